Source: an optimization exercise on an open RTL-to-GDS flow (aim: small area, a short achievable clock period and few clock cycles per item). Production flows keep margins and buffers that such runs may drop. Where RTL was checked, it was by simulation tests only, not by an equivalence proof against the original. Runs are listed by start time; runs that overlapped did not see each other's results, and the first one shown may already differ from the original design. Some runs may be left out. An edit can pass the tests and still lose a function that they never use. The RTL of runs 2 and 3 was laid out without a check of its function. Power is estimated from default activity; no workload was simulated.

==> design/flow/design.v <==
module pne_envelope (
    input              clk,
    input              rst,          
    input              in_valid,
    output             in_ready,
    input      [127:0] in_entry,     
    input      [31:0]  in_value,     
    input      [31:0]  in_vs,        
    input      [15:0]  in_age,       
    input      [4:0]   in_width,     
    output reg         out_valid,
    output reg [31:0]  out_value,    
    output reg [2:0]   out_status
);
    localparam ST_ACCEPT  = 3'd0,    
               ST_CLIP    = 3'd1,    
               ST_HOLDOFF = 3'd2,    
               ST_REFUSE  = 3'd3,    
               ST_RECORD  = 3'd4;    
    localparam FMT_UNSIGNED = 2'd0, FMT_SIGNED = 2'd1, FMT_MASK = 2'd2;
    assign in_ready = 1'b1;
    reg         s1_valid;
    reg [127:0] s1_entry;
    reg [31:0]  s1_value;
    reg [31:0]  s1_vs;
    reg [15:0]  s1_age;
    reg [4:0]   s1_width;
    always @(posedge clk) begin
        if (rst)
            s1_valid <= 1'b0;
        else
            s1_valid <= in_valid;
        if (in_valid) begin
            s1_entry <= in_entry;
            s1_value <= in_value;
            s1_vs    <= in_vs;
            s1_age   <= in_age;
            s1_width <= in_width;
        end
    end
    wire [31:0] e_min      = s1_entry[127:96];
    wire [31:0] e_max      = s1_entry[95:64];
    wire [31:0] e_failsafe = s1_entry[63:32];
    wire [7:0]  e_step_m   = s1_entry[31:24];
    wire [2:0]  e_step_e   = s1_entry[23:21];
    wire [11:0] e_lease    = s1_entry[20:9];
    wire [4:0]  e_hold_off = s1_entry[8:4];
    wire [1:0]  e_mode     = s1_entry[3:2];
    wire [1:0]  e_format   = s1_entry[1:0];
    wire is_signed = (e_format == FMT_SIGNED);
    wire [31:0] wmask = 32'hFFFF_FFFF >> (5'd31 - s1_width);
    wire [31:0] v_w   = s1_value & wmask;
    wire        lapsed  = (e_lease != 12'd0) && ({4'd0, e_lease} < s1_age);
    wire [16:0] holdend = {5'd0, e_lease} + {12'd0, e_hold_off};
    wire        holdoff = lapsed && ({1'b0, s1_age} <= holdend);
    wire [31:0] base_w = (lapsed ? e_failsafe : s1_vs) & wmask;
    wire [11:0] k = lapsed               ? 12'd1 :
                    (s1_age > 16'd4095)  ? 12'd4095 : s1_age[11:0];
    wire [35:0] step  = {28'd0, e_step_m} << {e_step_e, 2'b00};
    wire [47:0] delta = step * k;
    function signed [49:0] ext_w(input [31:0] x, input [4:0] wm1, input sgn);
        reg [31:0] m;
        begin
            m = 32'hFFFF_FFFF >> (5'd31 - wm1);
            if (sgn && x[wm1])
                ext_w = {18'h3FFFF, x | ~m};
            else
                ext_w = {18'd0, x & m};
        end
    endfunction
    function signed [49:0] ext32(input [31:0] x, input sgn);
        ext32 = sgn ? {{18{x[31]}}, x} : {18'd0, x};
    endfunction
    wire signed [49:0] num   = ext_w(v_w, s1_width, is_signed);
    wire signed [49:0] base  = ext_w(base_w, s1_width, is_signed);
    wire signed [49:0] lo0   = ext32(e_min, is_signed);
    wire signed [49:0] hi0   = ext32(e_max, is_signed);
    wire signed [49:0] dlt   = {2'b00, delta};
    wire signed [49:0] b_lo  = base - dlt;
    wire signed [49:0] b_hi  = base + dlt;
    wire signed [49:0] lo = (e_step_m != 8'd0 && b_lo > lo0) ? b_lo : lo0;
    wire signed [49:0] hi = (e_step_m != 8'd0 && b_hi < hi0) ? b_hi : hi0;
    wire below = num < lo;
    wire above = num > hi;
    wire [31:0] v_mask  = ((v_w & ~e_min) | e_max) & wmask;
    wire        mask_ch = (v_mask != v_w);
    reg [31:0] res_value;
    reg [2:0]  res_status;
    always @* begin
        res_value  = s1_vs & wmask;
        res_status = ST_ACCEPT;
        if (holdoff) begin
            res_status = ST_HOLDOFF;
        end else if (e_format == FMT_UNSIGNED || e_format == FMT_SIGNED) begin
            if (below || above) begin
                if (e_mode == 2'd0) begin
                    res_value  = (below ? lo[31:0] : hi[31:0]) & wmask;
                    res_status = ST_CLIP;
                end else begin
                    res_status = (e_mode == 2'd2) ? ST_RECORD : ST_REFUSE;
                end
            end else begin
                res_value = v_w;
            end
        end else if (e_format == FMT_MASK) begin
            if (mask_ch) begin
                if (e_mode == 2'd0) begin
                    res_value  = v_mask;
                    res_status = ST_CLIP;
                end else begin
                    res_status = (e_mode == 2'd2) ? ST_RECORD : ST_REFUSE;
                end
            end else begin
                res_value = v_w;
            end
        end else begin
            res_value = v_w;    
        end
    end
    always @(posedge clk) begin
        if (rst)
            out_valid <= 1'b0;
        else
            out_valid <= s1_valid;
        if (s1_valid) begin
            out_value  <= res_value;
            out_status <= res_status;
        end
    end
endmodule
==> design/flow/run.sh <==
#!/bin/bash
# synth_recipe.tcl (not shown) runs the flow's synth.tcl, then flattens the netlist and writes it again
# the make line also repeats each setting of config.mk as NAME=value (left out here)
make -C /OpenROAD-flow-scripts/flow DESIGN_CONFIG=/design/flow/config.mk WORK_HOME=/design/flow/orfs CLKGATE_MAP_FILE= SYNTH_SCRIPT=/design/flow/synth_recipe.tcl finish
==> design/flow/config.mk <==
export PLATFORM = sky130hd
export DESIGN_NAME = pne_envelope
export DESIGN_NICKNAME = pne_envelope
export VERILOG_FILES = /design/flow/design.v
export SDC_FILE = /design/flow/constraint.sdc
export NUM_CORES = 4
export LEC_CHECK = 0
export CAP_MARGIN = 20
export CORE_MARGIN = 2
export CORE_UTILIZATION = 40
export PLACE_DENSITY = 0.6
export SLEW_MARGIN = 20
==> design/flow/constraint.sdc <==
create_clock -name core_clock -period 17.0 [get_ports {clk}]
set_input_delay 3.4000 -clock core_clock [delete_from_list [all_inputs] [get_ports {clk}]]
set_output_delay 3.4000 -clock core_clock [all_outputs]
set_load 0.01 [all_outputs]
==> tab_implementation.tex, run 1 <==
\begin{tabular}{lr}
\hline
Metric & Value \\
\hline
\multicolumn{2}{l}{\textbf{STA}} \\
Max Clock Skew & around 36 ps \\
Tightest hold margin & roughly 710 ps \\
Final count of negative-setup-slack endpoints & 0 \\
Slew @ Worst Pin & around 1300 ps \\
Post-route minimum period & about 16000 ps \\
Count of endpoints failing hold in the final timing report & 0 \\
Fmax & roughly 0.06 GHz \\
Remaining max-slew budget at the tightest pin & between 10\% and 20\% \\
Fin crit share & between 90\% and 100\% \\
Final Max Slew Viols & 0 \\
\multicolumn{2}{l}{\textbf{Worst setup path}} \\
Arrival time of data at the critical path endpoint & 16680 ps \\
Worst Path Max Fanout & 25 \\
Critical path startpoint category & flip-flop \\
Data required time at the worst endpoint & about 17000 ps \\
Endpoint class of the critical path & flip-flop \\
Delay of the slowest cell on the worst path & approximately 570 ps \\
Highest-delay cell along the critical path & fa\_1 \\
Type of the worst setup path & reg2reg \\
\multicolumn{2}{l}{\textbf{GRT}} \\
First-pass GRT wire length & between 200000 and 250000 um \\
Final global-route overflow total & 0 \\
All-Layer GR Usage & 30.4\% \\
Via count of the first global-routing pass & between 30000 and 40000 \\
Maximum number of pins on one net before global-route repair & between 70 and 80 \\
Initial antenna violation count & 4 \\
\multicolumn{2}{l}{\textbf{Synth}} \\
Compound-Gate Fraction of Synth Area & between 15 and 20\% \\
Most used DFF post-synth & edfxtp\_1 \\
Proportion of register bits with asynchronous set or reset after synthesis & 0\% \\
Yosys warns & 1 \\
Simple logic cell fraction of the synthesized area & between 10\% and 20\% \\
Post-synth EDFFs & around 250 \\
Library cell with the highest instance count after synthesis & nand2\_1 \\
Multiplexer fraction of the synthesized cell area & around 3.7\% \\
Flip-flop and latch count after synthesis & 250 \\
Dominant cell type by area after synthesis & edfxtp\_1 \\
Ranking of synthesized cells by instance count & nand2\_1 (528), inv\_1 (507), ha\_1 (411), nor2\_1 (351), fa\_1 (343) \\
Area of the mapped netlist & 37700 sq um \\
Unique masters post-synth & 98 \\
Proportion of netlist area held by the largest area contributor & 19.7\% \\
Area share of xor/xnor cells in the synthesized design & between 3 and 4\% \\
Dominant combinational cell family by area after synthesis & adder cells \\
Dominant cells by area after synthesis & edfxtp\_1 (20\%), fa\_1 (18\%), ha\_1 (14\%) \\
Adder and majority cell fraction of the synthesized area & a little under a third \\
Syn\_area\_per\_cell & about 8.7 sq um \\
Mapped Cells & around 4300 \\
Post-synthesis sequential area ratio & about a fifth \\
Post-Synthesis Net Count & around 5300 \\
\multicolumn{2}{l}{\textbf{Clock tree}} \\
Worst skew pair latency & between 600 and 700 ps \\
Level count of the clock H-tree & 1 \\
Bufs on Longest Clock Path & 3 \\
Number of setup buffers added after CTS & 0 \\
Root buffer cell & clkbuf\_16 \\
Reg clk slew, reported paths & 70 ps \\
Number of CTS-inserted buffers & 30 \\
Clock tree sinks & 250 \\
CTS tree & done \\
\multicolumn{2}{l}{\textbf{Route}} \\
Number of optimization iterations in the first detailed-route pass & 6 \\
Highest metal used & met4 \\
Post-route DRC & 0 \\
Number of nets with antenna violations after detailed routing & 0 \\
Met1 WL & between 60000 and 70000 um \\
Detailed route wirelength on metal2 & 66500 um \\
Via total after detailed routing & between 30000 and 40000 \\
Total met3 wirelength after detailed routing & 12400 um \\
Starting DRT DRC Count & approximately 3700 \\
Mean routed wirelength per cell & $\sim$25 um \\
Via count normalized by instance count & slightly below 6 \\
Aggregate routed wire length & approximately 150000 um \\
\multicolumn{2}{l}{\textbf{Pwr}} \\
Power density over the cells & 96.8 nW/um\^{}2 \\
Max IR drop VDD & about 170 uV \\
Reported leakage power & approximately 19 nW \\
\multicolumn{2}{l}{\textbf{Floorplan}} \\
Overall die width & between 300 and 400 um \\
Die Height & 311 um \\
I/O pin cnt & 253 \\
Placement row count & around 110 \\
Die ar. & 96800 sq um \\
Area of the core region & just over 90000 sq um \\
Initial standard-cell utilization of the core & about two fifths \\
\multicolumn{2}{l}{\textbf{Place}} \\
Cell Count Post-Placement & slightly below 6000 \\
Hpwl dp & between 100000 and 150000 um \\
Placer congestion estimate & about 1 \\
Post-place instance area & 42400 sq um \\
Number of port buffers & 251 \\
\multicolumn{2}{l}{\textbf{Hold path}} \\
Path class of the lowest-slack min-delay path & reg2reg \\
\multicolumn{2}{l}{\textbf{Layout}} \\
Count of placed standard cells in the final layout, fillers left out & around 5900 \\
P\&R area growth vs syn & 15.2\% \\
Post-layout net count & 5570 \\
Core occupancy in the finished layout & 46.6\% \\
Share of post-route cells with drive strength above 1 & slightly below 7\% \\
Final Cell Area & approximately 43000 sq um \\
\multicolumn{2}{l}{\textbf{Run status}} \\
Result of the run & complete, no violations \\
\multicolumn{2}{l}{\textbf{Flow run}} \\
Max Cap Violations & 0 \\
\hline
\end{tabular}
-- worst paths after layout --
check | startpoint | to | slack [ps] | cells after the start
min reg2reg | s1_vs[22] | out_value[22] | 710 | 2
max | s1_age[7] | out_value[14] | 780 | 60
min | s1_vs[22] | out_value[22] | 710 | 2
max reg2reg | s1_age[7] | out_value[14] | 780 | 60
-- metal layers --
metal  GRT usage (%)  vias to the layer above
met3            5.05                      268
met4            11.2                        0
li1                -                    15700
met2            48.2                     1540
met1            41.6                    16800
met5               0                        -
-- power by group --
group / total (mW) / switching [mW] / internal [mW]
Sequential: 0.829 / 0.0767 / 0.752
Combinational: 2.72 / 1.69 / 1.03
Clock: 0.660 / 0.282 / 0.377
Total: 4.21 / 2.05 / 2.16
-- cells by family after synthesis --
logic type | Yosys count
compound gates | 997
xor+xnor | 149
fa+ha+maj | 754
buf+inv | 688
flops | 250
mux | 126
other cells | 1
simple gates | 1373
-- sequential cells by signal (all words and copies together) (netlist names) --
register / flops
out_status: 3
out_valid: 1
out_value: 32
s1_age: 16
s1_entry: 128
s1_valid: 1
s1_value: 32
s1_vs: 32
s1_width: 5
-- cell usage in the layout, fill, tap and decap left out, types with 36 or more instances in the layout --
| cell | n |
|---|---|
| xor2_1 | 45 |
| nand4_1 | 53 |
| inv_1 | 507 |
| mux2i_1 | 91 |
| xnor2_1 | 103 |
| ha_1 | 409 |
| o211ai_1 | 36 |
| buf_4 | 152 |
| and2_1 | 37 |
| nor2b_1 | 39 |
| a21oi_1 | 311 |
| clkdlybuf4s50_1 | 250 |
| fa_1 | 343 |
| a21o_1 | 57 |
| edfxtp_1 | 248 |
| a211oi_1 | 54 |
| o21bai_1 | 48 |
| nand2b_1 | 49 |
| nor2_1 | 350 |
| nor3_1 | 97 |
| o21ai_0 | 186 |
| nand2_1 | 528 |
| nand3_1 | 71 |
-- cell type report --
cell class                      count  area [sq um]
Tap cell                         1254          1570
Inverter                          510          1910
Clock buffer                       40           848
Multi-Input combinational cell   3400         27700
Fill cell                        9199         49900
Antenna cell                        1          2.50
Timing Repair Buffer              408          3750
Sequential cell                   250          7490
Clock inverter                     13           133
-- stage by stage --
stage               power (mW)  worst slack [ps]  TNS, ps
floorplan                 2.43              2000        0
global placement          3.48               255        0
detailed placement        3.46               148        0
CTS                       4.15              85.1        0
global route              4.45              -113     -430
finish                    4.21               777        0
-- timing repair --
action / in CTS / in global routing
hold buffers: 0 / 0
setup endpoints to repair: 0 / 35
resized for setup: 0 / 20
-- critical path: cells and delay by family, from the launching register on --
family,cells,cell delay [ps]
AOI/OAI and AO/OA,27,6550
xor gates and xnor gates,2,450
adders and majority gates,10,4400
buffers and inverters,7,920
DFF,1,440
and+or+nand+nor,14,3240
Testbench counts, summed over its fixed seeds: cycles 24,016, items 24,000.
==> run 2, diff against run 1 <==
==> design/flow/design.v (replaced) <==
module pne_envelope (
    input              clk,
    input              rst,          
    input              in_valid,
    output             in_ready,
    input      [127:0] in_entry,     
    input      [31:0]  in_value,     
    input      [31:0]  in_vs,        
    input      [15:0]  in_age,       
    input      [4:0]   in_width,     
    output reg         out_valid,
    output reg [31:0]  out_value,    
    output reg [2:0]   out_status
);
    localparam ST_ACCEPT  = 3'd0,    
               ST_CLIP    = 3'd1,    
               ST_HOLDOFF = 3'd2,    
               ST_REFUSE  = 3'd3,    
               ST_RECORD  = 3'd4;    
    assign in_ready = 1'b1;
    wire [31:0] e_min      = in_entry[127:96];
    wire [31:0] e_max      = in_entry[95:64];
    wire [31:0] e_failsafe = in_entry[63:32];
    wire [7:0]  e_step_m   = in_entry[31:24];
    wire [2:0]  e_step_e   = in_entry[23:21];
    wire [11:0] e_lease    = in_entry[20:9];
    wire [4:0]  e_hold_off = in_entry[8:4];
    wire [1:0]  e_mode     = in_entry[3:2];
    wire [1:0]  e_format   = in_entry[1:0];
    wire is_num    = ~e_format[1];
    wire is_signed = ~e_format[1] & e_format[0];
    wire is_mask   = e_format[1] & ~e_format[0];
    wire [31:0] wmask = 32'hFFFF_FFFF >> (~in_width);
    wire [16:0] t       = {1'b0, in_age} - {5'd0, e_lease};
    wire        lapsed  = (e_lease != 12'd0) && !t[16] && (t[15:0] != 16'd0);
    wire        holdoff = lapsed && (t[15:5] == 11'd0) && (t[4:0] <= e_hold_off);
    wire [11:0] k_age = in_age[11:0] | {12{|in_age[15:12]}};
    wire [19:0] p_age = e_step_m * k_age;
    wire [19:0] p     = lapsed ? {12'd0, e_step_m} : p_age;
    wire [47:0] d     = {28'd0, p} << {e_step_e, 2'b00};
    wire        step_on = (e_step_m != 8'd0) && (d[47:33] == 15'd0);
    wire [34:0] dlt     = {2'b00, d[32:0]};
    wire [31:0] base_raw = lapsed ? e_failsafe : in_vs;
    wire        v_sign   = is_signed & in_value[in_width];
    wire        b_sign   = is_signed & base_raw[in_width];
    wire [31:0] v_w      = in_value & wmask;
    wire signed [34:0] num  = {{3{v_sign}}, v_w | ({32{v_sign}} & ~wmask)};
    wire signed [34:0] base = {{3{b_sign}}, (base_raw & wmask) | ({32{b_sign}} & ~wmask)};
    wire signed [34:0] lo0  = {{3{is_signed & e_min[31]}}, e_min};
    wire signed [34:0] hi0  = {{3{is_signed & e_max[31]}}, e_max};
    wire signed [34:0] b_lo = base - dlt;
    wire signed [34:0] b_hi = base + dlt;
    wire signed [34:0] lo = (step_on && b_lo > lo0) ? b_lo : lo0;
    wire signed [34:0] hi = (step_on && b_hi < hi0) ? b_hi : hi0;
    wire below = num < lo;
    wire above = num > hi;
    wire [31:0] v_mask  = (in_value & ~e_min) | e_max;
    wire        mask_ch = |(wmask & ((in_value & e_min & ~e_max) | (e_max & ~in_value)));
    wire viol = is_num ? (below | above) : (is_mask & mask_ch);
    wire clip = viol & (e_mode == 2'd0);
    reg [31:0] res_value;
    reg [2:0]  res_status;
    always @* begin
        if (holdoff) begin
            res_status = ST_HOLDOFF;
            res_value  = in_vs;
        end else if (viol) begin
            if (e_mode == 2'd0) begin
                res_status = ST_CLIP;
                res_value  = is_num ? (below ? lo[31:0] : hi[31:0]) : v_mask;
            end else begin
                res_status = (e_mode == 2'd2) ? ST_RECORD : ST_REFUSE;
                res_value  = in_vs;
            end
        end else begin
            res_status = ST_ACCEPT;
            res_value  = in_value;
        end
    end
    always @(posedge clk) begin
        if (rst)
            out_valid <= 1'b0;
        else
            out_valid <= in_valid;
        out_value  <= res_value & wmask;
        out_status <= res_status;
    end
endmodule
==> run 2 against run 1 <==
  * Cell count decreased by 40%
  * Synthesized area is 54% lower
  * Combinational power is 7.4% lower
  * Wire length decreased by 46%
  * Global-route usage is 4.6 points higher
==> tab_implementation.tex, run 2 <==
\begin{tabular}{lr}
\hline
Metric & Value \\
\hline
\multicolumn{2}{l}{\textbf{GRT}} \\
Initial antenna violation count & 1 (was 4) \\
Global-route track usage on met2 & 58.2\% (was 48.2\%) \\
First-pass GRT wire length & 120000 um (was 223000 um) \\
Most Crowded Layer GR & met2 (unchanged) \\
Routing usage on met1 & 43.5\% (was 41.6\%) \\
Via count of the first global-routing pass & 20500 (was 34000) \\
All-Layer GR Usage & 35.0\% (was 30.4\%) \\
Maximum number of pins on one net before global-route repair & 36 (was 77) \\
Global-route met3 utilization & 6.55\% (was 5.05\%) \\
Final global-route overflow total & 0 (unchanged) \\
\multicolumn{2}{l}{\textbf{Floorplan}} \\
Die ar. & 45300 sq um (was 96800 sq um) \\
I/O pin cnt & 253 (unchanged) \\
Initial standard-cell utilization of the core & 40.5\% (was 40.4\%) \\
Die Height & 213 um (was 311 um) \\
Overall die width & 213 um (was 311 um) \\
Placement row count & 76 (was 112) \\
Area of the core region & 43100 sq um (was 93300 sq um) \\
\multicolumn{2}{l}{\textbf{Worst setup path}} \\
Delay of the slowest cell on the worst path & 580 ps (was 570 ps) \\
Data required time at the worst endpoint & 17210 ps (was 17460 ps) \\
Worst Path Max Fanout & 33 (was 25) \\
Type of the worst setup path & in2reg (was reg2reg) \\
Endpoint class of the critical path & flip-flop (unchanged) \\
Most numerous cell on the critical path & buf\_4 \\
Top Family by Delay on Critical Path & compound AO/OA/AOI/OAI gates (unchanged) \\
Highest-delay cell along the critical path & or4\_4 (was fa\_1) \\
Beginning of the critical path & in\_age[8] (was s1\_age[7]) \\
Arrival time of data at the critical path endpoint & 16750 ps (was 16680 ps) \\
Buf+Inv Stages, Crit Path & 11 (was 7) \\
Critical path startpoint category & input pin (was flip-flop) \\
\multicolumn{2}{l}{\textbf{STA}} \\
Final count of negative-setup-slack endpoints & 0 (unchanged) \\
Fin crit share & 97.2\% (was 95.4\%) \\
Remaining max-slew budget at the tightest pin & 34.7\% (was 13.9\%) \\
Count of endpoints failing hold in the final timing report & 0 (unchanged) \\
Post-route minimum period & 16530 ps (was 16220 ps) \\
Slew @ Worst Pin & 973 ps (was 1290 ps) \\
Fmax & 0.0605 GHz (was 0.0616 GHz) \\
Final Max Slew Viols & 0 (unchanged) \\
\multicolumn{2}{l}{\textbf{Route}} \\
Number of nets with antenna violations after detailed routing & 0 (unchanged) \\
Number of optimization iterations in the first detailed-route pass & 8 (was 6) \\
Post-route DRC & 0 (unchanged) \\
Aggregate routed wire length & 81100 um (was 149000 um) \\
Via total after detailed routing & 20500 (was 34300) \\
Starting DRT DRC Count & 1874 (was 3677) \\
Via count normalized by instance count & 5.85 (was 5.83) \\
Mean routed wirelength per cell & 23.2 um (was 25.3 um) \\
\multicolumn{2}{l}{\textbf{Run status}} \\
Result of the run & complete, no violations (unchanged) \\
\multicolumn{2}{l}{\textbf{Place}} \\
Hpwl dp & 68000 um (was 121000 um) \\
Placer congestion estimate & 1.04 (was 1.01) \\
Number of port buffers & 251 (unchanged) \\
\multicolumn{2}{l}{\textbf{Synth}} \\
Post-synthesis sequential area ratio & 4.13\% (was 19.8\%) \\
Syn\_area\_per\_cell & 7.42 sq um (was 8.70 sq um) \\
Yosys warns & 1 (unchanged) \\
Area of the mapped netlist & 17400 sq um (was 37700 sq um) \\
Dominant cells by area after synthesis & ha\_1 (19\%), mux2i\_1 (9.7\%), fa\_1 (7.2\%) (was edfxtp\_1 (20\%), fa\_1 (18\%), ha\_1 (14\%)) \\
Library cell with the highest instance count after synthesis & ha\_1 (was nand2\_1) \\
Ranking of synthesized cells by instance count & ha\_1 (263), inv\_1 (238), nor2\_1 (174), mux2i\_1 (169), nand2\_1 (151) (was nand2\_1 (528), inv\_1 (507), ha\_1 (411), nor2\_1 (351), fa\_1 (343)) \\
Most used DFF post-synth & dfxtp\_1 (was edfxtp\_1) \\
Flip-flop and latch count after synthesis & 36 (was 250) \\
Dominant cell type by area after synthesis & ha\_1 (was edfxtp\_1) \\
Mapped Cells & 2350 (was 4338) \\
Post-Synthesis Net Count & 2892 (was 5308) \\
Unique masters post-synth & 81 (was 98) \\
Proportion of netlist area held by the largest area contributor & 18.9\% (was 19.7\%) \\
Proportion of register bits with asynchronous set or reset after synthesis & 0\% (unchanged) \\
Post-synth EDFFs & 0 (was 248) \\
\multicolumn{2}{l}{\textbf{Clock tree}} \\
Level count of the clock H-tree & 2 (was 1) \\
Reg clk slew, reported paths & 70 ps (about the same) \\
Bufs on Longest Clock Path & 2 (was 3) \\
Number of CTS-inserted buffers & 5 (was 30) \\
Clock tree sinks & 36 (was 250) \\
Root buffer cell & clkbuf\_16 (unchanged) \\
CTS tree & done (unchanged) \\
\multicolumn{2}{l}{\textbf{Hold path}} \\
WHS Endpoint & out\_valid (was out\_value[22]) \\
Startpoint of the lowest-slack hold path & rst (was s1\_vs[22]) \\
Path class of the lowest-slack min-delay path & in2reg (was reg2reg) \\
Cells on Worst Hold Path & 2 (unchanged) \\
\multicolumn{2}{l}{\textbf{Pwr}} \\
Overall power of the completed layout & 2.74 mW (was 4.21 mW) \\
Max IR drop VDD & 109 uV (was 171 uV) \\
Reported leakage power & 11.6 nW (was 18.9 nW) \\
Power density over the cells & 113 nW/um\^{}2 (was 96.8 nW/um\^{}2) \\
\multicolumn{2}{l}{\textbf{Layout}} \\
Largest register FFs & 32 (was 128) \\
Largest reg by FF count & out\_value (was s1\_entry) \\
Combined area of the multi-input logic cells & 15800 sq um (was 27700 sq um) \\
Most used cells in the layout excluding fill and tap cells & buf\_4 (406), ha\_1 (256), clkdlybuf4s50\_1 (250), inv\_1 (237), nor2\_1 (165) (was nand2\_1 (528), inv\_1 (507), ha\_1 (409), nor2\_1 (350), fa\_1 (343)) \\
Share of post-route cells with drive strength above 1 & 20.2\% (was 6.88\%) \\
Post-layout net count & 3459 (was 5570) \\
Number of fill cells & 4120 (was 9199) \\
P\&R area growth vs syn & 38.8\% (was 15.2\%) \\
Most common library cell in the layout ignoring fill and taps & buf\_4 (was nand2\_1) \\
Core occupancy in the finished layout & 56.2\% (was 46.6\%) \\
Biggest regs & out\_value: 32 flops, out\_status: 3 flops, out\_valid: 1 flops \\
Register cell area after layout & 721 sq um (was 7490 sq um) \\
\multicolumn{2}{l}{\textbf{Flow run}} \\
Max Cap Violations & 0 (unchanged) \\
\hline
\end{tabular}
-- run 2: how the worst max path moves through the flow --
stage                    endpoint  slack, ps  cells past startpoint
finish              out_value[15]        470                     61
global route        out_value[29]        -60                     63
CTS                 out_value[15]          2                     62
detailed placement  out_value[15]      -1080                     63
global placement    out_value[15]       -990                     63
floorplan           out_value[17]       1380                     61
-- run 2: kinds of logic (layout without fill, tap and decap cells) --
family	after synthesis	after routing	share of synthesized area, %
AOI/OAI and AO/OA	641	641	23.6
xor gates and xnor gates	78	78	3.92
adders and majority gates	326	326	26.1
buffers and inverters	352	920	7.75
DFF	36	36	4.13
muxes	229	229	14.9
other	1	2	0.0215
and+or+nand+nor	687	687	19.6
-- run 2: what timing repair did --
item                                    4_1_cts  5_1_grt
resized for setup                            14       93
setup buffers                                 1       10
hold buffers                                  0        0
pin swaps                                     2       24
hold endpoints to repair                      0        0
endpoints found under the setup margin       35       35
gates cloned                                  0        1
-- run 2: power by group --
group | internal, mW | switching, mW | leakage [nW]
clock network | 0.0589 | 0.0505 | 0.0701
logic | 1.24 | 1.28 | 11.3
registers | 0.102 | 0.00843 | 0.299
-- run 2: per-stage QoR --
step	hold WS, ps	worst slack [ps]	instances	TNS (ps)	cell area, sq um
3_5_place_dp	3930	-1080	3483	-29810	23400
2_1_floorplan	3470	1380	2350	0	17400
3_3_place_gp	3940	-990	3483	-25290	23400
5_1_grt	3630	-59.3	3504	-320	24200
6_report	3620	469	3504	0	24200
4_1_cts	3620	2.42	3492	0	23700
-- run 2: per-layer routing --
layer  share of wire, %  vias to the layer above
met4                5.2                        0
met3                8.9                      183
met2                 45                     1001
met5                  0                        -
met1                 41                     9739
li1                   -                     9568
-- run 2: layout make-up --
class	instances	share of cell area (%)
clock inverters	1	0.0310
repair buffers	672	24.2
well taps	585	3.02
multi-input cells	1962	65.5
diodes	1	0.0103
flip-flops and latches	36	2.98
clock buffers	7	0.589
inverters	240	3.72
==> run 3, diff against run 2 <==
==> design/flow/design.v (replaced) <==
module pne_envelope (
    input              clk,
    input              rst,          
    input              in_valid,
    output             in_ready,
    input      [127:0] in_entry,     
    input      [31:0]  in_value,     
    input      [31:0]  in_vs,        
    input      [15:0]  in_age,       
    input      [4:0]   in_width,     
    output reg         out_valid,
    output reg [31:0]  out_value,    
    output reg [2:0]   out_status
);
    localparam ST_ACCEPT  = 3'd0,    
               ST_CLIP    = 3'd1,    
               ST_HOLDOFF = 3'd2,    
               ST_REFUSE  = 3'd3,    
               ST_RECORD  = 3'd4;    
    assign in_ready = 1'b1;
    wire [16:0] t_in       = {1'b0, in_age} - {5'd0, in_entry[20:9]};
    wire        lapsed_in  = (in_entry[20:9] != 12'd0) && !t_in[16] && (t_in[15:0] != 16'd0);
    wire        holdoff_in = lapsed_in && (t_in[15:5] == 11'd0) && (t_in[4:0] <= in_entry[8:4]);
    reg         s0_valid;
    reg [31:0]  s0_min, s0_max, s0_fs;
    reg [7:0]   s0_step_m;
    reg [2:0]   s0_step_e;
    reg [1:0]   s0_mode, s0_format;
    reg [31:0]  s0_value;
    reg [31:0]  s0_vs;
    reg [11:0]  s0_k;
    reg         s0_lapsed, s0_holdoff;
    reg [4:0]   s0_width;
    reg [31:0]  s0_wmask;
    reg         s0_v_top, s0_vs_top, s0_fs_top;    
    always @(posedge clk) begin
        if (rst)
            s0_valid <= 1'b0;
        else
            s0_valid <= in_valid;
        s0_min     <= in_entry[127:96];
        s0_max     <= in_entry[95:64];
        s0_fs      <= in_entry[63:32];
        s0_step_m  <= in_entry[31:24];
        s0_step_e  <= in_entry[23:21];
        s0_mode    <= in_entry[3:2];
        s0_format  <= in_entry[1:0];
        s0_value   <= in_value;
        s0_vs      <= in_vs;
        s0_k       <= in_age[11:0] | {12{|in_age[15:12]}};
        s0_lapsed  <= lapsed_in;
        s0_holdoff <= holdoff_in;
        s0_width   <= in_width;
        s0_wmask   <= 32'hFFFF_FFFF >> (~in_width);
        s0_v_top   <= in_value[in_width];
        s0_vs_top  <= in_vs[in_width];
        s0_fs_top  <= in_entry[32 + in_width];
    end
    wire [31:0] e_min    = s0_min;
    wire [31:0] e_max    = s0_max;
    wire [7:0]  e_step_m = s0_step_m;
    wire [2:0]  e_step_e = s0_step_e;
    wire [1:0]  e_mode   = s0_mode;
    wire [1:0]  e_format = s0_format;
    wire        lapsed   = s0_lapsed;
    wire        holdoff  = s0_holdoff;
    wire is_num    = ~e_format[1];
    wire is_signed = ~e_format[1] & e_format[0];
    wire is_mask   = e_format[1] & ~e_format[0];
    wire [31:0] wmask = s0_wmask;
    wire [19:0] p_age = e_step_m * s0_k;
    wire [19:0] p     = lapsed ? {12'd0, e_step_m} : p_age;
    wire [31:0] base_raw = lapsed ? s0_fs : s0_vs;
    wire        v_sign   = is_signed & s0_v_top;
    wire        b_sign   = is_signed & (lapsed ? s0_fs_top : s0_vs_top);
    wire [32:0] num  = {v_sign, (s0_value & wmask) | ({32{v_sign}} & ~wmask)};
    wire [32:0] base = {b_sign, (base_raw & wmask) | ({32{b_sign}} & ~wmask)};
    wire [32:0] lo0  = {is_signed & e_min[31], e_min};
    wire [32:0] hi0  = {is_signed & e_max[31], e_max};
    wire below_0 = $signed(num) < $signed(lo0);
    wire above_0 = $signed(num) > $signed(hi0);
    wire [33:0] xd  = {num[32], num} - {base[32], base};
    wire        neg = xd[33];
    wire [33:0] yd_lo = {base[32], base} - {lo0[32], lo0};
    wire [33:0] yd_hi = {hi0[32], hi0} - {base[32], base};
    wire [33:0] yd    = below_0 ? yd_lo : yd_hi;
    wire [31:0] v_mask  = (s0_value & ~e_min) | e_max;
    wire        mask_ch = |(wmask & ((s0_value & e_min & ~e_max) | (e_max & ~s0_value)));
    wire        refuse_v = holdoff | (e_mode != 2'd0);
    wire [31:0] alt_v    = refuse_v ? s0_vs : (is_num ? (below_0 ? e_min : e_max) : v_mask);
    reg         s1_valid;
    reg [19:0]  s1_p;
    reg [2:0]   s1_step_e;
    reg         s1_step_nz;
    reg [31:0]  s1_mxd;
    reg         s1_neg;
    reg [31:0]  s1_yd;
    reg         s1_ypos;
    reg [31:0]  s1_base;
    reg [31:0]  s1_alt;
    reg [31:0]  s1_value;
    reg [4:0]   s1_width;
    reg         s1_holdoff;
    reg         s1_is_num;
    reg         s1_mask_viol;
    reg [1:0]   s1_mode;
    reg         s1_below_0;
    reg         s1_above_0;
    always @(posedge clk) begin
        if (rst)
            s1_valid <= 1'b0;
        else
            s1_valid <= s0_valid;
        s1_p         <= p;
        s1_step_e    <= e_step_e;
        s1_step_nz   <= (e_step_m != 8'd0);
        s1_mxd       <= xd[31:0] ^ {32{neg}};
        s1_neg       <= neg;
        s1_yd        <= yd[31:0];
        s1_ypos      <= ~yd[33];
        s1_base      <= base[31:0];
        s1_alt       <= alt_v;
        s1_value     <= s0_value;
        s1_width     <= s0_width;
        s1_holdoff   <= holdoff;
        s1_is_num    <= is_num;
        s1_mask_viol <= is_mask & mask_ch;
        s1_mode      <= e_mode;
        s1_below_0   <= below_0;
        s1_above_0   <= above_0;
    end
    wire [47:0] d       = {28'd0, s1_p} << {s1_step_e, 2'b00};
    wire        step_on = s1_step_nz && (d[47:32] == 16'd0);
    wire [31:0] d32     = d[31:0];
    wire far   = step_on & ({s1_mxd, s1_neg} > {d32, 1'b0});
    wire below = s1_below_0 | (far & s1_neg);
    wire above = s1_above_0 | (far & ~s1_neg);
    wire win   = step_on & s1_ypos & (s1_yd > d32);
    wire use_bound = (below ? s1_below_0 : s1_above_0) & ~win;
    wire        side_lo = s1_below_0 | s1_neg;
    wire [31:0] edge_v  = side_lo ? s1_base - d32 : s1_base + d32;
    wire viol = s1_is_num ? (below | above) : s1_mask_viol;
    wire [31:0] wmask2 = 32'hFFFF_FFFF >> (~s1_width);
    reg [31:0] res_value;
    reg [2:0]  res_status;
    always @* begin
        if (s1_holdoff) begin
            res_status = ST_HOLDOFF;
            res_value  = s1_alt;
        end else if (viol) begin
            if (s1_mode == 2'd0) begin
                res_status = ST_CLIP;
                res_value  = (s1_is_num & ~use_bound) ? edge_v : s1_alt;
            end else begin
                res_status = (s1_mode == 2'd2) ? ST_RECORD : ST_REFUSE;
                res_value  = s1_alt;
            end
        end else begin
            res_status = ST_ACCEPT;
            res_value  = s1_value;
        end
    end
    always @(posedge clk) begin
        if (rst)
            out_valid <= 1'b0;
        else
            out_valid <= s1_valid;
        out_value  <= res_value & wmask2;
        out_status <= res_status;
    end
endmodule
==> run 3 against run 2 <==
  * Count of clock-buffer cells in the layout is 61 higher
  * Power is 59% higher
  * Die area is 66% higher
  * First-iteration DRC count is 35% higher
  * Synthesized area is 67% higher
  * Sequential cell count is 427 higher
  * Core utilization is 8.2 points lower
  * Hold slack worse by 3300 ps
  * Design area is 42% higher
  * Non-clock buffer count is 402 lower
  * Via count is 22% higher
  * Setup slack better by 11000 ps
  * Critical endpoint is now out_value[30]
  * Largest power group unchanged
==> tab_implementation.tex, run 3 <==
\begin{tabular}{lr}
\hline
Metric & Value \\
\hline
\multicolumn{2}{l}{\textbf{Synth}} \\
Syn\_area\_per\_cell & 8.97 sq um (was 7.42 sq um) \\
Unique masters post-synth & 86 (was 81) \\
Post-synthesis sequential area ratio & 31.8\% (was 4.13\%) \\
Mapped Cells & 3246 (was 2350) \\
Most used DFF post-synth & dfxtp\_1 (unchanged) \\
Yosys warns & 1 (unchanged) \\
Post-Synthesis Net Count & 3844 (was 2892) \\
Area of the mapped netlist & 29100 sq um (was 17400 sq um) \\
Flip-flop and latch count after synthesis & 463 (was 36) \\
Proportion of register bits with asynchronous set or reset after synthesis & 0\% (unchanged) \\
Post-synth EDFFs & 0 (unchanged) \\
Dominant cells by area after synthesis & dfxtp\_1 (32\%), ha\_1 (14\%), fa\_1 (4.5\%) (was ha\_1 (19\%), mux2i\_1 (9.7\%), fa\_1 (7.2\%)) \\
Proportion of netlist area held by the largest area contributor & 31.8\% (was 18.9\%) \\
Library cell with the highest instance count after synthesis & dfxtp\_1 (was ha\_1) \\
Ranking of synthesized cells by instance count & dfxtp\_1 (463), ha\_1 (317), nand2\_1 (263), inv\_1 (238), nor2\_1 (215) (was ha\_1 (263), inv\_1 (238), nor2\_1 (174), mux2i\_1 (169), nand2\_1 (151)) \\
Dominant cell type by area after synthesis & dfxtp\_1 (was ha\_1) \\
\multicolumn{2}{l}{\textbf{GRT}} \\
Maximum number of pins on one net before global-route repair & 65 (was 36) \\
Initial antenna violation count & 1 (unchanged) \\
All-Layer GR Usage & 26.0\% (was 35.0\%) \\
Via count of the first global-routing pass & 23700 (was 20500) \\
First-pass GRT wire length & 148000 um (was 120000 um) \\
Final global-route overflow total & 0 (unchanged) \\
\multicolumn{2}{l}{\textbf{Route}} \\
Via count normalized by instance count & 5.60 (was 5.85) \\
Number of optimization iterations in the first detailed-route pass & 5 (was 8) \\
Mean routed wirelength per cell & 22.3 um (was 23.2 um) \\
Via total after detailed routing & 25000 (was 20500) \\
Aggregate routed wire length & 99400 um (was 81100 um) \\
Post-route DRC & 0 (unchanged) \\
Number of nets with antenna violations after detailed routing & 0 (unchanged) \\
Starting DRT DRC Count & 2527 (was 1874) \\
\multicolumn{2}{l}{\textbf{Clock tree}} \\
Number of CTS-inserted buffers & 53 (was 5) \\
CTS tree & done (unchanged) \\
Reg clk slew, reported paths & 60 ps (was 70 ps) \\
Level count of the clock H-tree & 2 (unchanged) \\
Total of cells resized after clock tree synthesis & 0 (was 14) \\
Number of setup buffers added after CTS & 0 (was 1) \\
Bufs on Longest Clock Path & 3 (was 2) \\
Clock tree sinks & 463 (was 36) \\
CTS hold repair buffers & 0 (unchanged) \\
Worst skew pair latency & 640 ps \\
Root buffer cell & clkbuf\_16 (unchanged) \\
\multicolumn{2}{l}{\textbf{Worst setup path}} \\
Top Family by Delay on Critical Path & compound AO/OA/AOI/OAI gates (unchanged) \\
Worst Path Max Fanout & 35 (was 33) \\
Endpoint class of the critical path & flip-flop (unchanged) \\
Critical path startpoint category & flip-flop (was input pin) \\
Delay of the slowest cell on the worst path & 840 ps (was 580 ps) \\
Buf+Inv Stages, Crit Path & 1 (was 11) \\
Most numerous cell on the critical path & nand3\_1 (was buf\_4) \\
Type of the worst setup path & reg2reg (was in2reg) \\
Arrival time of data at the critical path endpoint & 6510 ps (was 16750 ps) \\
Cells along the critical path & buf\_4 -> mux2\_2 -> a22oi\_1 -> o21ai\_0 -> nor2\_1 -> nand3\_1 -> nor4\_1 -> nand3\_1 -> nor2b\_1 -> a21oi\_1 -> xor2\_1 -> ha\_1 -> nand3\_1 -> a2111oi\_0 -> o31a\_1 -> o21ai\_0 -> nand3\_1 -> a31oi\_1 \\
Highest-delay cell along the critical path & a2111oi\_0 (was or4\_4) \\
Data required time at the worst endpoint & 17520 ps (was 17210 ps) \\
\multicolumn{2}{l}{\textbf{Floorplan}} \\
Placement row count & 98 (was 76) \\
Die Height & 274 um (was 213 um) \\
Area of the core region & 71700 sq um (was 43100 sq um) \\
Initial standard-cell utilization of the core & 40.6\% (was 40.5\%) \\
I/O pin cnt & 253 (unchanged) \\
Overall die width & 274 um (was 213 um) \\
Die ar. & 75000 sq um (was 45300 sq um) \\
\multicolumn{2}{l}{\textbf{Hold path}} \\
Path class of the lowest-slack min-delay path & reg2reg (was in2reg) \\
\multicolumn{2}{l}{\textbf{STA}} \\
Fmax & 0.167 GHz (was 0.0605 GHz) \\
Remaining max-slew budget at the tightest pin & 27.8\% (was 34.7\%) \\
Slew @ Worst Pin & 1080 ps (was 973 ps) \\
Fin crit share & 35.2\% (was 97.2\%) \\
Aggregate negative setup slack & 0 ps (unchanged) \\
Final count of negative-setup-slack endpoints & 0 (unchanged) \\
Unrepaired setup endpoints after global routing & false \\
Final Max Slew Viols & 0 (unchanged) \\
Post-route minimum period & 5990 ps (was 16530 ps) \\
Max Clock Skew & 67.0 ps \\
Count of endpoints failing hold in the final timing report & 0 (unchanged) \\
\multicolumn{2}{l}{\textbf{Pwr}} \\
Internal power & 2.74 mW (was 1.40 mW) \\
Net switching power of the design & 1.61 mW (was 1.34 mW) \\
Max IR drop VDD & 82.1 uV (was 109 uV) \\
Reported leakage power & 15.4 nW (was 11.6 nW) \\
Register share of total power & 30.7\% (was 4.0\%) \\
Power density over the cells & 126 nW/um\^{}2 (was 113 nW/um\^{}2) \\
Clock network fraction of design power & 28.6\% (was 4.0\%) \\
Comb pwr share & 40.7\% (was 92.0\%) \\
Switching power as a share of total power & 37.0\% (was 49.0\%) \\
\multicolumn{2}{l}{\textbf{Layout}} \\
Most used cells in the layout excluding fill and tap cells & dfxtp\_1 (462), ha\_1 (317), nand2\_1 (263), clkdlybuf4s50\_1 (250), inv\_1 (238) (was buf\_4 (406), ha\_1 (256), clkdlybuf4s50\_1 (250), inv\_1 (237), nor2\_1 (165)) \\
Most common library cell in the layout ignoring fill and taps & dfxtp\_1 (was buf\_4) \\
Diodes inserted & 0 (was 1) \\
Post-layout net count & 4064 (was 3459) \\
Combined area of the multi-input logic cells & 18500 sq um (was 15800 sq um) \\
P\&R area growth vs syn & 18.3\% (was 38.8\%) \\
Final Cell Area & 34400 sq um (was 24200 sq um) \\
Register cell area after layout & 9270 sq um (was 721 sq um) \\
Number of fill cells & 6869 (was 4120) \\
Share of post-route cells with drive strength above 1 & 6.18\% (was 20.2\%) \\
Core occupancy in the finished layout & 48.0\% (was 56.2\%) \\
\multicolumn{2}{l}{\textbf{Place}} \\
Post-place instance area & 32500 sq um (was 23400 sq um) \\
Number of port buffers & 251 (unchanged) \\
Placer congestion estimate & 0.978 (was 1.04) \\
Hpwl dp & 80800 um (was 68000 um) \\
\multicolumn{2}{l}{\textbf{Flow run}} \\
Max Cap Violations & 0 (unchanged) \\
\multicolumn{2}{l}{\textbf{Run status}} \\
Result of the run & complete, no violations (unchanged) \\
\hline
\end{tabular}
## run 3: changes by cell type after synthesis, sizes merged, moves of 44 or more
cell / before / now
dfxtp: 36 / 463
nand2: 151 / 263
mux2i: 169 / 74
xnor2: 62 / 124
nor2b: 100 / 42
ha: 263 / 317
and2: 13 / 58
a21oi: 148 / 192
## run 3: final timing paths
| kind | startpoint | to | slack [ps] | cells past startpoint |
|---|---|---|---|---|
| hold reg to reg | s0_width[3] | s1_width[3] | 330 | 0 |
| hold / removal | s0_width[3] | s1_width[3] | 330 | 0 |
| setup reg to reg | s1_step_e[0] | out_value[30] | 11010 | 18 |
| setup / recovery | s1_step_e[0] | out_value[30] | 11010 | 18 |
## run 3: final cells by class
| class | count | share of cell area (%) |
|---|---|---|
| Clock buffer | 68 | 4.16 |
| Clock inverter | 30 | 1.41 |
| Multi-Input combinational cell | 2439 | 53.8 |
| Inverter | 239 | 2.61 |
| Timing Repair Buffer | 270 | 7.70 |
| Sequential cell | 463 | 26.9 |
| Tap cell | 950 | 3.45 |
## run 3: layer usage
metal  share of wire [%]  vias to the layer above  routed length, um  GRT usage (%)
met3                 6.6                      175               6580           3.40
met2                  45                      889              45000           41.9
met1                  44                    11900              44200           35.8
met5               0.013                        -                 13              0
li1                    -                    12000                  -              -
met4                 3.6                        2               3600           9.10
## run 3: cells by family after synthesis
family          count (synthesis)  share of synthesized area (%)
other cells                     1                         0.0129
flops                         463                           31.8
compound gates                833                           18.7
fa+ha+maj                     382                           18.1
xor+xnor                      180                           5.41
mux                           129                           6.09
simple gates                  914                           15.2
buf+inv                       344                           4.67
## run 3: power groups by stage
stage / Combinational, mW / Clock [mW] / Sequential (mW)
6_report: 1.77 / 1.25 / 1.34
5_1_grt: 1.97 / 1.31 / 1.35
4_1_cts: 1.76 / 1.26 / 1.34
3_5_place_dp: 1.74 / 0 / 1.36
3_3_place_gp: 1.74 / 0 / 1.36
2_1_floorplan: 1.27 / 0 / 1.31
## run 3: stage by stage
stage               hold WS, ps  std cells  power, mW  setup slack (ps)
floorplan                   310       3246       2.57             11310
global route                334       4459       4.62             10800
global placement            311       4361       3.10             10610
finish                      330       4459       4.35             11010
detailed placement          316       4361       3.10             10500
CTS                         330       4459       4.36             11110
==> run 4, diff against run 3 <==
--- a/design/flow/design.v
+++ b/design/flow/design.v
@@ -77,8 +77,8 @@
     wire [32:0] base = {b_sign, (base_raw & wmask) | ({32{b_sign}} & ~wmask)};
     wire [32:0] lo0  = {is_signed & e_min[31], e_min};
     wire [32:0] hi0  = {is_signed & e_max[31], e_max};
-    wire below_0 = $signed(num) < $signed(lo0);
-    wire above_0 = $signed(num) > $signed(hi0);
+    wire below_0 = {~num[32], num[31:0]} < {~lo0[32], lo0[31:0]};
+    wire above_0 = {~num[32], num[31:0]} > {~hi0[32], hi0[31:0]};
     wire [33:0] xd  = {num[32], num} - {base[32], base};
     wire        neg = xd[33];
     wire [33:0] yd_lo = {base[32], base} - {lo0[32], lo0};
==> run 4 against run 3 <==
  * Power fell by 2.1%
  * Design area rose by 0.26%
  * Via count fell by 0.99%
  * Synthesized area barely moved
  * Clock skew fell by 18 ps
  * Clock power barely moved
  * Sequential share of layout area fell by 0.066 points
  * Largest cell class unchanged
==> tab_implementation.tex, run 4 <==
\begin{tabular}{lr}
\hline
Metric & Value \\
\hline
\multicolumn{2}{l}{\textbf{Worst setup path}} \\
Most numerous cell on the critical path & o21ai\_0 (was nand3\_1) \\
Arrival time of data at the critical path endpoint & 6670 ps (was 6510 ps) \\
Cells along the critical path & mux2\_2 -> nand2b\_1 -> o21ai\_0 -> ha\_1 -> and3\_1 -> a221o\_1 -> a221oi\_1 -> o21ai\_0 -> nor2\_1 -> a21oi\_1 -> o22ai\_2 -> nand2\_1 -> o221ai\_1 -> a211oi\_2 (was buf\_4 -> mux2\_2 -> a22oi\_1 -> o21ai\_0 -> nor2\_1 -> nand3\_1 -> nor4\_1 -> nand3\_1 -> nor2b\_1 -> a21oi\_1 -> xor2\_1 -> ha\_1 -> nand3\_1 -> a2111oi\_0 -> o31a\_1 -> o21ai\_0 -> nand3\_1 -> a31oi\_1) \\
Endpoint class of the critical path & flip-flop (unchanged) \\
Data required time at the worst endpoint & 17500 ps (was 17520 ps) \\
Critical path startpoint category & flip-flop (unchanged) \\
Worst Path Max Fanout & 43 (was 35) \\
Highest-delay cell along the critical path & dfxtp\_2 (was a2111oi\_0) \\
Delay of the slowest cell on the worst path & 960 ps (was 840 ps) \\
Type of the worst setup path & reg2reg (unchanged) \\
\multicolumn{2}{l}{\textbf{Synth}} \\
Yosys warns & 1 (unchanged) \\
Unique masters post-synth & 96 (was 86) \\
Compound-Gate Fraction of Synth Area & 19.4\% (was 18.7\%) \\
Adder and majority cell fraction of the synthesized area & 18.1\% (about the same) \\
Proportion of netlist area held by the largest area contributor & 31.8\% (about the same) \\
Dominant cells by area after synthesis & dfxtp\_1 (32\%), ha\_1 (14\%), fa\_1 (4.5\%) (unchanged) \\
Mapped Cells & 3220 (was 3246) \\
Dominant combinational cell family by area after synthesis & compound AO/OA/AOI/OAI gates (unchanged) \\
Syn\_area\_per\_cell & 9.05 sq um (was 8.97 sq um) \\
Library cell with the highest instance count after synthesis & dfxtp\_1 (unchanged) \\
Most used DFF post-synth & dfxtp\_1 (unchanged) \\
Proportion of register bits with asynchronous set or reset after synthesis & 0\% (unchanged) \\
Multiplexer fraction of the synthesized cell area & 6.15\% (was 6.09\%) \\
Area share of xor/xnor cells in the synthesized design & 5.38\% (was 5.41\%) \\
Post-synthesis sequential area ratio & 31.8\% (about the same) \\
Ranking of synthesized cells by instance count & dfxtp\_1 (463), ha\_1 (317), nand2\_1 (242), inv\_1 (239), nor2\_1 (229) (was dfxtp\_1 (463), ha\_1 (317), nand2\_1 (263), inv\_1 (238), nor2\_1 (215)) \\
Area of the mapped netlist & 29100 sq um (about the same) \\
Post-synth EDFFs & 0 (unchanged) \\
Dominant cell type by area after synthesis & dfxtp\_1 (unchanged) \\
Flip-flop and latch count after synthesis & 463 (unchanged) \\
Post-Synthesis Net Count & 3818 (was 3844) \\
Simple logic cell fraction of the synthesized area & 14.5\% (was 15.2\%) \\
\multicolumn{2}{l}{\textbf{Layout}} \\
Post-layout net count & 4048 (was 4064) \\
Core occupancy in the finished layout & 48.0\% (about the same) \\
Count of placed standard cells in the final layout, fillers left out & 4443 (was 4459) \\
Most used cells in the layout excluding fill and tap cells & dfxtp\_1 (461), ha\_1 (317), clkdlybuf4s50\_1 (250), nand2\_1 (242), inv\_1 (239) (was dfxtp\_1 (462), ha\_1 (317), nand2\_1 (263), clkdlybuf4s50\_1 (250), inv\_1 (238)) \\
Share of post-route cells with drive strength above 1 & 6.13\% (was 6.18\%) \\
Most common library cell in the layout ignoring fill and taps & dfxtp\_1 (unchanged) \\
P\&R area growth vs syn & 18.5\% (was 18.3\%) \\
\multicolumn{2}{l}{\textbf{Pwr}} \\
Max IR drop VDD & 97.1 uV (was 82.1 uV) \\
Reported leakage power & 15.4 nW (about the same) \\
Power density over the cells & 123 nW/um\^{}2 (was 126 nW/um\^{}2) \\
\multicolumn{2}{l}{\textbf{GRT}} \\
Final global-route overflow total & 0 (unchanged) \\
All-Layer GR Usage & 26.0\% (about the same) \\
First-pass GRT wire length & 147000 um (was 148000 um) \\
Most Crowded Layer GR & met2 (unchanged) \\
Via count of the first global-routing pass & 23900 (was 23700) \\
Global-route track usage on met2 & 41.4\% (was 41.9\%) \\
Global-route met3 utilization & 5.18\% (was 3.40\%) \\
Routing usage on met1 & 35.1\% (was 35.8\%) \\
Initial antenna violation count & 5 (was 1) \\
Maximum number of pins on one net before global-route repair & 65 (unchanged) \\
\multicolumn{2}{l}{\textbf{STA}} \\
Fmax & 0.162 GHz (was 0.167 GHz) \\
Remaining max-slew budget at the tightest pin & 31.2\% (was 27.8\%) \\
Final count of negative-setup-slack endpoints & 0 (unchanged) \\
Final Max Slew Viols & 0 (unchanged) \\
Unrepaired setup endpoints after global routing & false (unchanged) \\
Count of endpoints failing hold in the final timing report & 0 (unchanged) \\
Max Clock Skew & 48.6 ps (was 67.0 ps) \\
Fin crit share & 36.3\% (was 35.2\%) \\
Tightest hold margin & 324 ps (was 330 ps) \\
Aggregate negative setup slack & 0 ps (unchanged) \\
Worst Slack Setup Final & 10830 ps (was 11010 ps) \\
Slew @ Worst Pin & 1030 ps (was 1080 ps) \\
Post-route minimum period & 6170 ps (was 5990 ps) \\
\multicolumn{2}{l}{\textbf{Clock tree}} \\
Clock tree sinks & 463 (unchanged) \\
Level count of the clock H-tree & 2 (unchanged) \\
Worst skew pair latency & 640 ps (about the same) \\
Bufs on Longest Clock Path & 3 (unchanged) \\
CTS tree & done (unchanged) \\
CTS hold repair buffers & 0 (unchanged) \\
Number of CTS-inserted buffers & 53 (unchanged) \\
Reg clk slew, reported paths & 60 ps (about the same) \\
Number of setup buffers added after CTS & 0 (unchanged) \\
Root buffer cell & clkbuf\_16 (unchanged) \\
Total of cells resized after clock tree synthesis & 0 (unchanged) \\
\multicolumn{2}{l}{\textbf{Place}} \\
Cell Count Post-Placement & 4344 (was 4361) \\
Place WS & 10450 ps (was 10500 ps) \\
Number of port buffers & 251 (unchanged) \\
Hpwl dp & 82000 um (was 80800 um) \\
Placer congestion estimate & 0.979 (was 0.978) \\
\multicolumn{2}{l}{\textbf{Route}} \\
Via total after detailed routing & 24700 (was 25000) \\
Via count normalized by instance count & 5.57 (was 5.60) \\
Aggregate routed wire length & 100000 um (was 99400 um) \\
Number of nets with antenna violations after detailed routing & 0 (unchanged) \\
Starting DRT DRC Count & 2067 (was 2527) \\
Number of optimization iterations in the first detailed-route pass & 5 (unchanged) \\
Post-route DRC & 0 (unchanged) \\
Mean routed wirelength per cell & 22.6 um (was 22.3 um) \\
\multicolumn{2}{l}{\textbf{Floorplan}} \\
Area of the core region & 71900 sq um (was 71700 sq um) \\
Die ar. & 75000 sq um (about the same) \\
Die Height & 274 um (about the same) \\
Initial standard-cell utilization of the core & 40.5\% (was 40.6\%) \\
I/O pin cnt & 253 (unchanged) \\
Placement row count & 98 (unchanged) \\
Overall die width & 274 um (about the same) \\
\multicolumn{2}{l}{\textbf{Flow run}} \\
Max Cap Violations & 0 (unchanged) \\
\multicolumn{2}{l}{\textbf{Hold path}} \\
Path class of the lowest-slack min-delay path & reg2reg (unchanged) \\
\multicolumn{2}{l}{\textbf{Run status}} \\
Result of the run & complete, no violations (unchanged) \\
\hline
\end{tabular}
run 4: cell count changes in the layout (fill, tap and decap cells not counted), sizes merged, moves of 8 or more:
cell    before  now
mux2        19   11
mux2i       74   84
nand2      263  242
nand2b      53   44
nor2       216  234
nor3        47   30
o21ai      210  200
o21bai      15   26
o221a       16    0
o221ai       2   17
o22ai        4   15
xnor2      124  110
xor2        56   69
run 4: path summary, 6_finish.rpt:
path	startpoint	endpoint	slack, ps	depth (start not counted)
setup / recovery	s1_step_e[0]	out_value[21]	10830	14
hold / removal	s0_step_e[2]	s1_step_e[2]	320	0
setup reg to reg	s1_step_e[0]	out_value[21]	10830	14
hold reg to reg	s0_step_e[2]	s1_step_e[2]	320	0
run 4: layout make-up:
cell class	count	area (sq um)
clock inverters	27	474
clock buffers	70	1470
multi-input cells	2418	18500
repair buffers	273	2680
diodes	1	2.50
flip-flops and latches	463	9270
inverters	241	905
well taps	950	1190
fillers	6949	37300
run 4: metrics by stage:
stage	power, mW	cell area [sq um]
6_report	4.26	34500
5_1_grt	4.53	34500
4_1_cts	4.27	34500
3_5_place_dp	3.00	32600
3_3_place_gp	3.00	32600
2_1_floorplan	2.51	29100
run 4: logic make-up after synthesis:
group | after synthesis
buffers and inverters | 339
AO/OA/AOI/OAI | 850
AND/OR/NAND/NOR | 875
XOR/XNOR | 179
flip-flops | 463
multiplexers | 131
other | 1
adder cells (fa/ha/maj) | 382
run 4: routing by layer:
metal | wire length [um] | up-vias
met3 | 7690 | 173
met2 | 45700 | 888
met4 | 3550 | 6
li1 | - | 12000
met1 | 43300 | 11700
met5 | 35 | -
run 4: worst max-delay path, delay by kind of cell, from the launching register on:
family                   cells  cell delay (ps)
flip-flops                   1              960
AND/OR/NAND/NOR              4             1380
adder cells (fa/ha/maj)      1              380
multiplexers                 1              420
AO/OA/AOI/OAI                8             2890
run 4: where the power goes:
part,internal (mW),total (mW),switching (mW),leakage [nW]
logic,0.724,1.67,0.948,10.6
clock network,0.766,1.26,0.493,0.932
registers,1.23,1.33,0.102,3.89
total,2.72,4.26,1.54,15.4
Testbench counts for the RTL of run 4, summed over its fixed seeds: cycles 24,024, items 24,000.
==> run 5, diff against run 4 <==
--- a/design/flow/design.v
+++ b/design/flow/design.v
@@ -18,6 +18,23 @@
                ST_REFUSE  = 3'd3,    
                ST_RECORD  = 3'd4;    
     assign in_ready = 1'b1;
+    function [33:0] add34(input [33:0] a, input [33:0] b, input ci);
+        reg [33:0] g, p, x;
+        integer l, i;
+        begin
+            x = a ^ b;
+            g = a & b;
+            p = x;
+            g[0] = g[0] | (x[0] & ci);
+            for (l = 0; l < 6; l = l + 1)
+                for (i = 0; i < 34; i = i + 1)
+                    if ((i >> l) & 1) begin
+                        g[i] = g[i] | (p[i] & g[((i >> l) << l) - 1]);
+                        p[i] = p[i] & p[((i >> l) << l) - 1];
+                    end
+            add34 = x ^ {g[32:0], ci};
+        end
+    endfunction
     wire [16:0] t_in       = {1'b0, in_age} - {5'd0, in_entry[20:9]};
     wire        lapsed_in  = (in_entry[20:9] != 12'd0) && !t_in[16] && (t_in[15:0] != 16'd0);
     wire        holdoff_in = lapsed_in && (t_in[15:5] == 11'd0) && (t_in[4:0] <= in_entry[8:4]);
@@ -79,10 +96,10 @@
     wire [32:0] hi0  = {is_signed & e_max[31], e_max};
     wire below_0 = {~num[32], num[31:0]} < {~lo0[32], lo0[31:0]};
     wire above_0 = {~num[32], num[31:0]} > {~hi0[32], hi0[31:0]};
-    wire [33:0] xd  = {num[32], num} - {base[32], base};
+    wire [33:0] xd  = add34({num[32], num}, ~{base[32], base}, 1'b1);
     wire        neg = xd[33];
-    wire [33:0] yd_lo = {base[32], base} - {lo0[32], lo0};
-    wire [33:0] yd_hi = {hi0[32], hi0} - {base[32], base};
+    wire [33:0] yd_lo = add34({base[32], base}, ~{lo0[32], lo0}, 1'b1);
+    wire [33:0] yd_hi = add34({hi0[32], hi0}, ~{base[32], base}, 1'b1);
     wire [33:0] yd    = below_0 ? yd_lo : yd_hi;
     wire [31:0] v_mask  = (s0_value & ~e_min) | e_max;
     wire        mask_ch = |(wmask & ((s0_value & e_min & ~e_max) | (e_max & ~s0_value)));
@@ -138,7 +155,8 @@
     wire win   = step_on & s1_ypos & (s1_yd > d32);
     wire use_bound = (below ? s1_below_0 : s1_above_0) & ~win;
     wire        side_lo = s1_below_0 | s1_neg;
-    wire [31:0] edge_v  = side_lo ? s1_base - d32 : s1_base + d32;
+    wire [33:0] edge_s  = add34({2'b00, s1_base}, {2'b00, d32 ^ {32{side_lo}}}, side_lo);
+    wire [31:0] edge_v  = edge_s[31:0];
     wire viol = s1_is_num ? (below | above) : s1_mask_viol;
     wire [31:0] wmask2 = 32'hFFFF_FFFF >> (~s1_width);
     reg [31:0] res_value;
==> design/flow/flow/run.sh (new file) <==
#!/bin/bash
# Layout flow: the standard flow (standard.sh, its own synthesis and the
# ORFS steps through finish), with two changes to how the layout is made:
#  - timing repair (floorplan, CTS and global-route steps) aims for a setup
#    slack of 11.5 ns at the design's 17 ns clock, so that it sizes up the
#    critical paths instead of stopping as soon as 17 ns is met;
#  - the port buffers are sky130_fd_sc_hd__buf_1 cells.
# Constraints (constraint.sdc) and all other settings are the standard flow's. Everything
# the tools print goes to standard.log; ORFS keeps its per-step logs under orfs/logs.
set -euo pipefail
bash standard.sh SETUP_SLACK_MARGIN=11.5 "BUFFER_PORTS_ARGS=-buffer_cell sky130_fd_sc_hd__buf_1" finish > standard.log 2>&1
==> design/flow/standard.sh (new file) <==
#!/bin/bash
# synth_recipe.tcl (not shown) runs the flow's synth.tcl, then flattens the netlist and writes it again
# the make line also repeats each setting of config.mk as NAME=value (left out here)
make -C /OpenROAD-flow-scripts/flow DESIGN_CONFIG=/design/flow/config.mk WORK_HOME=/design/flow/orfs CLKGATE_MAP_FILE= SYNTH_SCRIPT=/design/flow/synth_recipe.tcl "${@:-finish}"
--- a/design/flow/config.mk
+++ b/design/flow/config.mk
@@ -7,6 +7,6 @@
 export LEC_CHECK = 0
 export CAP_MARGIN = 20
 export CORE_MARGIN = 2
-export CORE_UTILIZATION = 40
-export PLACE_DENSITY = 0.6
+export CORE_UTILIZATION = 60
+export PLACE_DENSITY = 0.75
 export SLEW_MARGIN = 20
removed: design/flow/run.sh
==> run 5 against run 4 <==
  * Still clean
  * Power decreased by 4.8%
  * Non-clock buffer count up 7
  * Global-route usage grew 13 points
  * Core utilization is 20 points higher
  * Combinational power decreased by 6%
  * Hold slack better by 9.4 ps
  * Via count decreased by 4.4%
  * Critical path type is now in2reg
==> tab_implementation.tex, run 5 <==
\begin{tabular}{lr}
\hline
Metric & Value \\
\hline
\multicolumn{2}{l}{\textbf{STA}} \\
Unrepaired setup endpoints after global routing & false (unchanged) \\
Post-route minimum period & 5410 ps (was 6170 ps) \\
Fin crit share & 31.8\% (was 36.3\%) \\
Slew @ Worst Pin & 994 ps (was 1030 ps) \\
Worst Slack Setup Final & 11590 ps (was 10830 ps) \\
Count of endpoints failing hold in the final timing report & 0 (unchanged) \\
Remaining max-slew budget at the tightest pin & 33.1\% (was 31.2\%) \\
Fmax & 0.185 GHz (was 0.162 GHz) \\
Aggregate negative setup slack & 0 ps (unchanged) \\
Final Max Slew Viols & 0 (unchanged) \\
Max Clock Skew & 29.3 ps (was 48.6 ps) \\
Final count of negative-setup-slack endpoints & 0 (unchanged) \\
\multicolumn{2}{l}{\textbf{Layout}} \\
P\&R area growth vs syn & 13.0\% (was 18.5\%) \\
Core occupancy in the finished layout & 68.3\% (was 48.0\%) \\
Diodes inserted & 0 (was 1) \\
Final Cell Area & 30800 sq um (was 34500 sq um) \\
Most common library cell in the layout ignoring fill and taps & dfxtp\_1 (unchanged) \\
Post-layout net count & 3773 (was 4048) \\
Most used cells in the layout excluding fill and tap cells & dfxtp\_1 (451), ha\_1 (310), buf\_1 (247), inv\_1 (227), nand2\_1 (213) (was dfxtp\_1 (461), ha\_1 (317), clkdlybuf4s50\_1 (250), nand2\_1 (242), inv\_1 (239)) \\
Share of post-route cells with drive strength above 1 & 7.40\% (was 6.13\%) \\
Number of fill cells & 3621 (was 6949) \\
Combined area of the multi-input logic cells & 17000 sq um (was 18500 sq um) \\
Register cell area after layout & 9290 sq um (was 9270 sq um) \\
\multicolumn{2}{l}{\textbf{Route}} \\
Starting DRT DRC Count & 2954 (was 2067) \\
Aggregate routed wire length & 93200 um (was 100000 um) \\
Via count normalized by instance count & 6.22 (was 5.57) \\
Post-route DRC & 0 (unchanged) \\
Via total after detailed routing & 23700 (was 24700) \\
Number of nets with antenna violations after detailed routing & 0 (unchanged) \\
Mean routed wirelength per cell & 24.5 um (was 22.6 um) \\
Number of optimization iterations in the first detailed-route pass & 8 (was 5) \\
\multicolumn{2}{l}{\textbf{Worst setup path}} \\
Arrival time of data at the critical path endpoint & 5860 ps (was 6670 ps) \\
Highest-delay cell along the critical path & a2111oi\_4 (was dfxtp\_2) \\
Cells along the critical path & buf\_2 -> inv\_12 -> ha\_4 -> inv\_2 -> fa\_2 -> nand2\_1 -> nand2\_1 -> a21oi\_2 -> o21bai\_2 -> a2111oi\_4 -> nor3\_2 -> nand3\_1 -> a31oi\_2 -> and3\_1 -> o31a\_1 -> nor4b\_2 (was mux2\_2 -> nand2b\_1 -> o21ai\_0 -> ha\_1 -> and3\_1 -> a221o\_1 -> a221oi\_1 -> o21ai\_0 -> nor2\_1 -> a21oi\_1 -> o22ai\_2 -> nand2\_1 -> o221ai\_1 -> a211oi\_2) \\
Critical path startpoint category & input pin (was flip-flop) \\
Worst reg-to-reg setup slack & 11610 ps (was 10830 ps) \\
Worst R2R End & s1\_yd[14] (was out\_value[21]) \\
FF-to-FF Start & s0\_format[1] (was s1\_step\_e[0]) \\
Worst Path Max Fanout & 4 (was 43) \\
Data required time at the worst endpoint & 17450 ps (was 17500 ps) \\
Type of the worst setup path & in2reg (was reg2reg) \\
Worst reg2reg path depth & 15 (was 14) \\
Endpoint class of the critical path & flip-flop (unchanged) \\
Most numerous cell on the critical path & nand2\_1 (was o21ai\_0) \\
Delay of the slowest cell on the worst path & 370 ps (was 960 ps) \\
\multicolumn{2}{l}{\textbf{Hold path}} \\
Cells on Worst Hold Path & 0 (unchanged) \\
Startpoint of the lowest-slack hold path & s0\_step\_e[0] (was s0\_step\_e[2]) \\
WHS Endpoint & s1\_step\_e[0] (was s1\_step\_e[2]) \\
Path class of the lowest-slack min-delay path & reg2reg (unchanged) \\
\multicolumn{2}{l}{\textbf{Synth}} \\
Yosys warns & 1 (unchanged) \\
Post-synthesis sequential area ratio & 34.0\% (was 31.8\%) \\
Ranking of synthesized cells by instance count & dfxtp\_1 (463), ha\_1 (311), inv\_1 (231), nand2\_1 (213), nor2\_1 (196) (was dfxtp\_1 (463), ha\_1 (317), nand2\_1 (242), inv\_1 (239), nor2\_1 (229)) \\
Area of the mapped netlist & 27300 sq um (was 29100 sq um) \\
Dominant cells by area after synthesis & dfxtp\_1 (34\%), ha\_1 (14\%), fa\_1 (5.9\%) (was dfxtp\_1 (32\%), ha\_1 (14\%), fa\_1 (4.5\%)) \\
Library cell with the highest instance count after synthesis & dfxtp\_1 (unchanged) \\
Most used DFF post-synth & dfxtp\_1 (unchanged) \\
Flip-flop and latch count after synthesis & 463 (unchanged) \\
Proportion of register bits with asynchronous set or reset after synthesis & 0\% (unchanged) \\
Proportion of netlist area held by the largest area contributor & 34.0\% (was 31.8\%) \\
Syn\_area\_per\_cell & 9.33 sq um (was 9.05 sq um) \\
Dominant cell type by area after synthesis & dfxtp\_1 (unchanged) \\
Unique masters post-synth & 86 (was 96) \\
Post-synth EDFFs & 0 (unchanged) \\
Post-Synthesis Net Count & 3530 (was 3818) \\
Mapped Cells & 2922 (was 3220) \\
\multicolumn{2}{l}{\textbf{Pwr}} \\
Max IR drop VDD & 187 uV (was 97.1 uV) \\
Reported leakage power & 14.0 nW (was 15.4 nW) \\
Overall power of the completed layout & 4.06 mW (was 4.26 mW) \\
Power density over the cells & 132 nW/um\^{}2 (was 123 nW/um\^{}2) \\
\multicolumn{2}{l}{\textbf{GRT}} \\
First-pass GRT wire length & 137000 um (was 147000 um) \\
Maximum number of pins on one net before global-route repair & 65 (unchanged) \\
Initial antenna violation count & 3 (was 5) \\
All-Layer GR Usage & 38.9\% (was 26.0\%) \\
Via count of the first global-routing pass & 22900 (was 23900) \\
Final global-route overflow total & 0 (unchanged) \\
\multicolumn{2}{l}{\textbf{Floorplan}} \\
Area of the core region & 45100 sq um (was 71900 sq um) \\
I/O pin cnt & 253 (unchanged) \\
Initial standard-cell utilization of the core & 60.5\% (was 40.5\%) \\
Die ar. & 47100 sq um (was 75000 sq um) \\
Die Height & 217 um (was 274 um) \\
Overall die width & 217 um (was 274 um) \\
Placement row count & 78 (was 98) \\
\multicolumn{2}{l}{\textbf{Place}} \\
Placer congestion estimate & 1.04 (was 0.979) \\
Post-place instance area & 28900 sq um (was 32600 sq um) \\
Number of port buffers & 251 (unchanged) \\
Hpwl dp & 75200 um (was 82000 um) \\
Place WS & 10800 ps (was 10450 ps) \\
\multicolumn{2}{l}{\textbf{Run status}} \\
Result of the run & complete, no violations (unchanged) \\
\multicolumn{2}{l}{\textbf{Flow run}} \\
Max Cap Violations & 0 (unchanged) \\
\multicolumn{2}{l}{\textbf{Clock tree}} \\
Worst skew pair latency & 620 ps (was 640 ps) \\
Number of CTS-inserted buffers & 48 (was 53) \\
Bufs on Longest Clock Path & 3 (unchanged) \\
Level count of the clock H-tree & 2 (unchanged) \\
Clock tree sinks & 463 (unchanged) \\
CTS tree & done (unchanged) \\
CTS hold repair buffers & 0 (unchanged) \\
Reg clk slew, reported paths & 60 ps (about the same) \\
Root buffer cell & clkbuf\_16 (unchanged) \\
\hline
\end{tabular}
==> run 5: worst max-delay path by stage <==
stage | startpoint | endpoint | slack, ps | cells past startpoint
6_report | in_age[0] | s0_holdoff | 11590 | 16
5_1_grt | s0_format[1] | s1_mxd[2] | 11480 | 20
4_1_cts | s0_format[1] | s1_mxd[10] | 11500 | 19
3_5_place_dp | s0_format[1] | s1_mxd[10] | 10800 | 20
3_3_place_gp | in_age[0] | s0_holdoff | 10890 | 16
2_1_floorplan | in_age[0] | s0_holdoff | 11340 | 15
==> run 5: report_power, final <==
part	leakage, nW	switching (mW)	internal [mW]
logic	9.26	0.922	0.652
clock network	0.831	0.460	0.689
registers	3.89	0.104	1.23
total	14.0	1.49	2.57
==> run 5: repair_timing <==
item                                    4_1_cts  5_1_grt
pin swaps                                     0        7
resized for setup                            17       31
hold endpoints to repair                      0        0
endpoints found under the setup margin       51       58
setup buffers                                 0        1
cloned                                        0        1
==> run 5: through the flow <==
stage	std cells	hold WS (ps)
finish	3802	334
CTS	3800	331
detailed placement	3713	315
global placement	3713	315
global route	3802	339
floorplan	2922	310
==> run 5: cells by family after synthesis <==
| family | Yosys count | share of synthesized area (%) |
|---|---|---|
| simple gates | 774 | 13.7 |
| compound gates | 690 | 16.5 |
| flops | 463 | 34.0 |
| fa+ha+maj | 392 | 20.2 |
| buf+inv | 321 | 4.53 |
| xor+xnor | 169 | 5.43 |
| mux | 112 | 5.64 |
| other cells | 1 | 0.0138 |
==> run 5: worst max-delay path, delay by kind of cell <==
kind	cells	cell delay (ps)
and+or+nand+nor	6	670
adders and majority gates	2	490
AOI/OAI and AO/OA	5	1080
buffers and inverters	3	250
==> run 5: layout make-up <==
cell class                 count  area share [%]
timing repair buffer         280            3.81
tap                          600            2.44
multi-input combinational   2139            55.1
clock inverter                18            1.10
clock buffer                  69            4.48
inverter                     233            2.89
sequential                   463            30.2
==> run 5: per-layer routing <==
metal | vias to the layer above | wire (um) | track usage (%)
met1 | 11300 | 39000 | 53.3
met4 | 4 | 4240 | 15.1
met3 | 234 | 9650 | 7.91
met2 | 1328 | 40300 | 60.4
met5 | - | 19 | 0
li1 | 10800 | - | -
Testbench counts for the RTL of run 5, summed over its fixed seeds: cycles 24,024, items 24,000.
==> run 6, diff against run 5 <==
--- a/design/flow/design.v
+++ b/design/flow/design.v
@@ -35,6 +35,29 @@
             add34 = x ^ {g[32:0], ci};
         end
     endfunction
+    function [19:0] mul8x12(input [7:0] m, input [11:0] k);
+        reg [19:0] r0, r1, r2, r3, r4, r5, r6, r7;
+        reg [19:0] s0, c0, s1, c1, s2, c2, s3, c3, s4, c4, s5, c5;
+        reg [33:0] t;
+        begin
+            r0 = {8'd0, k & {12{m[0]}}};
+            r1 = {7'd0, k & {12{m[1]}}, 1'd0};
+            r2 = {6'd0, k & {12{m[2]}}, 2'd0};
+            r3 = {5'd0, k & {12{m[3]}}, 3'd0};
+            r4 = {4'd0, k & {12{m[4]}}, 4'd0};
+            r5 = {3'd0, k & {12{m[5]}}, 5'd0};
+            r6 = {2'd0, k & {12{m[6]}}, 6'd0};
+            r7 = {1'd0, k & {12{m[7]}}, 7'd0};
+            s0 = r0 ^ r1 ^ r2; c0 = ((r0 & r1) | (r0 & r2) | (r1 & r2)) << 1;
+            s1 = r3 ^ r4 ^ r5; c1 = ((r3 & r4) | (r3 & r5) | (r4 & r5)) << 1;
+            s2 = s0 ^ c0 ^ s1; c2 = ((s0 & c0) | (s0 & s1) | (c0 & s1)) << 1;
+            s3 = c1 ^ r6 ^ r7; c3 = ((c1 & r6) | (c1 & r7) | (r6 & r7)) << 1;
+            s4 = s2 ^ c2 ^ s3; c4 = ((s2 & c2) | (s2 & s3) | (c2 & s3)) << 1;
+            s5 = s4 ^ c4 ^ c3; c5 = ((s4 & c4) | (s4 & c3) | (c4 & c3)) << 1;
+            t = add34({14'd0, s5}, {14'd0, c5}, 1'b0);
+            mul8x12 = t[19:0];
+        end
+    endfunction
     wire [16:0] t_in       = {1'b0, in_age} - {5'd0, in_entry[20:9]};
     wire        lapsed_in  = (in_entry[20:9] != 12'd0) && !t_in[16] && (t_in[15:0] != 16'd0);
     wire        holdoff_in = lapsed_in && (t_in[15:5] == 11'd0) && (t_in[4:0] <= in_entry[8:4]);
@@ -48,7 +71,6 @@
     reg [11:0]  s0_k;
     reg         s0_lapsed, s0_holdoff;
     reg [4:0]   s0_width;
-    reg [31:0]  s0_wmask;
     reg         s0_v_top, s0_vs_top, s0_fs_top;    
     always @(posedge clk) begin
         if (rst)
@@ -68,7 +90,6 @@
         s0_lapsed  <= lapsed_in;
         s0_holdoff <= holdoff_in;
         s0_width   <= in_width;
-        s0_wmask   <= 32'hFFFF_FFFF >> (~in_width);
         s0_v_top   <= in_value[in_width];
         s0_vs_top  <= in_vs[in_width];
         s0_fs_top  <= in_entry[32 + in_width];
@@ -84,8 +105,8 @@
     wire is_num    = ~e_format[1];
     wire is_signed = ~e_format[1] & e_format[0];
     wire is_mask   = e_format[1] & ~e_format[0];
-    wire [31:0] wmask = s0_wmask;
-    wire [19:0] p_age = e_step_m * s0_k;
+    wire [31:0] wmask = 32'hFFFF_FFFF >> (~s0_width);
+    wire [19:0] p_age = mul8x12(e_step_m, s0_k);
     wire [19:0] p     = lapsed ? {12'd0, e_step_m} : p_age;
     wire [31:0] base_raw = lapsed ? s0_fs : s0_vs;
     wire        v_sign   = is_signed & s0_v_top;
==> design/flow/flow/run.sh (replaced) <==
#!/bin/bash
# Layout flow: the standard flow (standard.sh, its own synthesis and the
# ORFS steps through finish), with two changes to how the layout is made:
#  - timing repair (floorplan, CTS and global-route steps) aims for a setup
#    slack of 12 ns at the design's 17 ns clock, so that it sizes up the
#    critical paths instead of stopping as soon as 17 ns is met;
#  - the port buffers are sky130_fd_sc_hd__buf_1 cells.
# Constraints (constraint.sdc) and all other settings are the standard flow's and
# config.mk's. Everything the tools print goes to standard.log; ORFS keeps its
# per-step logs under orfs/logs.
set -euo pipefail
bash standard.sh SETUP_SLACK_MARGIN=12 "BUFFER_PORTS_ARGS=-buffer_cell sky130_fd_sc_hd__buf_1" finish > standard.log 2>&1
--- a/design/flow/config.mk
+++ b/design/flow/config.mk
@@ -7,6 +7,7 @@
 export LEC_CHECK = 0
 export CAP_MARGIN = 20
 export CORE_MARGIN = 2
-export CORE_UTILIZATION = 60
-export PLACE_DENSITY = 0.75
+export CORE_UTILIZATION = 70
+export CTS_BUF_LIST = sky130_fd_sc_hd__clkbuf_4
+export PLACE_DENSITY = 0.8
 export SLEW_MARGIN = 20
==> run 6 against run 5 <==
  * Clock skew increased by 43 ps
  * Sequential share of layout area is 1.4 points lower
  * Largest cell class unchanged
  * Cell count is 0.13% lower
  * Highest routed layer unchanged
  * First-iteration DRC count grew 33%
  * Still clean on timing, DRC and antenna
  * Critical path depth stayed put
  * Synthesized area shrank 1.7%
  * Largest power group unchanged
  * Critical endpoint is now s1_p[19]
  * Power decreased by 6.3%
==> tab_implementation.tex, run 6 <==
\begin{tabular}{lr}
\hline
Metric & Value \\
\hline
\multicolumn{2}{l}{\textbf{Floorplan}} \\
Initial standard-cell utilization of the core & 71.1\% (was 60.5\%) \\
Die Height & 200 um (was 217 um) \\
Placement row count & 71 (was 78) \\
I/O pin cnt & 253 (unchanged) \\
Overall die width & 200 um (was 217 um) \\
Area of the core region & 37700 sq um (was 45100 sq um) \\
Die ar. & 39900 sq um (was 47100 sq um) \\
\multicolumn{2}{l}{\textbf{STA}} \\
Final count of negative-setup-slack endpoints & 0 (unchanged) \\
Final Max Slew Viols & 0 (unchanged) \\
Remaining max-slew budget at the tightest pin & 27.4\% (was 33.1\%) \\
Count of endpoints failing hold in the final timing report & 0 (unchanged) \\
Tightest hold margin & 325 ps (was 334 ps) \\
Fin crit share & 31.4\% (was 31.8\%) \\
Fmax & 0.187 GHz (was 0.185 GHz) \\
Max Clock Skew & 72.3 ps (was 29.3 ps) \\
Unrepaired setup endpoints after global routing & true (was false) \\
Slew @ Worst Pin & 1080 ps (was 994 ps) \\
Aggregate negative setup slack & 0 ps (unchanged) \\
Post-route minimum period & 5340 ps (was 5410 ps) \\
\multicolumn{2}{l}{\textbf{Worst setup path}} \\
FF-to-FF Start & s0\_k[0] (was s0\_format[1]) \\
Worst Path Max Fanout & 8 (was 4) \\
Type of the worst setup path & reg2reg (was in2reg) \\
Endpoint class of the critical path & flip-flop (unchanged) \\
Arrival time of data at the critical path endpoint & 6160 ps (was 5860 ps) \\
Data required time at the worst endpoint & 17810 ps (was 17450 ps) \\
Beginning of the critical path & s0\_k[0] (was in\_age[0]) \\
Critical path startpoint category & flip-flop (was input pin) \\
\multicolumn{2}{l}{\textbf{Layout}} \\
P\&R area growth vs syn & 12.8\% (was 13.0\%) \\
Most used cells in the layout excluding fill and tap cells & dfxtp\_1 (417), ha\_1 (297), buf\_1 (247), inv\_1 (239), nor2\_1 (215) (was dfxtp\_1 (451), ha\_1 (310), buf\_1 (247), inv\_1 (227), nand2\_1 (213)) \\
Share of post-route cells with drive strength above 1 & 12.4\% (was 7.40\%) \\
Post-layout net count & 3809 (was 3773) \\
Core occupancy in the finished layout & 80.3\% (was 68.3\%) \\
Most common library cell in the layout ignoring fill and taps & dfxtp\_1 (unchanged) \\
\multicolumn{2}{l}{\textbf{Synth}} \\
Post-synth EDFFs & 0 (unchanged) \\
Library cell with the highest instance count after synthesis & dfxtp\_1 (unchanged) \\
Post-Synthesis Net Count & 3492 (was 3530) \\
Dominant cell type by area after synthesis & dfxtp\_1 (unchanged) \\
Area of the mapped netlist & 26800 sq um (was 27300 sq um) \\
Area share of xor/xnor cells in the synthesized design & 5.43\% (about the same) \\
Flip-flop and latch count after synthesis & 433 (was 463) \\
Ranking of synthesized cells by instance count & dfxtp\_1 (433), ha\_1 (300), inv\_1 (244), nor2\_1 (222), a21oi\_1 (211) (was dfxtp\_1 (463), ha\_1 (311), inv\_1 (231), nand2\_1 (213), nor2\_1 (196)) \\
Proportion of register bits with asynchronous set or reset after synthesis & 0\% (unchanged) \\
Compound-Gate Fraction of Synth Area & 16.9\% (was 16.5\%) \\
Mapped Cells & 2890 (was 2922) \\
Post-synthesis sequential area ratio & 32.3\% (was 34.0\%) \\
Syn\_area\_per\_cell & 9.27 sq um (was 9.33 sq um) \\
Most used DFF post-synth & dfxtp\_1 (unchanged) \\
Adder and majority cell fraction of the synthesized area & 20.4\% (was 20.2\%) \\
Unique masters post-synth & 84 (was 86) \\
Multiplexer fraction of the synthesized cell area & 6.57\% (was 5.64\%) \\
Simple logic cell fraction of the synthesized area & 13.4\% (was 13.7\%) \\
Yosys warns & 1 (unchanged) \\
Dominant combinational cell family by area after synthesis & adder cells (unchanged) \\
Proportion of netlist area held by the largest area contributor & 32.3\% (was 34.0\%) \\
Dominant cells by area after synthesis & dfxtp\_1 (32\%), ha\_1 (14\%), fa\_1 (6.4\%) (was dfxtp\_1 (34\%), ha\_1 (14\%), fa\_1 (5.9\%)) \\
\multicolumn{2}{l}{\textbf{Route}} \\
Number of nets with antenna violations after detailed routing & 0 (unchanged) \\
Number of optimization iterations in the first detailed-route pass & 14 (was 8) \\
Via count normalized by instance count & 6.76 (was 6.22) \\
Post-route DRC & 0 (unchanged) \\
Mean routed wirelength per cell & 27.2 um (was 24.5 um) \\
Via total after detailed routing & 25700 (was 23700) \\
Aggregate routed wire length & 103000 um (was 93200 um) \\
Starting DRT DRC Count & 3920 (was 2954) \\
\multicolumn{2}{l}{\textbf{Place}} \\
Hpwl dp & 74300 um (was 75200 um) \\
Placer congestion estimate & 1.06 (was 1.04) \\
Number of port buffers & 251 (unchanged) \\
\multicolumn{2}{l}{\textbf{Pwr}} \\
Max IR drop VDD & 90.4 uV (was 187 uV) \\
Reported leakage power & 13.8 nW (was 14.0 nW) \\
Power density over the cells & 126 nW/um\^{}2 (was 132 nW/um\^{}2) \\
\multicolumn{2}{l}{\textbf{GRT}} \\
Maximum number of pins on one net before global-route repair & 65 (unchanged) \\
First-pass GRT wire length & 146000 um (was 137000 um) \\
Initial antenna violation count & 6 (was 3) \\
All-Layer GR Usage & 49.6\% (was 38.9\%) \\
Final global-route overflow total & 0 (unchanged) \\
Via count of the first global-routing pass & 25100 (was 22900) \\
\multicolumn{2}{l}{\textbf{Hold path}} \\
Path class of the lowest-slack min-delay path & reg2reg (unchanged) \\
Startpoint of the lowest-slack hold path & s0\_step\_e[2] (was s0\_step\_e[0]) \\
\multicolumn{2}{l}{\textbf{Clock tree}} \\
Level count of the clock H-tree & 3 (was 2) \\
Number of CTS-inserted buffers & 107 (was 48) \\
Reg clk slew, reported paths & 80 ps (was 60 ps) \\
Root buffer cell & clkbuf\_4 (was clkbuf\_16) \\
Clock tree sinks & 433 (was 463) \\
Bufs on Longest Clock Path & 3 (unchanged) \\
Worst skew pair latency & 930 ps (was 620 ps) \\
CTS tree & done (unchanged) \\
\multicolumn{2}{l}{\textbf{Flow run}} \\
Max Cap Violations & 0 (unchanged) \\
\multicolumn{2}{l}{\textbf{Run status}} \\
Result of the run & complete, no violations (unchanged) \\
\hline
\end{tabular}
[run 6: changes by cell type in the layout (fill, tap and decap cells not counted), sizes merged, moves of 20 or more]
cell	before	now
a21oi	175	212
nor2	196	223
buf	277	297
mux2	22	50
nand2	213	166
dfxtp	463	433
o21ai	175	133
clkbuf	72	150
a221oi	4	51
and2	54	75
a21o	95	63
o21a	27	61
clkinv	6	35
nor2b	53	28
[run 6: final timing paths]
check        slack, ps      endpoint  depth (start not counted)
max reg2reg      11660      s1_p[19]                         16
max              11660      s1_p[19]                         16
min reg2reg        320  s1_step_e[2]                          0
min                320  s1_step_e[2]                          0
[run 6: timing repair]
action                     in CTS  in global routing
hold buffers                    0                  0
gates cloned                    3                  0
gates resized for setup        57                 59
setup buffers                  13                 19
pin swaps                      13                 17
setup endpoints to repair     119                 93
[run 6: where the power goes]
part           total (mW)  switching [mW]  internal [mW]
registers            1.25          0.0982           1.15
clock network       0.871           0.451          0.420
logic                1.68            1.02          0.665
total                3.80            1.57           2.23
[run 6: routing by layer]
metal / vias up / GRT usage [%] / part of all wire, %
li1: 10900 / - / -
met2: 2228 / 74.8 / 42
met1: 11900 / 60.0 / 35
met4: 6 / 29.7 / 7.9
met3: 668 / 19.0 / 15
met5: - / 0 / 0.039
[run 6: cell families (layout without fill, tap and decap cells)]
family / after synthesis / after routing
compound gates: 692 / 693
simple gates: 739 / 740
mux: 131 / 131
xor+xnor: 166 / 166
fa+ha+maj: 386 / 386
other cells: 1 / 4
buf+inv: 342 / 733
flops: 433 / 433
[run 6: worst max-delay path, stage by stage (launching register included)]
cell	delay [ps]
dfxtp_1	520
and2_1	410
fa_1	600
fa_1	510
fa_1	730
ha_1	290
ha_1	250
a21o_1	210
a21o_1	240
a2111o_1	470
nand3_2	130
a31oi_2	130
a21o_1	220
a21oi_2	170
nor2_1	90
o21a_1	190
nor3_2	100
[run 6: cell type report]
cell class / instances / area, sq um
Inverter: 249 / 962
Timing Repair Buffer: 298 / 1370
Sequential cell: 433 / 8710
Antenna cell: 3 / 7.51
Fill cell: 2345 / 7430
Clock buffer: 149 / 1120
Clock inverter: 36 / 189
Tap cell: 511 / 639
Multi-Input combinational cell: 2117 / 17200
Timing Repair inverter: 1 / 7.51
[run 6: metrics by stage]
step,power (mW),setup slack [ps],instance area (sq um),cells
after global placement,2.63,10700,28200,3573
after CTS,3.63,11880,29900,3774
after global routing,3.97,11450,30200,3795
final,3.80,11660,30200,3797
after floorplan,2.28,11330,26900,2890
after detailed placement,2.74,10690,28200,3573
Testbench counts for the RTL of run 6, summed over its fixed seeds: cycles 24,024, items 24,000.
==> run 7, diff against run 6 <==
--- a/design/flow/design.v
+++ b/design/flow/design.v
@@ -18,8 +18,8 @@
                ST_REFUSE  = 3'd3,    
                ST_RECORD  = 3'd4;    
     assign in_ready = 1'b1;
-    function [33:0] add34(input [33:0] a, input [33:0] b, input ci);
-        reg [33:0] g, p, x;
+    function [34:0] add35(input [34:0] a, input [34:0] b, input ci);
+        reg [34:0] g, p, x;
         integer l, i;
         begin
             x = a ^ b;
@@ -27,18 +27,18 @@
             p = x;
             g[0] = g[0] | (x[0] & ci);
             for (l = 0; l < 6; l = l + 1)
-                for (i = 0; i < 34; i = i + 1)
+                for (i = 0; i < 35; i = i + 1)
                     if ((i >> l) & 1) begin
                         g[i] = g[i] | (p[i] & g[((i >> l) << l) - 1]);
                         p[i] = p[i] & p[((i >> l) << l) - 1];
                     end
-            add34 = x ^ {g[32:0], ci};
+            add35 = x ^ {g[33:0], ci};
         end
     endfunction
     function [19:0] mul8x12(input [7:0] m, input [11:0] k);
         reg [19:0] r0, r1, r2, r3, r4, r5, r6, r7;
         reg [19:0] s0, c0, s1, c1, s2, c2, s3, c3, s4, c4, s5, c5;
-        reg [33:0] t;
+        reg [34:0] t;
         begin
             r0 = {8'd0, k & {12{m[0]}}};
             r1 = {7'd0, k & {12{m[1]}}, 1'd0};
@@ -54,7 +54,7 @@
             s3 = c1 ^ r6 ^ r7; c3 = ((c1 & r6) | (c1 & r7) | (r6 & r7)) << 1;
             s4 = s2 ^ c2 ^ s3; c4 = ((s2 & c2) | (s2 & s3) | (c2 & s3)) << 1;
             s5 = s4 ^ c4 ^ c3; c5 = ((s4 & c4) | (s4 & c3) | (c4 & c3)) << 1;
-            t = add34({14'd0, s5}, {14'd0, c5}, 1'b0);
+            t = add35({15'd0, s5}, {15'd0, c5}, 1'b0);
             mul8x12 = t[19:0];
         end
     endfunction
@@ -117,25 +117,23 @@
     wire [32:0] hi0  = {is_signed & e_max[31], e_max};
     wire below_0 = {~num[32], num[31:0]} < {~lo0[32], lo0[31:0]};
     wire above_0 = {~num[32], num[31:0]} > {~hi0[32], hi0[31:0]};
-    wire [33:0] xd  = add34({num[32], num}, ~{base[32], base}, 1'b1);
+    wire [34:0] xd_s = add35({{2{num[32]}}, num}, ~{{2{base[32]}}, base}, 1'b1);
+    wire [33:0] xd   = xd_s[33:0];
     wire        neg = xd[33];
-    wire [33:0] yd_lo = add34({base[32], base}, ~{lo0[32], lo0}, 1'b1);
-    wire [33:0] yd_hi = add34({hi0[32], hi0}, ~{base[32], base}, 1'b1);
-    wire [33:0] yd    = below_0 ? yd_lo : yd_hi;
     wire [31:0] v_mask  = (s0_value & ~e_min) | e_max;
     wire        mask_ch = |(wmask & ((s0_value & e_min & ~e_max) | (e_max & ~s0_value)));
     wire        refuse_v = holdoff | (e_mode != 2'd0);
-    wire [31:0] alt_v    = refuse_v ? s0_vs : (is_num ? (below_0 ? e_min : e_max) : v_mask);
+    wire        num_clip = is_num & ~refuse_v;
+    wire [32:0] a_v      = below_0 ? base : hi0;
+    wire [32:0] b_v      = num_clip ? (below_0 ? lo0 : base) : {1'b0, refuse_v ? s0_vs : v_mask};
     reg         s1_valid;
     reg [19:0]  s1_p;
     reg [2:0]   s1_step_e;
     reg         s1_step_nz;
     reg [31:0]  s1_mxd;
     reg         s1_neg;
-    reg [31:0]  s1_yd;
-    reg         s1_ypos;
-    reg [31:0]  s1_base;
-    reg [31:0]  s1_alt;
+    reg [32:0]  s1_a;
+    reg [32:0]  s1_b;
     reg [31:0]  s1_value;
     reg [4:0]   s1_width;
     reg         s1_holdoff;
@@ -154,10 +152,8 @@
         s1_step_nz   <= (e_step_m != 8'd0);
         s1_mxd       <= xd[31:0] ^ {32{neg}};
         s1_neg       <= neg;
-        s1_yd        <= yd[31:0];
-        s1_ypos      <= ~yd[33];
-        s1_base      <= base[31:0];
-        s1_alt       <= alt_v;
+        s1_a         <= a_v;
+        s1_b         <= b_v;
         s1_value     <= s0_value;
         s1_width     <= s0_width;
         s1_holdoff   <= holdoff;
@@ -173,11 +169,20 @@
     wire far   = step_on & ({s1_mxd, s1_neg} > {d32, 1'b0});
     wire below = s1_below_0 | (far & s1_neg);
     wire above = s1_above_0 | (far & ~s1_neg);
-    wire win   = step_on & s1_ypos & (s1_yd > d32);
+    wire [34:0] wa   = {{2{s1_a[32]}}, s1_a};
+    wire [34:0] wb   = ~{{2{s1_b[32]}}, s1_b};
+    wire [34:0] wd   = ~{3'b000, d32};
+    wire [34:0] cs_s = wa ^ wb ^ wd;
+    wire [34:0] cs_c = ((wa & wb) | (wa & wd) | (wb & wd)) << 1;
+    wire [34:0] wt   = add35(cs_s, cs_c, 1'b1);
+    wire win   = step_on & ~wt[34];
     wire use_bound = (below ? s1_below_0 : s1_above_0) & ~win;
     wire        side_lo = s1_below_0 | s1_neg;
-    wire [33:0] edge_s  = add34({2'b00, s1_base}, {2'b00, d32 ^ {32{side_lo}}}, side_lo);
+    wire [31:0] base_v  = s1_below_0 ? s1_a[31:0] : s1_b[31:0];
+    wire [31:0] bound_v = s1_below_0 ? s1_b[31:0] : s1_a[31:0];
+    wire [34:0] edge_s  = add35({3'b000, base_v}, {3'b000, d32 ^ {32{side_lo}}}, side_lo);
     wire [31:0] edge_v  = edge_s[31:0];
+    wire [31:0] alt_v   = s1_b[31:0];
     wire viol = s1_is_num ? (below | above) : s1_mask_viol;
     wire [31:0] wmask2 = 32'hFFFF_FFFF >> (~s1_width);
     reg [31:0] res_value;
@@ -185,14 +190,14 @@
     always @* begin
         if (s1_holdoff) begin
             res_status = ST_HOLDOFF;
-            res_value  = s1_alt;
+            res_value  = alt_v;
         end else if (viol) begin
             if (s1_mode == 2'd0) begin
                 res_status = ST_CLIP;
-                res_value  = (s1_is_num & ~use_bound) ? edge_v : s1_alt;
+                res_value  = s1_is_num ? (use_bound ? bound_v : edge_v) : alt_v;
             end else begin
                 res_status = (s1_mode == 2'd2) ? ST_RECORD : ST_REFUSE;
-                res_value  = s1_alt;
+                res_value  = alt_v;
             end
         end else begin
             res_status = ST_ACCEPT;
==> run 7 against run 6 <==
  * Largest cell class unchanged
  * Critical path type is now in2reg
  * Die area down 2.4%
  * Sequential cell count down 31
  * Core utilization is 0.27 points lower
  * Critical path depth shrank 3
  * Synthesized area down 2.5%
  * Register-to-register slack better by 340 ps
  * First-iteration DRC count is 9.7% higher
  * Clock skew shrank 6.5 ps
  * Via count down 0.99%
  * Cell count is 3.7% lower
==> tab_implementation.tex, run 7 <==
\begin{tabular}{lr}
\hline
Metric & Value \\
\hline
\multicolumn{2}{l}{\textbf{Layout}} \\
Core occupancy in the finished layout & 80.0\% (was 80.3\%) \\
Most common library cell in the layout ignoring fill and taps & dfxtp\_1 (unchanged) \\
Post-layout net count & 3679 (was 3809) \\
Register cell area after layout & 8110 sq um (was 8710 sq um) \\
P\&R area growth vs syn & 12.3\% (was 12.8\%) \\
Number of fill cells & 2238 (was 2345) \\
Combined area of the multi-input logic cells & 17100 sq um (was 17200 sq um) \\
Most used cells in the layout excluding fill and tap cells & dfxtp\_1 (380), inv\_1 (265), buf\_1 (248), ha\_1 (234), nand2\_1 (205) (was dfxtp\_1 (417), ha\_1 (297), buf\_1 (247), inv\_1 (239), nor2\_1 (215)) \\
Biggest regs & s1\_a: 33 flops, s1\_b: 33 flops \\
Share of post-route cells with drive strength above 1 & 12.4\% (about the same) \\
\multicolumn{2}{l}{\textbf{STA}} \\
Post-route minimum period & 5030 ps (was 5340 ps) \\
Final count of negative-setup-slack endpoints & 0 (unchanged) \\
Count of endpoints failing hold in the final timing report & 0 (unchanged) \\
Fmax & 0.199 GHz (was 0.187 GHz) \\
Unrepaired setup endpoints after global routing & true (unchanged) \\
Aggregate negative setup slack & 0 ps (unchanged) \\
Remaining max-slew budget at the tightest pin & 15.7\% (was 27.4\%) \\
Fin crit share & 29.6\% (was 31.4\%) \\
Slew @ Worst Pin & 1260 ps (was 1080 ps) \\
Final Max Slew Viols & 0 (unchanged) \\
Max Clock Skew & 65.8 ps (was 72.3 ps) \\
\multicolumn{2}{l}{\textbf{Worst setup path}} \\
Arrival time of data at the critical path endpoint & 5750 ps (was 6160 ps) \\
Data required time at the worst endpoint & 17710 ps (was 17810 ps) \\
Cells along the critical path & buf\_1 -> inv\_1 -> ha\_1 -> nor2b\_1 -> o21a\_1 -> o21ai\_4 -> a211oi\_2 -> o31ai\_2 -> nand2\_1 -> o22a\_1 -> nor4\_2 -> buf\_4 -> a21oi\_1 (was and2\_1 -> fa\_1 -> fa\_1 -> fa\_1 -> ha\_1 -> ha\_1 -> a21o\_1 -> a21o\_1 -> a2111o\_1 -> nand3\_2 -> a31oi\_2 -> a21o\_1 -> a21oi\_2 -> nor2\_1 -> o21a\_1 -> nor3\_2) \\
Top Family by Delay on Critical Path & compound AO/OA/AOI/OAI gates (was adder cells) \\
Buf+Inv Stages, Crit Path & 3 (was 0) \\
Worst Path Max Fanout & 3 (was 8) \\
Critical path startpoint category & input pin (was flip-flop) \\
Type of the worst setup path & in2reg (was reg2reg) \\
Endpoint class of the critical path & flip-flop (unchanged) \\
Delay of the slowest cell on the worst path & 310 ps (was 730 ps) \\
Highest-delay cell along the critical path & o31ai\_2 (was fa\_1) \\
\multicolumn{2}{l}{\textbf{Route}} \\
Number of nets with antenna violations after detailed routing & 0 (unchanged) \\
Post-route DRC & 0 (unchanged) \\
Via count normalized by instance count & 6.95 (was 6.76) \\
Aggregate routed wire length & 100000 um (was 103000 um) \\
Starting DRT DRC Count & 4299 (was 3920) \\
Via total after detailed routing & 25400 (was 25700) \\
Mean routed wirelength per cell & 27.4 um (was 27.2 um) \\
Number of optimization iterations in the first detailed-route pass & 9 (was 14) \\
\multicolumn{2}{l}{\textbf{Flow run}} \\
Max Cap Violations & 0 (unchanged) \\
\multicolumn{2}{l}{\textbf{GRT}} \\
Maximum number of pins on one net before global-route repair & 67 (was 65) \\
Via count of the first global-routing pass & 24500 (was 25100) \\
First-pass GRT wire length & 145000 um (was 146000 um) \\
Initial antenna violation count & 4 (was 6) \\
Final global-route overflow total & 0 (unchanged) \\
All-Layer GR Usage & 49.6\% (about the same) \\
\multicolumn{2}{l}{\textbf{Synth}} \\
Most used DFF post-synth & dfxtp\_1 (unchanged) \\
Yosys warns & 1 (unchanged) \\
Mapped Cells & 2839 (was 2890) \\
Proportion of netlist area held by the largest area contributor & 30.8\% (was 32.3\%) \\
Syn\_area\_per\_cell & 9.21 sq um (was 9.27 sq um) \\
Proportion of register bits with asynchronous set or reset after synthesis & 0\% (unchanged) \\
Dominant cells by area after synthesis & dfxtp\_1 (31\%), ha\_1 (11\%), fa\_1 (8.2\%) (was dfxtp\_1 (32\%), ha\_1 (14\%), fa\_1 (6.4\%)) \\
Post-synthesis sequential area ratio & 30.8\% (was 32.3\%) \\
Post-Synthesis Net Count & 3401 (was 3492) \\
Area of the mapped netlist & 26100 sq um (was 26800 sq um) \\
Unique masters post-synth & 80 (was 84) \\
Ranking of synthesized cells by instance count & dfxtp\_1 (402), inv\_1 (268), ha\_1 (239), nand2\_1 (208), a21oi\_1 (180) (was dfxtp\_1 (433), ha\_1 (300), inv\_1 (244), nor2\_1 (222), a21oi\_1 (211)) \\
Flip-flop and latch count after synthesis & 402 (was 433) \\
Dominant cell type by area after synthesis & dfxtp\_1 (unchanged) \\
Library cell with the highest instance count after synthesis & dfxtp\_1 (unchanged) \\
Post-synth EDFFs & 0 (unchanged) \\
\multicolumn{2}{l}{\textbf{Place}} \\
Hpwl dp & 73500 um (was 74300 um) \\
Placer congestion estimate & 1.11 (was 1.06) \\
Number of port buffers & 251 (unchanged) \\
\multicolumn{2}{l}{\textbf{Hold path}} \\
Path class of the lowest-slack min-delay path & reg2reg (unchanged) \\
\multicolumn{2}{l}{\textbf{Floorplan}} \\
Area of the core region & 36700 sq um (was 37700 sq um) \\
Die ar. & 38900 sq um (was 39900 sq um) \\
Die Height & 197 um (was 200 um) \\
I/O pin cnt & 253 (unchanged) \\
Placement row count & 70 (was 71) \\
Initial standard-cell utilization of the core & 71.2\% (was 71.1\%) \\
Overall die width & 197 um (was 200 um) \\
\multicolumn{2}{l}{\textbf{Run status}} \\
Result of the run & complete, no violations (unchanged) \\
\multicolumn{2}{l}{\textbf{Pwr}} \\
Max IR drop VDD & 101 uV (was 90.4 uV) \\
Power density over the cells & 130 nW/um\^{}2 (was 126 nW/um\^{}2) \\
Reported leakage power & 13.4 nW (was 13.8 nW) \\
\multicolumn{2}{l}{\textbf{Clock tree}} \\
Reg clk slew, reported paths & 70 ps (was 80 ps) \\
Bufs on Longest Clock Path & 3 (unchanged) \\
Number of CTS-inserted buffers & 99 (was 107) \\
CTS tree & done (unchanged) \\
Worst skew pair latency & 880 ps (was 930 ps) \\
Level count of the clock H-tree & 3 (unchanged) \\
CTS hold repair buffers & 0 (unchanged) \\
Root buffer cell & clkbuf\_4 (unchanged) \\
Clock tree sinks & 402 (was 433) \\
\hline
\end{tabular}
==> run 7: repair_timing <==
item,CTS,global route
setup buffers,1,19
endpoints found under the setup margin,105,97
pin swaps,6,20
cloned,1,1
gates resized for setup,53,60
==> run 7: cells by family after synthesis <==
group           after synthesis  synth area share (%)
compound gates              677                  17.3
flops                       402                  30.8
buf+inv                     383                  5.61
other cells                   1                0.0143
xor+xnor                    129                  4.32
fa+ha+maj                   346                  19.6
mux                         184                  8.86
simple gates                717                  13.5
==> run 7: worst reg2reg max path: stages, from the launching register on <==
cell	delay, ps
dfxtp_1	330
buf_4	300
nor2b_2	170
nand2_2	320
clkinvlp_4	270
buf_4	190
buf_4	120
mux2_2	330
ha_1	290
o21a_1	190
o21ai_0	210
nor2_1	80
nor2_1	90
o31ai_1	130
a22o_1	320
o2111ai_2	1040
nor2_1	130
a211o_1	380
==> run 7: metal layers <==
metal	share of wire [%]	vias up	GRT usage, %
met4	7.9	4	28.9
met5	0.076	-	0
met3	15	663	13.2
met2	41	2458	73.6
met1	36	11600	65.5
li1	-	10700	-
==> run 7: report_power, final <==
part | switching [mW] | internal [mW] | leakage, nW
combinational | 1.05 | 0.734 | 9.27
clock | 0.425 | 0.419 | 0.746
sequential | 0.132 | 1.06 | 3.37
==> run 7: final cells by class <==
| cell class | instances | area share, % |
|---|---|---|
| Clock buffer | 137 | 3.50 |
| Inverter | 269 | 3.49 |
| Clock inverter | 33 | 0.780 |
| Timing Repair inverter | 1 | 0.0256 |
| Antenna cell | 3 | 0.0256 |
| Sequential cell | 402 | 27.6 |
| Multi-Input combinational cell | 2055 | 58.2 |
| Timing Repair Buffer | 289 | 4.38 |
| Tap cell | 468 | 1.99 |
==> run 7: path summary, 6_finish.rpt <==
kind         depth (start not counted)  slack (ps)      endpoint         start
min                                  0         340  s1_step_e[0]  s0_step_e[0]
min reg2reg                          0         340  s1_step_e[0]  s0_step_e[0]
max                                 13       11970     s0_lapsed  in_entry[10]
max reg2reg                         17       12000      s1_b[20]  s0_format[1]
==> run 7: per-stage QoR <==
| step | hold slack, ps | instances | worst slack [ps] | power [mW] | area, sq um |
|---|---|---|---|---|---|
| detailed placement | 342 | 3462 | 10980 | 2.75 | 27500 |
| finish | 339 | 3657 | 11970 | 3.82 | 29400 |
| global route | 343 | 3655 | 11860 | 3.98 | 29400 |
| global placement | 336 | 3462 | 11070 | 2.66 | 27500 |
| floorplan | 310 | 2839 | 11430 | 2.27 | 26300 |
| CTS | 348 | 3634 | 11940 | 3.63 | 28900 |
Testbench counts for the RTL of run 7, summed over its fixed seeds: cycles 24,024, items 24,000.
==> run 8, diff against run 7 <==
==> design/flow/run.sh (new file) <==
#!/bin/bash
# synth_recipe.tcl (not shown) runs the flow's synth.tcl, then flattens the netlist and writes it again
# the make line also repeats each setting of config.mk as NAME=value (left out here)
make -C /OpenROAD-flow-scripts/flow DESIGN_CONFIG=/design/flow/config.mk WORK_HOME=/design/flow/orfs CLKGATE_MAP_FILE= SYNTH_SCRIPT=/design/flow/synth_recipe.tcl finish
removed: design/flow/flow/run.sh
removed: design/flow/standard.sh
==> run 8 against run 7 <==
  * Synthesized cell count stayed put
  * Clock power rose by 2.7%
  * Via count decreased by 3.1%
  * Register-to-register slack worse by 1100 ps
  * Global-route usage is 3.2 points lower
  * Cell count decreased by 0.41%
  * Critical endpoint is now s1_mxd[21]
  * Clock skew shrank 3.4 ps
  * Design area rose by 3.2%
==> tab_implementation.tex, run 8 <==
\begin{tabular}{lr}
\hline
Metric & Value \\
\hline
\multicolumn{2}{l}{\textbf{STA}} \\
Unrepaired setup endpoints after global routing & false (was true) \\
Final count of negative-setup-slack endpoints & 0 (unchanged) \\
Count of endpoints failing hold in the final timing report & 0 (unchanged) \\
Post-route minimum period & 6150 ps (was 5030 ps) \\
Max Clock Skew & 62.4 ps (was 65.8 ps) \\
Fmax & 0.163 GHz (was 0.199 GHz) \\
Aggregate negative setup slack & 0 ps (unchanged) \\
Final Max Slew Viols & 0 (unchanged) \\
Remaining max-slew budget at the tightest pin & 22.4\% (was 15.7\%) \\
Fin crit share & 36.2\% (was 29.6\%) \\
Slew @ Worst Pin & 1160 ps (was 1260 ps) \\
\multicolumn{2}{l}{\textbf{Synth}} \\
Proportion of register bits with asynchronous set or reset after synthesis & 0\% (unchanged) \\
Dominant cells by area after synthesis & dfxtp\_1 (31\%), ha\_1 (11\%), fa\_1 (8.2\%) (unchanged) \\
Post-Synthesis Net Count & 3401 (unchanged) \\
Unique masters post-synth & 80 (unchanged) \\
Post-synthesis sequential area ratio & 30.8\% (unchanged) \\
Ranking of synthesized cells by instance count & dfxtp\_1 (402), inv\_1 (268), ha\_1 (239), nand2\_1 (208), a21oi\_1 (180) (unchanged) \\
Mapped Cells & 2839 (unchanged) \\
Post-synth EDFFs & 0 (unchanged) \\
Proportion of netlist area held by the largest area contributor & 30.8\% (unchanged) \\
Flip-flop and latch count after synthesis & 402 (unchanged) \\
Dominant cell type by area after synthesis & dfxtp\_1 (unchanged) \\
Library cell with the highest instance count after synthesis & dfxtp\_1 (unchanged) \\
Yosys warns & 1 (unchanged) \\
Syn\_area\_per\_cell & 9.21 sq um (unchanged) \\
Area of the mapped netlist & 26100 sq um (unchanged) \\
Most used DFF post-synth & dfxtp\_1 (unchanged) \\
\multicolumn{2}{l}{\textbf{Route}} \\
Starting DRT DRC Count & 4298 (was 4299) \\
Aggregate routed wire length & 91200 um (was 100000 um) \\
Via count normalized by instance count & 6.76 (was 6.95) \\
Via total after detailed routing & 24600 (was 25400) \\
Number of optimization iterations in the first detailed-route pass & 14 (was 9) \\
Mean routed wirelength per cell & 25.0 um (was 27.4 um) \\
Number of nets with antenna violations after detailed routing & 0 (unchanged) \\
Post-route DRC & 0 (unchanged) \\
\multicolumn{2}{l}{\textbf{GRT}} \\
First-pass GRT wire length & 137000 um (was 145000 um) \\
Initial antenna violation count & 7 (was 4) \\
All-Layer GR Usage & 46.5\% (was 49.6\%) \\
Final global-route overflow total & 0 (unchanged) \\
Maximum number of pins on one net before global-route repair & 67 (unchanged) \\
Via count of the first global-routing pass & 24100 (was 24500) \\
\multicolumn{2}{l}{\textbf{Clock tree}} \\
Number of CTS-inserted buffers & 98 (was 99) \\
Clock tree sinks & 402 (unchanged) \\
CTS hold repair buffers & 0 (unchanged) \\
Level count of the clock H-tree & 3 (unchanged) \\
Bufs on Longest Clock Path & 3 (unchanged) \\
Total of cells resized after clock tree synthesis & 0 (was 53) \\
CTS tree & done (unchanged) \\
Root buffer cell & clkbuf\_4 (unchanged) \\
Worst skew pair latency & 860 ps (was 880 ps) \\
Number of setup buffers added after CTS & 0 (was 1) \\
Reg clk slew, reported paths & 70 ps (about the same) \\
\multicolumn{2}{l}{\textbf{Floorplan}} \\
Die ar. & 38900 sq um (unchanged) \\
I/O pin cnt & 253 (unchanged) \\
Area of the core region & 36700 sq um (unchanged) \\
Overall die width & 197 um (unchanged) \\
Initial standard-cell utilization of the core & 71.2\% (unchanged) \\
Die Height & 197 um (unchanged) \\
Placement row count & 70 (unchanged) \\
\multicolumn{2}{l}{\textbf{Place}} \\
Placer congestion estimate & 1.11 (about the same) \\
Number of port buffers & 251 (unchanged) \\
Post-place instance area & 28900 sq um (was 27500 sq um) \\
Hpwl dp & 70800 um (was 73500 um) \\
\multicolumn{2}{l}{\textbf{Layout}} \\
Biggest regs & s1\_a: 33 flops, s1\_b: 33 flops (unchanged) \\
Post-layout net count & 3652 (was 3679) \\
Most common library cell in the layout ignoring fill and taps & dfxtp\_1 (unchanged) \\
Share of post-route cells with drive strength above 1 & 9.56\% (was 12.4\%) \\
Final Cell Area & 30300 sq um (was 29400 sq um) \\
P\&R area growth vs syn & 16.0\% (was 12.3\%) \\
Most used cells in the layout excluding fill and tap cells & dfxtp\_1 (398), inv\_1 (268), clkdlybuf4s50\_1 (249), ha\_1 (239), nand2\_1 (208) (was dfxtp\_1 (380), inv\_1 (265), buf\_1 (248), ha\_1 (234), nand2\_1 (205)) \\
\multicolumn{2}{l}{\textbf{Pwr}} \\
Reported leakage power & 13.9 nW (was 13.4 nW) \\
Power density over the cells & 122 nW/um\^{}2 (was 130 nW/um\^{}2) \\
Max IR drop VDD & 87.3 uV (was 101 uV) \\
\multicolumn{2}{l}{\textbf{Worst setup path}} \\
Delay of the slowest cell on the worst path & 820 ps (was 310 ps) \\
Arrival time of data at the critical path endpoint & 6810 ps (was 5750 ps) \\
Type of the worst setup path & reg2reg (was in2reg) \\
Highest-delay cell along the critical path & inv\_1 (was o31ai\_2) \\
Endpoint class of the critical path & flip-flop (unchanged) \\
Critical path startpoint category & flip-flop (was input pin) \\
Cells along the critical path & buf\_4 -> nor2b\_1 -> nand2\_1 -> inv\_1 -> a21boi\_0 -> inv\_1 -> ha\_1 -> a21o\_1 -> a211o\_1 -> a41oi\_1 -> o31ai\_1 -> buf\_4 -> a21oi\_1 -> o211ai\_1 -> a311o\_1 -> o211ai\_1 -> buf\_4 -> xnor2\_1 (was buf\_1 -> inv\_1 -> ha\_1 -> nor2b\_1 -> o21a\_1 -> o21ai\_4 -> a211oi\_2 -> o31ai\_2 -> nand2\_1 -> o22a\_1 -> nor4\_2 -> buf\_4 -> a21oi\_1) \\
Data required time at the worst endpoint & 17670 ps (was 17710 ps) \\
Worst Path Max Fanout & 32 (was 3) \\
Most numerous cell on the critical path & buf\_4 \\
\multicolumn{2}{l}{\textbf{Run status}} \\
Result of the run & complete, no violations (unchanged) \\
\multicolumn{2}{l}{\textbf{Hold path}} \\
Path class of the lowest-slack min-delay path & reg2reg (unchanged) \\
\multicolumn{2}{l}{\textbf{Flow run}} \\
Max Cap Violations & 0 (unchanged) \\
\hline
\end{tabular}
==> run 8: changes by cell type in the layout (fill, tap and decap cells not counted), sizes merged <==
cell           before  now
diode               3    4
clkinvlp            3    0
clkinv             26   32
inv               271  272
o2111ai             9    8
buf               286   16
bufinv              3    4
clkbuf            140  141
clkdlybuf4s50       0  249
==> run 8: critical path, delay by kind of cell (launching register included) <==
family	cells	cell delay (ps)
DFF	1	310
adders and majority gates	1	290
xor gates and xnor gates	1	170
AOI/OAI and AO/OA	9	2300
buffers and inverters	5	1990
and+or+nand+nor	2	870
==> run 8: path summary, 6_finish.rpt <==
check,slack [ps],start,to,cells past startpoint
setup / recovery,10850,s0_format[1],s1_mxd[21],18
hold / removal,330,s0_step_e[2],s1_step_e[2],0
setup reg to reg,10850,s0_format[1],s1_mxd[21],18
hold reg to reg,330,s0_step_e[2],s1_step_e[2],0
==> run 8: cell families (layout without fill, tap and decap cells) <==
| family | after synthesis | count (layout) | synth area share [%] |
|---|---|---|---|
| other cells | 1 | 5 | 0.0143 |
| fa+ha+maj | 346 | 346 | 19.6 |
| xor+xnor | 129 | 129 | 4.32 |
| buf+inv | 383 | 714 | 5.61 |
| compound gates | 677 | 677 | 17.3 |
| simple gates | 717 | 717 | 13.5 |
| mux | 184 | 184 | 8.86 |
| flops | 402 | 402 | 30.8 |
==> run 8: stage by stage <==
step	worst slack (ps)	utilization [%]	instances	power [mW]	hold WS, ps
2_1_floorplan	11270	-	2839	2.26	310
3_3_place_gp	10530	78.9	3458	2.67	326
3_5_place_dp	10480	78.9	3458	2.75	316
4_1_cts	11160	82.5	3638	3.63	340
5_1_grt	10690	82.6	3639	3.88	346
6_report	10850	82.6	3642	3.68	334
==> run 8: per-layer routing <==
metal  GRT usage (%)  vias up  part of all wire (%)
li1                -    10600                     -
met1            60.3    11400                    37
met5           0.894        -                 0.053
met4            25.6        8                   6.2
met2            68.8     2149                    42
met3            14.8      455                    15
==> run 8: final cells by class <==
class / count / area [sq um]
multi-input cells: 2054 / 16700
repair buffers: 265 / 2610
well taps: 468 / 586
clock buffers: 141 / 1060
flip-flops and latches: 402 / 8050
fillers: 2133 / 6390
clock inverters: 39 / 287
diodes: 4 / 10.0
inverters: 269 / 1010
==> run 8: power breakdown <==
| part | switching [mW] | internal, mW | total, mW |
|---|---|---|---|
| logic | 0.932 | 0.705 | 1.64 |
| clock network | 0.418 | 0.448 | 0.867 |
| registers | 0.123 | 1.06 | 1.18 |
==> run 9, diff against run 8 <==
--- a/design/flow/design.v
+++ b/design/flow/design.v
@@ -58,9 +58,9 @@
             mul8x12 = t[19:0];
         end
     endfunction
-    wire [16:0] t_in       = {1'b0, in_age} - {5'd0, in_entry[20:9]};
-    wire        lapsed_in  = (in_entry[20:9] != 12'd0) && !t_in[16] && (t_in[15:0] != 16'd0);
-    wire        holdoff_in = lapsed_in && (t_in[15:5] == 11'd0) && (t_in[4:0] <= in_entry[8:4]);
+    wire        lapsed_in  = (in_entry[20:9] != 12'd0) && (in_age > {4'd0, in_entry[20:9]});
+    wire [12:0] hold_end   = {1'b0, in_entry[20:9]} + {8'd0, in_entry[8:4]};
+    wire        holdoff_in = lapsed_in && (in_age <= {3'd0, hold_end});
     reg         s0_valid;
     reg [31:0]  s0_min, s0_max, s0_fs;
     reg [7:0]   s0_step_m;
@@ -86,7 +86,7 @@
         s0_format  <= in_entry[1:0];
         s0_value   <= in_value;
         s0_vs      <= in_vs;
-        s0_k       <= in_age[11:0] | {12{|in_age[15:12]}};
+        s0_k       <= lapsed_in ? 12'd1 : (in_age[11:0] | {12{|in_age[15:12]}});
         s0_lapsed  <= lapsed_in;
         s0_holdoff <= holdoff_in;
         s0_width   <= in_width;
@@ -106,8 +106,7 @@
     wire is_signed = ~e_format[1] & e_format[0];
     wire is_mask   = e_format[1] & ~e_format[0];
     wire [31:0] wmask = 32'hFFFF_FFFF >> (~s0_width);
-    wire [19:0] p_age = mul8x12(e_step_m, s0_k);
-    wire [19:0] p     = lapsed ? {12'd0, e_step_m} : p_age;
+    wire [19:0] p     = mul8x12(e_step_m, s0_k);
     wire [31:0] base_raw = lapsed ? s0_fs : s0_vs;
     wire        v_sign   = is_signed & s0_v_top;
     wire        b_sign   = is_signed & (lapsed ? s0_fs_top : s0_vs_top);
@@ -124,8 +123,8 @@
     wire        mask_ch = |(wmask & ((s0_value & e_min & ~e_max) | (e_max & ~s0_value)));
     wire        refuse_v = holdoff | (e_mode != 2'd0);
     wire        num_clip = is_num & ~refuse_v;
-    wire [32:0] a_v      = below_0 ? base : hi0;
-    wire [32:0] b_v      = num_clip ? (below_0 ? lo0 : base) : {1'b0, refuse_v ? s0_vs : v_mask};
+    wire [32:0] a_v      = base;
+    wire [32:0] b_v      = num_clip ? (below_0 ? lo0 : hi0) : {1'b0, refuse_v ? s0_vs : v_mask};
     reg         s1_valid;
     reg [19:0]  s1_p;
     reg [2:0]   s1_step_e;
@@ -169,8 +168,8 @@
     wire far   = step_on & ({s1_mxd, s1_neg} > {d32, 1'b0});
     wire below = s1_below_0 | (far & s1_neg);
     wire above = s1_above_0 | (far & ~s1_neg);
-    wire [34:0] wa   = {{2{s1_a[32]}}, s1_a};
-    wire [34:0] wb   = ~{{2{s1_b[32]}}, s1_b};
+    wire [34:0] wa   = {{2{s1_a[32]}}, s1_a} ^ {35{~s1_below_0}};
+    wire [34:0] wb   = {{2{s1_b[32]}}, s1_b} ^ {35{s1_below_0}};
     wire [34:0] wd   = ~{3'b000, d32};
     wire [34:0] cs_s = wa ^ wb ^ wd;
     wire [34:0] cs_c = ((wa & wb) | (wa & wd) | (wb & wd)) << 1;
@@ -178,8 +177,8 @@
     wire win   = step_on & ~wt[34];
     wire use_bound = (below ? s1_below_0 : s1_above_0) & ~win;
     wire        side_lo = s1_below_0 | s1_neg;
-    wire [31:0] base_v  = s1_below_0 ? s1_a[31:0] : s1_b[31:0];
-    wire [31:0] bound_v = s1_below_0 ? s1_b[31:0] : s1_a[31:0];
+    wire [31:0] base_v  = s1_a[31:0];
+    wire [31:0] bound_v = s1_b[31:0];
     wire [34:0] edge_s  = add35({3'b000, base_v}, {3'b000, d32 ^ {32{side_lo}}}, side_lo);
     wire [31:0] edge_v  = edge_s[31:0];
     wire [31:0] alt_v   = s1_b[31:0];
==> design/flow/flow/run.sh (new file) <==
#!/bin/bash
# Layout flow: the standard flow (standard.sh, its own synthesis and the
# ORFS steps through finish), with two changes to how the layout is made:
#  - timing repair (floorplan, CTS and global-route steps) aims for a setup
#    slack of 12 ns at the design's 17 ns clock, so that it sizes up the
#    critical paths instead of stopping as soon as 17 ns is met;
#  - the port buffers are sky130_fd_sc_hd__buf_1 cells.
# Constraints (constraint.sdc) and all other settings are the standard flow's and
# config.mk's. Everything the tools print goes to standard.log; ORFS keeps its
# per-step logs under orfs/logs.
set -euo pipefail
bash standard.sh SETUP_SLACK_MARGIN=12 "BUFFER_PORTS_ARGS=-buffer_cell sky130_fd_sc_hd__buf_1" finish > standard.log 2>&1
==> design/flow/standard.sh (new file) <==
#!/bin/bash
# synth_recipe.tcl (not shown) runs the flow's synth.tcl, then flattens the netlist and writes it again
# the make line also repeats each setting of config.mk as NAME=value (left out here)
make -C /OpenROAD-flow-scripts/flow DESIGN_CONFIG=/design/flow/config.mk WORK_HOME=/design/flow/orfs CLKGATE_MAP_FILE= SYNTH_SCRIPT=/design/flow/synth_recipe.tcl "${@:-finish}"
removed: design/flow/run.sh
==> run 9 against run 8 <==
  * Still clean
  * Sequential share of layout area grew 2.5 points
  * Global-route usage is 1.6 points lower
  * Combinational power decreased by 37%
  * Count of clock-buffer cells in the layout down 13
  * Clock power decreased by 7.8%
  * Fmax is 21% higher
  * Via count decreased by 7.5%
  * Sequential power about the same
==> tab_implementation.tex, run 9 <==
\begin{tabular}{lr}
\hline
Metric & Value \\
\hline
\multicolumn{2}{l}{\textbf{Place}} \\
Placer congestion estimate & 1.03 (was 1.11) \\
Hpwl dp & 64200 um (was 70800 um) \\
Number of port buffers & 251 (unchanged) \\
\multicolumn{2}{l}{\textbf{Clock tree}} \\
CTS tree & done (unchanged) \\
Worst skew pair latency & 880 ps (was 860 ps) \\
CTS hold repair buffers & 0 (unchanged) \\
Bufs on Longest Clock Path & 3 (unchanged) \\
Level count of the clock H-tree & 3 (unchanged) \\
Number of CTS-inserted buffers & 100 (was 98) \\
Clock tree sinks & 402 (unchanged) \\
Root buffer cell & clkbuf\_4 (unchanged) \\
Reg clk slew, reported paths & 60 ps (was 70 ps) \\
\multicolumn{2}{l}{\textbf{Synth}} \\
Area of the mapped netlist & 24800 sq um (was 26100 sq um) \\
Ranking of synthesized cells by instance count & dfxtp\_1 (402), ha\_1 (251), inv\_1 (243), a21oi\_1 (175), nor2\_1 (165) (was dfxtp\_1 (402), inv\_1 (268), ha\_1 (239), nand2\_1 (208), a21oi\_1 (180)) \\
Dominant cell type by area after synthesis & dfxtp\_1 (unchanged) \\
Proportion of register bits with asynchronous set or reset after synthesis & 0\% (unchanged) \\
Most used DFF post-synth & dfxtp\_1 (unchanged) \\
Proportion of netlist area held by the largest area contributor & 32.4\% (was 30.8\%) \\
Post-Synthesis Net Count & 3191 (was 3401) \\
Unique masters post-synth & 88 (was 80) \\
Library cell with the highest instance count after synthesis & dfxtp\_1 (unchanged) \\
Flip-flop and latch count after synthesis & 402 (unchanged) \\
Post-synthesis sequential area ratio & 32.4\% (was 30.8\%) \\
Post-synth EDFFs & 0 (unchanged) \\
Mapped Cells & 2648 (was 2839) \\
Syn\_area\_per\_cell & 9.38 sq um (was 9.21 sq um) \\
Dominant cells by area after synthesis & dfxtp\_1 (32\%), ha\_1 (13\%), fa\_1 (6.1\%) (was dfxtp\_1 (31\%), ha\_1 (11\%), fa\_1 (8.2\%)) \\
Yosys warns & 1 (unchanged) \\
\multicolumn{2}{l}{\textbf{Layout}} \\
Number of fill cells & 2128 (was 2133) \\
Biggest regs & s1\_a: 33 flops, s1\_b: 33 flops (unchanged) \\
Share of post-route cells with drive strength above 1 & 12.6\% (was 9.56\%) \\
Post-layout net count & 3486 (was 3652) \\
Most used cells in the layout excluding fill and tap cells & dfxtp\_1 (384), ha\_1 (245), buf\_1 (245), inv\_1 (238), a21oi\_1 (164) (was dfxtp\_1 (398), inv\_1 (268), clkdlybuf4s50\_1 (249), ha\_1 (239), nand2\_1 (208)) \\
Combined area of the multi-input logic cells & 15800 sq um (was 16700 sq um) \\
Most common library cell in the layout ignoring fill and taps & dfxtp\_1 (unchanged) \\
P\&R area growth vs syn & 12.0\% (was 16.0\%) \\
Register cell area after layout & 8090 sq um (was 8050 sq um) \\
\multicolumn{2}{l}{\textbf{STA}} \\
Tightest hold margin & 327 ps (was 334 ps) \\
Remaining max-slew budget at the tightest pin & 34.7\% (was 22.4\%) \\
Aggregate negative setup slack & 0 ps (unchanged) \\
Post-route minimum period & 5100 ps (was 6150 ps) \\
Unrepaired setup endpoints after global routing & true (was false) \\
Final count of negative-setup-slack endpoints & 0 (unchanged) \\
Fmax & 0.196 GHz (was 0.163 GHz) \\
Slew @ Worst Pin & 980 ps (was 1160 ps) \\
Count of endpoints failing hold in the final timing report & 0 (unchanged) \\
Fin crit share & 30.0\% (was 36.2\%) \\
Max Clock Skew & 94.4 ps (was 62.4 ps) \\
Final Max Slew Viols & 0 (unchanged) \\
\multicolumn{2}{l}{\textbf{GRT}} \\
First-pass GRT wire length & 125000 um (was 137000 um) \\
Via count of the first global-routing pass & 22100 (was 24100) \\
All-Layer GR Usage & 44.8\% (was 46.5\%) \\
Final global-route overflow total & 0 (unchanged) \\
Initial antenna violation count & 7 (unchanged) \\
Maximum number of pins on one net before global-route repair & 71 (was 67) \\
\multicolumn{2}{l}{\textbf{Hold path}} \\
WHS Endpoint & s1\_step\_e[1] (was s1\_step\_e[2]) \\
Path class of the lowest-slack min-delay path & reg2reg (unchanged) \\
Startpoint of the lowest-slack hold path & s0\_step\_e[1] (was s0\_step\_e[2]) \\
Cells on Worst Hold Path & 0 (unchanged) \\
\multicolumn{2}{l}{\textbf{Floorplan}} \\
Initial standard-cell utilization of the core & 71.5\% (was 71.2\%) \\
Area of the core region & 34700 sq um (was 36700 sq um) \\
Overall die width & 192 um (was 197 um) \\
Die ar. & 37000 sq um (was 38900 sq um) \\
Die Height & 192 um (was 197 um) \\
I/O pin cnt & 253 (unchanged) \\
Placement row count & 68 (was 70) \\
\multicolumn{2}{l}{\textbf{Worst setup path}} \\
Critical path startpoint category & input pin (was flip-flop) \\
Data required time at the worst endpoint & 17730 ps (was 17670 ps) \\
Type of the worst setup path & in2reg (was reg2reg) \\
Endpoint class of the critical path & flip-flop (unchanged) \\
Worst R2R End & out\_value[13] (was s1\_mxd[21]) \\
Worst reg2reg path depth & 17 (was 18) \\
Arrival time of data at the critical path endpoint & 5830 ps (was 6810 ps) \\
Worst Path Max Fanout & 3 (was 32) \\
Worst reg-to-reg setup slack & 12050 ps (was 10850 ps) \\
FF-to-FF Start & s1\_step\_e[0] (was s0\_format[1]) \\
\multicolumn{2}{l}{\textbf{Pwr}} \\
Power density over the cells & 107 nW/um\^{}2 (was 122 nW/um\^{}2) \\
Reported leakage power & 12.5 nW (was 13.9 nW) \\
Max IR drop VDD & 114 uV (was 87.3 uV) \\
\multicolumn{2}{l}{\textbf{Route}} \\
Aggregate routed wire length & 83900 um (was 91200 um) \\
Via total after detailed routing & 22800 (was 24600) \\
Post-route DRC & 0 (unchanged) \\
Via count normalized by instance count & 6.57 (was 6.76) \\
Number of nets with antenna violations after detailed routing & 0 (unchanged) \\
Starting DRT DRC Count & 2771 (was 4298) \\
Number of optimization iterations in the first detailed-route pass & 7 (was 14) \\
Mean routed wirelength per cell & 24.2 um (was 25.0 um) \\
\multicolumn{2}{l}{\textbf{Run status}} \\
Result of the run & complete, no violations (unchanged) \\
\multicolumn{2}{l}{\textbf{Flow run}} \\
Max Cap Violations & 0 (unchanged) \\
\hline
\end{tabular}
run 9: final cells by class:
class / count / area share, %
clock buffer: 128 / 3.45
inverter: 247 / 3.38
timing repair inverter: 1 / 0.0270
antenna: 6 / 0.0540
clock inverter: 35 / 0.805
tap: 455 / 2.05
timing repair buffer: 284 / 4.51
multi-input combinational: 1907 / 56.7
sequential: 402 / 29.1
run 9: timing repair:
item | in CTS | in global routing
gates resized for setup | 35 | 61
gates cloned | 2 | 0
setup endpoints to repair | 114 | 97
setup buffers | 4 | 18
pin swaps | 10 | 21
run 9: kinds of logic (layout without fill, tap and decap cells):
family | after synthesis | after routing | synth area share (%)
buf+inv | 340 | 695 | 5.45
mux | 138 | 138 | 7.43
compound gates | 595 | 596 | 15.9
xor+xnor | 193 | 193 | 6.81
flops | 402 | 402 | 32.4
simple gates | 652 | 652 | 13.2
other cells | 1 | 7 | 0.0151
fa+ha+maj | 327 | 327 | 18.8
run 9: metrics by stage:
step                      power (mW)  util, %  instances  setup WS [ps]  instance area [sq um]
after global placement          2.06     75.1       3272          10790                  26100
after CTS                       2.92     78.9       3441          11860                  27400
after detailed placement        2.12     75.1       3272          10780                  26100
final                           2.99     80.1       3465          11900                  27800
after floorplan                 1.84        -       2648          11320                  24900
after global routing            3.12     80.1       3465          11840                  27800
run 9: report_power, final:
part | switching (mW) | internal (mW) | total (mW)
clock network | 0.403 | 0.395 | 0.799
registers | 0.0981 | 1.05 | 1.15
logic | 0.597 | 0.441 | 1.04
total | 1.10 | 1.89 | 2.99
run 9: worst max path at each step:
stage | start | to | slack, ps
6_report | in_entry[9] | s0_holdoff | 11900
4_1_cts | in_entry[9] | s0_holdoff | 11860
3_5_place_dp | in_entry[10] | s0_holdoff | 10780
3_3_place_gp | in_entry[10] | s0_holdoff | 10790
5_1_grt | in_entry[10] | s0_holdoff | 11840
2_1_floorplan | in_entry[4] | s0_holdoff | 11320
run 9: worst max-delay path, cell delays in order:
cell and delay, ps:
buf_8 100, ha_4 150, fa_2 530, inv_2 40, ha_4 200, nor2b_1 130
o21a_1 160, o21a_1 180, o21a_1 180, o21a_1 170, o21ai_1 120, nand2b_1 90
a21oi_2 120, o211ai_1 110, a21oi_2 140
run 9: routing by layer:
layer | share of wire [%] | up-vias | global-route usage, %
met5 | 0 | - | 0
met4 | 5.4 | 0 | 22.2
met3 | 13 | 340 | 10.3
met2 | 42 | 1855 | 66.0
met1 | 39 | 10700 | 62.1
li1 | - | 9916 | -
Testbench counts for the RTL of run 9, summed over its fixed seeds: cycles 24,024, items 24,000.
==> run 10, diff against run 9 <==
==> design/flow/run.sh (new file) <==
#!/bin/bash
# synth_recipe.tcl (not shown) runs the flow's synth.tcl, then flattens the netlist and writes it again
# the make line also repeats each setting of config.mk as NAME=value (left out here)
make -C /OpenROAD-flow-scripts/flow DESIGN_CONFIG=/design/flow/config.mk WORK_HOME=/design/flow/orfs CLKGATE_MAP_FILE= SYNTH_SCRIPT=/design/flow/synth_recipe.tcl finish
removed: design/flow/flow/run.sh
removed: design/flow/standard.sh
==> run 10 against run 9 <==
  * Highest routed layer is now met5
  * Still clean
  * Largest power group unchanged
  * Critical path depth is the same
  * Synthesized cell count is the same
  * Sequential power is essentially flat
  * Clock power grew 2%
  * Setup slack lost 890 ps
  * Wire length grew 0.71%
  * Sequential share of layout area shrank 1.1 points
  * Cell count shrank 0.72%
==> tab_implementation.tex, run 10 <==
\begin{tabular}{lr}
\hline
Metric & Value \\
\hline
\multicolumn{2}{l}{\textbf{Run status}} \\
Result of the run & complete, no violations (unchanged) \\
\multicolumn{2}{l}{\textbf{Layout}} \\
Share of post-route cells with drive strength above 1 & 9.42\% (was 12.6\%) \\
Most used cells in the layout excluding fill and tap cells & dfxtp\_1 (400), ha\_1 (251), clkdlybuf4s50\_1 (249), inv\_1 (243), a21oi\_1 (175) (was dfxtp\_1 (384), ha\_1 (245), buf\_1 (245), inv\_1 (238), a21oi\_1 (164)) \\
Most common library cell in the layout ignoring fill and taps & dfxtp\_1 (unchanged) \\
Post-layout net count & 3461 (was 3486) \\
P\&R area growth vs syn & 16.0\% (was 12.0\%) \\
Biggest regs & s1\_a: 33 flops, s1\_b: 33 flops (unchanged) \\
Final Cell Area & 28800 sq um (was 27800 sq um) \\
\multicolumn{2}{l}{\textbf{Route}} \\
Post-route DRC & 0 (unchanged) \\
Via count normalized by instance count & 6.59 (was 6.57) \\
Mean routed wirelength per cell & 24.6 um (was 24.2 um) \\
Starting DRT DRC Count & 3347 (was 2771) \\
Number of optimization iterations in the first detailed-route pass & 23 (was 7) \\
Aggregate routed wire length & 84500 um (was 83900 um) \\
Number of nets with antenna violations after detailed routing & 0 (unchanged) \\
Via total after detailed routing & 22700 (was 22800) \\
\multicolumn{2}{l}{\textbf{Synth}} \\
Post-synth EDFFs & 0 (unchanged) \\
Proportion of register bits with asynchronous set or reset after synthesis & 0\% (unchanged) \\
Dominant cells by area after synthesis & dfxtp\_1 (32\%), ha\_1 (13\%), fa\_1 (6.1\%) (unchanged) \\
Library cell with the highest instance count after synthesis & dfxtp\_1 (unchanged) \\
Most used DFF post-synth & dfxtp\_1 (unchanged) \\
Unique masters post-synth & 88 (unchanged) \\
Dominant cell type by area after synthesis & dfxtp\_1 (unchanged) \\
Syn\_area\_per\_cell & 9.38 sq um (unchanged) \\
Ranking of synthesized cells by instance count & dfxtp\_1 (402), ha\_1 (251), inv\_1 (243), a21oi\_1 (175), nor2\_1 (165) (unchanged) \\
Flip-flop and latch count after synthesis & 402 (unchanged) \\
Yosys warns & 1 (unchanged) \\
Proportion of netlist area held by the largest area contributor & 32.4\% (unchanged) \\
Post-Synthesis Net Count & 3191 (unchanged) \\
Post-synthesis sequential area ratio & 32.4\% (unchanged) \\
Mapped Cells & 2648 (unchanged) \\
Area of the mapped netlist & 24800 sq um (unchanged) \\
\multicolumn{2}{l}{\textbf{Clock tree}} \\
Number of CTS-inserted buffers & 99 (was 100) \\
Worst skew pair latency & 860 ps (was 880 ps) \\
Root buffer cell & clkbuf\_4 (unchanged) \\
Level count of the clock H-tree & 3 (unchanged) \\
Reg clk slew, reported paths & 60 ps (about the same) \\
Total of cells resized after clock tree synthesis & 0 (was 35) \\
Number of setup buffers added after CTS & 0 (was 4) \\
CTS tree & done (unchanged) \\
CTS hold repair buffers & 0 (unchanged) \\
Bufs on Longest Clock Path & 3 (unchanged) \\
Clock tree sinks & 402 (unchanged) \\
\multicolumn{2}{l}{\textbf{GRT}} \\
Final global-route overflow total & 0 (unchanged) \\
All-Layer GR Usage & 45.7\% (was 44.8\%) \\
First-pass GRT wire length & 127000 um (was 125000 um) \\
Initial antenna violation count & 6 (was 7) \\
Via count of the first global-routing pass & 22300 (was 22100) \\
Maximum number of pins on one net before global-route repair & 71 (unchanged) \\
\multicolumn{2}{l}{\textbf{Floorplan}} \\
Die ar. & 37000 sq um (unchanged) \\
Area of the core region & 34700 sq um (unchanged) \\
Die Height & 192 um (unchanged) \\
Initial standard-cell utilization of the core & 71.5\% (unchanged) \\
Overall die width & 192 um (unchanged) \\
Placement row count & 68 (unchanged) \\
I/O pin cnt & 253 (unchanged) \\
\multicolumn{2}{l}{\textbf{STA}} \\
Fin crit share & 35.3\% (was 30.0\%) \\
Count of endpoints failing hold in the final timing report & 0 (unchanged) \\
Final count of negative-setup-slack endpoints & 0 (unchanged) \\
Aggregate negative setup slack & 0 ps (unchanged) \\
Slew @ Worst Pin & 1050 ps (was 980 ps) \\
Tightest hold margin & 332 ps (was 327 ps) \\
Worst Slack Setup Final & 11010 ps (was 11900 ps) \\
Fmax & 0.167 GHz (was 0.196 GHz) \\
Post-route minimum period & 5990 ps (was 5100 ps) \\
Unrepaired setup endpoints after global routing & false (was true) \\
Max Clock Skew & 87.2 ps (was 94.4 ps) \\
Final Max Slew Viols & 0 (unchanged) \\
Remaining max-slew budget at the tightest pin & 29.6\% (was 34.7\%) \\
\multicolumn{2}{l}{\textbf{Place}} \\
Number of port buffers & 251 (unchanged) \\
Place WS & 10290 ps (was 10780 ps) \\
Hpwl dp & 65400 um (was 64200 um) \\
Post-place instance area & 27600 sq um (was 26100 sq um) \\
Placer congestion estimate & 1.01 (was 1.03) \\
\multicolumn{2}{l}{\textbf{Pwr}} \\
Power density over the cells & 105 nW/um\^{}2 (was 107 nW/um\^{}2) \\
Overall power of the completed layout & 3.03 mW (was 2.99 mW) \\
Max IR drop VDD & 90.2 uV (was 114 uV) \\
Reported leakage power & 13.0 nW (was 12.5 nW) \\
\multicolumn{2}{l}{\textbf{Worst setup path}} \\
Endpoint class of the critical path & flip-flop (unchanged) \\
Worst Path Max Fanout & 4 (was 3) \\
Critical path startpoint category & input pin (unchanged) \\
Type of the worst setup path & in2reg (unchanged) \\
Data required time at the worst endpoint & 17700 ps (was 17730 ps) \\
Arrival time of data at the critical path endpoint & 6700 ps (was 5830 ps) \\
\multicolumn{2}{l}{\textbf{Flow run}} \\
Max Cap Violations & 0 (unchanged) \\
\multicolumn{2}{l}{\textbf{Hold path}} \\
Path class of the lowest-slack min-delay path & reg2reg (unchanged) \\
\hline
\end{tabular}
## run 10: cell counts after synthesis
Identical to the previous run, type by type.
## run 10: path summary, 6_finish.rpt
| check | from | depth (start not counted) | slack (ps) | to |
|---|---|---|---|---|
| max reg2reg | s0_width[4] | 15 | 11100 | s1_b[20] |
| min | s0_step_e[2] | 0 | 330 | s1_step_e[2] |
| max | in_entry[10] | 15 | 11010 | s0_holdoff |
| min reg2reg | s0_step_e[2] | 0 | 330 | s1_step_e[2] |
## run 10: kinds of logic after synthesis
group / synth area share (%)
fa+ha+maj: 18.8
mux: 7.43
flops: 32.4
simple gates: 13.2
xor+xnor: 6.81
other cells: 0.0151
buf+inv: 5.45
compound gates: 15.9
## run 10: per-layer routing
metal / global-route usage (%) / wire length, um / up-vias
li1: - / - / 9861
met1: 60.1 / 31800 / 10600
met2: 69.4 / 36000 / 1831
met3: 13.3 / 12300 / 353
met4: 21.2 / 4390 / 2
met5: 0 / 19 / -
## run 10: final cells by class
type | instances | area, sq um
flip-flops and latches | 402 | 8050
fillers | 2003 | 5910
clock inverters | 43 | 287
repair buffers | 262 | 2580
inverters | 247 | 927
multi-input cells | 1906 | 15500
diodes | 1 | 2.50
well taps | 455 | 569
clock buffers | 124 | 931
## run 10: report_power, final
group / switching (mW) / total (mW) / leakage [nW] / internal (mW)
clock: 0.414 / 0.818 / 0.705 / 0.403
combinational: 0.598 / 1.07 / 8.93 / 0.471
sequential: 0.0931 / 1.14 / 3.38 / 1.05
## run 10: critical path, cell delays in order
cell and delay, ps:
clkdlybuf4s50_1 560, ha_1 270, a21o_1 180, a21oi_1 250, o21bai_1 100, a21oi_1 290, nor2_1 150, nand3_1 130
xnor2_1 70, ha_1 290, nand4_1 140, nor3_1 330, a21oi_1 110, or2_2 280, a21oi_1 160
## run 10: through the flow
stage / cells / utilization [%]
after global placement: 3272 / 79.5
after global routing: 3440 / 83.0
after floorplan: 2648 / -
after CTS: 3439 / 83.0
after detailed placement: 3272 / 79.5
final: 3440 / 83.0

[afterwards: timing with drivers on the ports]
In the flow no input, the clock included, has a driving cell. The finished layouts below were timed again as built, in two steps. Step 1 (the two cells are an assumption about what drives the block):
set clk [get_ports {clk}]
set_driving_cell -lib_cell sky130_fd_sc_hd__clkbuf_16 $clk
set_driving_cell -lib_cell sky130_fd_sc_hd__buf_2 [delete_from_list [all_inputs] $clk]
Step 2 also shifts input and output timing later by t, the mid clock arrival at the registers, as if the neighbouring blocks saw the same clock. Three values: ideal ports, drivers, drivers and shift; two values: the first two.
run | t, ns | setup WS [ns] | hold slack, ns
run 1 | 0.694 | 0.777 / 0.777 / 0.777 | 0.709 / 0.709 / 0.709
run 2 | 0.360 | 0.469 / 0.501 / 0.141 | 3.624 / 3.601 / 3.961
run 3 | 0.675 | 11.013 / 11.013 / 10.441 | 0.330 / 0.330 / 0.330
run 4 | 0.681 | 10.826 / 10.826 / 10.459 | 0.324 / 0.324 / 0.324
run 5 | 0.661 | 11.589 / 11.605 / 10.954 | 0.334 / 0.334 / 0.334
run 6 | 0.952 | 11.658 / 11.658 / 11.048 | 0.325 / 0.325 / 0.325
run 7 | 0.903 | 11.966 / 12.000 / 11.098 | 0.339 / 0.339 / 0.339
run 8 | 0.886 | 10.853 / 10.853 / 10.286 | 0.334 / 0.334 / 0.334
run 9 | 0.892 | 11.901 / 11.918 / 11.026 | 0.327 / 0.327 / 0.327
run 10 | 0.870 | 11.007 / 11.026 / 10.156 | 0.332 / 0.332 / 0.332
After both steps setup and hold are still met in every run listed. The setup slack of run 9, which loses most, moves by +0.017 ns with the drivers and by -0.875 ns with both steps.
